What follows belongs to an exercise in optimizing a design on an open flow for small area and a short achievable clock period; a production flow would make more cautious choices.
Function was checked by simulation only, so behaviour that the tests miss may differ from the original.
Order is by start time. A run may have started before the one above it ended, and the first run may already hold edits.
The series may have gaps, and a smaller design here may also do less where the tests do not look.

## flow/design.v

```verilog
module f16_round #(
    parameter W = 22
) (
    input  wire              sign,
    input  wire [W-1:0]      mag,
    input  wire signed [7:0] exp,
    output reg  [15:0]       res,
    output reg               ovf
);
    integer i;
    reg  [5:0]         len;       
    reg  signed [8:0]  e;         
    reg  signed [8:0]  eq;        
    reg  signed [8:0]  sh;        
    reg  [5:0]         shr;
    reg  [3:0]         shl;
    reg  [W-1:0]       mask;
    reg  [W:0]         n;
    reg                rbit;
    reg                sticky;
    reg  [8:0]         eb;        
    reg  [16:0]        pat;
    always @* begin
        len = 6'd0;
        for (i = 0; i < W; i = i + 1)
            if (mag[i]) len = i + 1;
        e   = $signed({3'b000, len}) - 9'sd1 + exp;
        eq  = (e < -9'sd14) ? -9'sd14 : e;
        sh  = eq - 9'sd10 - exp;
        n      = {(W+1){1'b0}};
        rbit   = 1'b0;
        sticky = 1'b0;
        shr    = 6'd0;
        shl    = 4'd0;
        mask   = {W{1'b0}};
        if (sh <= 0) begin
            shl = -sh;
            n   = {1'b0, mag} << shl;
        end else begin
            shr    = (sh > W + 1) ? (W + 1) : sh[5:0];
            n      = {1'b0, mag >> shr};
            rbit   = (shr <= W) ? mag[shr-1] : 1'b0;
            mask   = ~({W{1'b1}} << (shr - 1));
            sticky = |(mag & mask);
            if (rbit && (sticky || n[0]))
                n = n + 1'b1;
        end
        eb  = eq + 9'sd14;
        pat = {eb[6:0], 10'd0} + n;
        ovf = 1'b0;
        if (mag == {W{1'b0}}) begin
            res = {sign, 15'd0};
        end else if (pat >= 17'h07C00) begin
            res = {sign, 15'h7BFF};
            ovf = 1'b1;
        end else begin
            res = {sign, pat[14:0]};
        end
    end
endmodule
module f16_mul (
    input  wire [15:0] a,
    input  wire [15:0] b,
    output wire [15:0] y,
    output wire        ovf
);
    wire [4:0]  ea = (a[14:10] == 5'd0) ? 5'd1 : a[14:10];
    wire [4:0]  eb = (b[14:10] == 5'd0) ? 5'd1 : b[14:10];
    wire [10:0] ma = {a[14:10] != 5'd0, a[9:0]};
    wire [10:0] mb = {b[14:10] != 5'd0, b[9:0]};
    wire [21:0]       prod = ma * mb;
    wire signed [7:0] pexp = $signed({3'b000, ea}) + $signed({3'b000, eb}) - 8'sd50;
    f16_round #(.W(22)) u_round (
        .sign(a[15] ^ b[15]),
        .mag (prod),
        .exp (pexp),
        .res (y),
        .ovf (ovf)
    );
endmodule
module f16_add (
    input  wire [15:0] a,
    input  wire [15:0] b,
    output wire [15:0] y,
    output wire        ovf
);
    wire        swap = b[14:0] > a[14:0];
    wire [15:0] big  = swap ? b : a;
    wire [15:0] sml  = swap ? a : b;
    wire [4:0]  eg = (big[14:10] == 5'd0) ? 5'd1 : big[14:10];
    wire [4:0]  es = (sml[14:10] == 5'd0) ? 5'd1 : sml[14:10];
    wire [10:0] mg = {big[14:10] != 5'd0, big[9:0]};
    wire [10:0] ms = {sml[14:10] != 5'd0, sml[9:0]};
    wire [4:0]  d     = eg - es;
    wire [3:0]  dc    = (d > 5'd14) ? 4'd15 : d[3:0];
    wire [13:0] ms_x  = {ms, 3'b000};
    wire [13:0] ms_sh = ms_x >> dc;
    wire        stk   = |(ms_x & ~({14{1'b1}} << dc));
    wire [14:0] al    = {1'b0, ms_sh | {13'd0, stk}};
    wire [14:0] mg_x  = {1'b0, mg, 3'b000};
    wire        sub  = big[15] ^ sml[15];
    wire [14:0] sum  = sub ? (mg_x - al) : (mg_x + al);
    wire        zs   = (sum == 15'd0) ? (a[15] & b[15]) : big[15];
    wire signed [7:0] sexp = $signed({3'b000, eg}) - 8'sd28;
    f16_round #(.W(15)) u_round (
        .sign(zs),
        .mag (sum),
        .exp (sexp),
        .res (y),
        .ovf (ovf)
    );
endmodule
module cmp_dkey (
    input  wire [15:0] v0,
    input  wire [15:0] v1,
    input  wire [15:0] v2,
    input  wire [15:0] lo0,
    input  wire [15:0] lo1,
    input  wire [15:0] lo2,
    input  wire [15:0] hi0,
    input  wire [15:0] hi1,
    input  wire [15:0] hi2,
    input  wire [2:0]  use_c,
    input  wire        invert,
    input  wire [15:0] key_soft,
    output reg  [15:0] kd
);
    function [15:0] key_dist;
        input [15:0] v, lo, hi;
        begin
            if (v < lo)
                key_dist = lo - v;
            else if (v > hi)
                key_dist = v - hi;
            else
                key_dist = 16'd0;
        end
    endfunction
    wire [15:0] d0 = use_c[0] ? key_dist(v0, lo0, hi0) : 16'd0;
    wire [15:0] d1 = use_c[1] ? key_dist(v1, lo1, hi1) : 16'd0;
    wire [15:0] d2 = use_c[2] ? key_dist(v2, lo2, hi2) : 16'd0;
    wire [15:0] d01  = (d1 > d0) ? d1 : d0;
    wire [15:0] dmax = (d2 > d01) ? d2 : d01;
    integer i;
    reg [16:0] rem;
    reg [7:0]  q;
    reg [8:0]  m;
    reg [8:0]  k;
    reg [2:0]  p;
    reg [17:0] frac;
    always @* begin
        rem = {1'b0, key_soft - dmax};
        q   = 8'd0;
        for (i = 7; i >= 0; i = i - 1) begin
            rem = rem << 1;
            if (rem >= {1'b0, key_soft}) begin
                rem  = rem - {1'b0, key_soft};
                q[i] = 1'b1;
            end
        end
        if (dmax == 16'd0)
            m = 9'd256;
        else if (dmax >= key_soft)
            m = 9'd0;
        else
            m = {1'b0, q};
        k = invert ? (9'd256 - m) : m;
        p = 3'd0;
        for (i = 0; i < 8; i = i + 1)
            if (k[i]) p = i;
        if (use_c == 3'b000 || k[8])
            kd = 16'h3C00;
        else if (k == 9'd0)
            kd = 16'h0000;
        else
        begin
            frac = {10'd0, k[7:0]} << (4'd10 - p);
            kd   = {1'b0, 5'd7 + {2'b00, p}, frac[9:0]};
        end
    end
endmodule
module cmp_blend (
    input  wire        clk,
    input  wire        rst,
    input  wire        in_valid,
    input  wire [15:0] in_d_r,      
    input  wire [15:0] in_d_g,
    input  wire [15:0] in_d_b,
    input  wire [15:0] in_d_a,
    input  wire [15:0] in_c_r,      
    input  wire [15:0] in_c_g,
    input  wire [15:0] in_c_b,
    input  wire [15:0] in_apx,      
    input  wire [15:0] in_ga,       
    input  wire [15:0] in_ks,       
    input  wire        in_premul,   
    input  wire [15:0] in_key_lo0,  
    input  wire [15:0] in_key_lo1,
    input  wire [15:0] in_key_lo2,
    input  wire [15:0] in_key_hi0,
    input  wire [15:0] in_key_hi1,
    input  wire [15:0] in_key_hi2,
    input  wire [2:0]  in_key_use,
    input  wire        in_key_inv,
    input  wire [15:0] in_key_soft,
    output reg         out_valid,
    output reg  [15:0] out_d_r,     
    output reg  [15:0] out_d_g,
    output reg  [15:0] out_d_b,
    output reg  [15:0] out_d_a,
    output reg  [3:0]  out_sat      
);
    localparam [15:0] ONE = 16'h3C00;
    reg        v_q;
    reg [15:0] d_r, d_g, d_b, d_a, c_r, c_g, c_b, apx, ga, ks;
    reg        premul;
    reg [15:0] lo0, lo1, lo2, hi0, hi1, hi2, key_soft;
    reg [2:0]  use_c;
    reg        inv;
    always @(posedge clk) begin
        if (rst)
            v_q <= 1'b0;
        else
            v_q <= in_valid;
        d_r    <= in_d_r;
        d_g    <= in_d_g;
        d_b    <= in_d_b;
        d_a    <= in_d_a;
        c_r    <= in_c_r;
        c_g    <= in_c_g;
        c_b    <= in_c_b;
        apx    <= in_apx;
        ga     <= in_ga;
        ks     <= in_ks;
        premul <= in_premul;
        lo0    <= in_key_lo0;
        lo1    <= in_key_lo1;
        lo2    <= in_key_lo2;
        hi0    <= in_key_hi0;
        hi1    <= in_key_hi1;
        hi2    <= in_key_hi2;
        use_c  <= in_key_use;
        inv    <= in_key_inv;
        key_soft   <= in_key_soft;
    end
    wire [15:0] kd;
    cmp_dkey u_dkey (
        .v0(d_r), .v1(d_g), .v2(d_b),
        .lo0(lo0), .lo1(lo1), .lo2(lo2),
        .hi0(hi0), .hi1(hi1), .hi2(hi2),
        .use_c(use_c), .invert(inv), .key_soft(key_soft),
        .kd(kd)
    );
    wire [15:0] gks, f, a;
    wire [14:0] ov;
    f16_mul u_gks (.a(ga),  .b(ks), .y(gks), .ovf(ov[0]));
    f16_mul u_f   (.a(gks), .b(kd), .y(f),   .ovf(ov[1]));
    f16_mul u_a   (.a(apx), .b(f),  .y(a),   .ovf(ov[2]));
    wire [15:0] scale = premul ? f : a;
    wire [15:0] p_r, p_g, p_b;
    f16_mul u_pr (.a(c_r), .b(scale), .y(p_r), .ovf(ov[3]));
    f16_mul u_pg (.a(c_g), .b(scale), .y(p_g), .ovf(ov[4]));
    f16_mul u_pb (.a(c_b), .b(scale), .y(p_b), .ovf(ov[5]));
    wire [15:0] r;
    f16_add u_r (.a(ONE), .b({~a[15], a[14:0]}), .y(r), .ovf(ov[6]));
    wire [15:0] t_r, t_g, t_b, t_a;
    f16_mul u_tr (.a(d_r), .b(r), .y(t_r), .ovf(ov[7]));
    f16_mul u_tg (.a(d_g), .b(r), .y(t_g), .ovf(ov[8]));
    f16_mul u_tb (.a(d_b), .b(r), .y(t_b), .ovf(ov[9]));
    f16_mul u_ta (.a(d_a), .b(r), .y(t_a), .ovf(ov[10]));
    wire [15:0] n_r, n_g, n_b, n_a;
    f16_add u_nr (.a(p_r), .b(t_r), .y(n_r), .ovf(ov[11]));
    f16_add u_ng (.a(p_g), .b(t_g), .y(n_g), .ovf(ov[12]));
    f16_add u_nb (.a(p_b), .b(t_b), .y(n_b), .ovf(ov[13]));
    f16_add u_na (.a(a),   .b(t_a), .y(n_a), .ovf(ov[14]));
    integer j;
    reg [3:0] nsat;
    always @* begin
        nsat = 4'd0;
        for (j = 0; j < 15; j = j + 1)
            nsat = nsat + {3'd0, ov[j]};
    end
    always @(posedge clk) begin
        if (rst)
            out_valid <= 1'b0;
        else
            out_valid <= v_q;
        out_d_r <= n_r;
        out_d_g <= n_g;
        out_d_b <= n_b;
        out_d_a <= n_a;
        out_sat <= nsat;
    end
endmodule
```

## flow/run.sh

```bash
#!/bin/bash
# synth_recipe.tcl (not shown) runs the flow's synth.tcl, then flattens the netlist and writes it again
# the make line also repeats each setting of config.mk as NAME=value (left out here)
make -C /OpenROAD-flow-scripts/flow DESIGN_CONFIG=/design/flow/config.mk WORK_HOME=/design/flow/orfs CLKGATE_MAP_FILE= SYNTH_SCRIPT=/design/flow/synth_recipe.tcl finish
```

## flow/config.mk

```make
export PLATFORM = sky130hd
export DESIGN_NAME = cmp_blend
export DESIGN_NICKNAME = cmp_blend
export VERILOG_FILES = /design/flow/design.v
export SDC_FILE = /design/flow/constraint.sdc
export NUM_CORES = 4
export LEC_CHECK = 0
export CAP_MARGIN = 20
export CORE_MARGIN = 2
export CORE_UTILIZATION = 40
export SLEW_MARGIN = 20
```

## flow/constraint.sdc

```tcl
create_clock -name core_clock -period 125.0 [get_ports {clk}]
set_input_delay 25.0000 -clock core_clock [delete_from_list [all_inputs] [get_ports {clk}]]
set_output_delay 25.0000 -clock core_clock [all_outputs]
set_load 0.01 [all_outputs]
```

==> flow_summary_export.csv, run 1 <==
group,metric,value,unit
outcome,status,"complete, no violations",
finish,multiInputGateArea,128000,um^2
setup_path,worst_r2r_endpoint,"out_sat[2]$_DFF_P_",
min_path,hp-class,"reg -> reg",
sta,setup-violations-final,0,
synthesis,synth_edf_count,0,
setup_path,reg2reg_slack,6.71,ns
finish,regArea,6950,um^2
clock_tree,cts.root.buffer_cell,"clkbuf_16",
min_path,min_from,"v_q$_SDFF_PP0_",
die,ios,349,
setup_path,path_max_fanout,32,
sta,clock_skew,0.0987,ns
setup_path,crit_type,"reg -> reg",
setup_path,start_kind,"flip-flop",
synthesis,synthFlopType,"dfxtp_1",
setup_path,crit_end,"out_sat[2]$_DFF_P_",
die,start_util,0.402,
detailed_routing,drt_pre_antenna_iters,7,
setup_path,path_depth,601,
setup_path,crit_family,"compound AO/OA/AOI/OAI gates",
setup_path,max_stage_delay,0.81,ns
detailed_routing,viasPerCell,5.92,
grt,grt_pass1_vias,143000,
clock_tree,cts_buffers,52,
synthesis,ys_warn_count,4,
detailed_routing,vias,152000,
finish,nets,23700,
placed_design,gp_congestion,1.02,
grt,grt_first_pass_wirelength,840000,um
setup_path,cp.arrival,118.91,ns
grt,grt_max_degree,138,
clock_tree,cts.clk_slew.worst_paths,0.06,ns
setup_path,crit_start,"d_r[0]$_DFF_P_",
min_path,min_path_cells,1,
clock_tree,htree_num_levels,2,
setup_path,ff2ff_path_depth,601,
detailed_routing,drtAntennaViolNets,0,
synthesis,synth_cells,20500,
finish,area_growth,13.4,%
setup_path,end_kind,"flip-flop",
synthesis,ys_async_sr_fraction,0,
detailed_routing,initialDrtViolationCount,15100,
die,num_rows,219,
die,fp.dieH,602,um
die,core_area,356000,um^2
sta,tightest_slew,1.25,ns
sta,slew_violations,0,
run,max_cap_viol_count,0,
setup_path,cpMostUsedCell,"ha_1",
setup_path,reg2reg_from,"d_r[0]$_DFF_P_",
synthesis,synth_cell_type_count,147,
clock_tree,clk_path_buf_depth,3,
synthesis,ys_seq_area_frac,0.0486,
synthesis,synth_area_per_cell,6.98,um^2
finish,final_cell_area,162000,um^2
grt,grt_usage,0.288,
synthesis,synth_seq_cells,347,
die,die_x,602,um
finish,drive_gt1_frac,0.103,
grt,antenna_found_initial,35,
placed_design,io_buffer_count,348,
clock_tree,insertion_delay,0.79,ns
setup_path,cp_num_buf_inv,71,
detailed_routing,detail_route.wl_per_cell,21.3,um
detailed_routing,totalWireLength,548000,um
detailed_routing,drc,0,
placed_design,postPlaceCellArea,154000,um^2
die,floorplan.die_area,362000,um^2
sta,hold_violations,0,
sta,fin_crit,118.29,ns
min_path,hold_end,"out_valid$_SDFF_PP0_",
finish,n_fill_cell,36600,
clock_tree,clock_sinks,347,
clock_tree,cts_tree,"done",
setup_path,crit_required,125.62,ns
grt,gr-total-overflow,0,
clock_tree,holdBufCountCts,0,
sta,period_share,0.946,
setup_path,critical_path.slowest_cell,"o311ai_0",
synthesis,synth_area,143000,um^2
placed_design,dp_hpwl,442000,um
sta,max_freq,8.45,MHz
sta,relSlewSlack,0.167,
## synthesized netlist by cell type, types with 135 or more instances
library cell,number,share of area
a211oi_1,232,0.012
a21o_1,290,0.015
a21oi_1,1621,0.057
a31oi_1,217,0.0095
and2_1,586,0.026
and3_1,154,0.0067
clkbuf_1,892,0.023
dfxtp_1,347,0.049
fa_1,882,0.12
ha_1,1649,0.14
inv_1,2124,0.056
mux2i_1,348,0.024
nand2_1,2227,0.058
nand2b_1,251,0.011
nand3_1,424,0.015
nand4_1,171,0.0075
nor2_1,2048,0.054
nor2b_1,235,0.010
nor3_1,568,0.020
o211ai_1,229,0.012
o21a_1,135,0.0071
o21ai_0,1131,0.040
o21bai_1,258,0.014
or3_1,135,0.0059
xnor2_1,844,0.052
xor2_1,329,0.020
## metrics by stage
stage	setup WS (ns)	hold slack [ns]	TNS, ns	utilization	std cells
2_1_floorplan	0.0568	0.414	0	-	20500
3_3_place_gp	-2.74	0.574	-10.44	0.433	25300
3_5_place_dp	-4.62	0.562	-68.04	0.433	25300
4_1_cts	0.0178	0.571	0	0.440	25400
5_1_grt	-0.550	0.574	-1.64	0.456	25700
6_report	6.71	0.524	0	0.456	25700
## cell type report
class                      count  share of cell area
tap                         4751              0.0367
multi-input combinational  17000               0.790
inverter                    2160              0.0506
sequential                   347              0.0428
clock inverter                33             0.00305
antenna                       59            0.000910
timing repair inverter         9            0.000293
timing repair buffer        1299              0.0675
clock buffer                  63             0.00865
## layer usage
layer | track usage | up-vias | share of wire | wire length (um)
met5 | 0 | - | 0.000069 | 38
met1 | 0.397 | 72400 | 0.44 | 241000
met3 | 0.0366 | 990 | 0.079 | 43300
met4 | 0.0995 | 6 | 0.039 | 21400
li1 | - | 72200 | - | -
met2 | 0.460 | 6514 | 0.44 | 243000
## what timing repair did
item                       4_1_cts  5_1_grt
pin swaps                        7      177
setup endpoints to repair       64       64
gates cloned                     7       14
gates resized for setup        131      715
setup buffers                   26      251
## kinds of logic (layout without fill, tap and decap cells)
| group | count (synthesis) | count (layout) | synth area share |
|---|---|---|---|
| and+or+nand+nor | 7322 | 7325 | 0.242 |
| AOI/OAI and AO/OA | 5456 | 5458 | 0.247 |
| buffers and inverters | 3169 | 3564 | 0.0838 |
| adders and majority gates | 2543 | 2543 | 0.269 |
| xor gates and xnor gates | 1175 | 1175 | 0.0721 |
| muxes | 484 | 484 | 0.0379 |
| DFF | 347 | 347 | 0.0486 |
| other | 1 | 61 | 0.0000262 |
## layout by cell type, fill, tap and decap left out, drive strengths merged, types with 100 or more instances in the layout
master,n
o21ai,1189
fa,882
o211ai,237
nor3,575
and3,155
dfxtp,347
o21bai,259
nor4,117
ha,1649
nor2,2052
nand2,2232
o22ai,125
nand4,173
nand3,425
xor2,330
a31oi,219
inv,2135
xnor2,845
o21a,135
clkdlybuf4s50,348
mux2,100
mux2i,349
nand2b,252
o31ai,131
nor2b,235
a211oi,240
buf,947
a21o,291
a21oi,1627
and2,592
or3,135
or2,133
Power of run 1 is not shown: the default activity estimate is doubtful for this run.
==> run 2, diff against run 1 <==
==> flow/design.v (replaced) <==
module f16_rnd_r #(
    parameter W  = 22,
    parameter SW = 5
) (
    input  wire          sign,
    input  wire [W-1:0]  p,
    input  wire [SW-1:0] sh,
    input  wire [5:0]    e0,
    input  wire          zero,
    output wire [15:0]   y,
    output wire          ovf
);
    wire [W:0]  pe   = {p, 1'b0};
    wire [W:0]  q    = pe >> sh;                    
    wire [W:0]  mask = ~({(W+1){1'b1}} << sh);
    wire        st   = |(pe & mask);
    wire [10:0] n    = q[11:1];
    wire        inc  = q[0] & (st | n[0]);
    wire [16:0] pat  = {1'b0, e0, 10'd0} + {6'd0, n} + {16'd0, inc};
    assign ovf = ~zero & (pat >= 17'h07C00);
    assign y   = zero ? {sign, 15'd0} : ovf ? {sign, 15'h7BFF} : {sign, pat[14:0]};
endmodule
module f16_rnd_l (
    input  wire        sign,
    input  wire [14:0] sn,
    input  wire [4:0]  e0,
    input  wire        zero,
    output wire [15:0] y,
    output wire        ovf
);
    wire [10:0] n   = sn[14:4];
    wire        inc = sn[3] & ((|sn[2:0]) | n[0]);
    wire [15:0] pat = {1'b0, e0, 10'd0} + {5'd0, n} + {15'd0, inc};
    assign ovf = ~zero & (pat >= 16'h7C00);
    assign y   = zero ? {sign, 15'd0} : ovf ? {sign, 15'h7BFF} : {sign, pat[14:0]};
endmodule
module f16_umul #(
    parameter NA = 11,
    parameter NB = 11
) (
    input  wire [NA-1:0]    a,
    input  wire [NB-1:0]    b,
    output wire [NA+NB-1:0] p
);
    wire [NA-1:0] s [0:NB-1];
    wire [NA-1:0] c [0:NB-1];
    assign s[0] = a & {NA{b[0]}};
    assign c[0] = {NA{1'b0}};
    assign p[0] = s[0][0];
    genvar i, j;
    generate
        for (i = 1; i < NB; i = i + 1) begin : row
            for (j = 0; j < NA; j = j + 1) begin : col
                wire x = a[j] & b[i];
                wire y = (j == NA - 1) ? 1'b0 : s[i-1][j+1];
                wire z = c[i-1][j];
                assign s[i][j] = x ^ y ^ z;
                assign c[i][j] = (x & y) | (x & z) | (y & z);
            end
            assign p[i] = s[i][0];
        end
    endgenerate
    wire [NA:0] cr;
    assign cr[0] = 1'b0;
    generate
        for (j = 0; j < NA; j = j + 1) begin : fin
            wire y = (j == NA - 1) ? 1'b0 : s[NB-1][j+1];
            wire z = c[NB-1][j];
            assign p[NB+j]  = y ^ z ^ cr[j];
            assign cr[j+1] = (y & z) | (y & cr[j]) | (z & cr[j]);
        end
    endgenerate
endmodule
module f16_lead #(
    parameter W  = 22,
    parameter LW = 5
) (
    input  wire [W-1:0]  v,
    output reg  [LW-1:0] l
);
    integer i;
    always @* begin
        l = {LW{1'b0}};
        for (i = 0; i < W; i = i + 1)
            if (v[i]) l = i;
    end
endmodule
module f16_mul (
    input  wire [15:0] a,
    input  wire [15:0] b,
    output wire [15:0] y,
    output wire        ovf
);
    wire        za = a[14:10] == 5'd0;
    wire        zb = b[14:10] == 5'd0;
    wire [4:0]  ea = {a[14:11], a[10] | za};
    wire [4:0]  eb = {b[14:11], b[10] | zb};
    wire [10:0] ma = {~za, a[9:0]};
    wire [10:0] mb = {~zb, b[9:0]};
    wire        zero = (a[14:0] == 15'd0) | (b[14:0] == 15'd0);
    wire [21:0] p;
    f16_umul #(.NA(11), .NB(11)) u_mul (.a(ma), .b(mb), .p(p));
    wire [4:0] l;
    f16_lead #(.W(22), .LW(5)) u_lead (.v(p), .l(l));
    wire signed [7:0] e0r = $signed({3'd0, l}) + $signed({3'd0, ea}) + $signed({3'd0, eb}) - 8'sd36;
    wire        sub = e0r[7];
    wire [5:0]  sh  = sub ? (6'd26 - {1'b0, ea} - {1'b0, eb}) : ({1'b0, l} - 6'd10);
    wire [5:0]  e0  = sub ? 6'd0 : e0r[5:0];
    f16_rnd_r #(.W(22), .SW(5)) u_rnd (
        .sign(a[15] ^ b[15]), .p(p), .sh(sh[4:0]), .e0(e0), .zero(zero),
        .y(y), .ovf(ovf)
    );
endmodule
module f16_mulk (
    input  wire [15:0] g,
    input  wire [8:0]  k,
    output wire [15:0] y
);
    wire        zg   = g[14:10] == 5'd0;
    wire [4:0]  eg   = {g[14:11], g[10] | zg};
    wire [10:0] mg   = {~zg, g[9:0]};
    wire        zero = (g[14:0] == 15'd0) | (k[7:0] == 8'd0);
    wire [18:0] p;
    f16_umul #(.NA(11), .NB(8)) u_mul (.a(mg), .b(k[7:0]), .p(p));
    wire [4:0] l;
    f16_lead #(.W(19), .LW(5)) u_lead (.v(p), .l(l));
    wire signed [6:0] e0r = $signed({2'd0, l}) + $signed({2'd0, eg}) - 7'sd19;
    wire        sub = e0r[6];
    wire [4:0]  sh  = sub ? (5'd9 - eg) : (l - 5'd10);
    wire [5:0]  e0  = sub ? 6'd0 : e0r[5:0];
    wire [15:0] yr;
    wire        ovf_unused;
    f16_rnd_r #(.W(19), .SW(4)) u_rnd (
        .sign(g[15]), .p(p), .sh(sh[3:0]), .e0(e0), .zero(zero),
        .y(yr), .ovf(ovf_unused)
    );
    assign y = k[8] ? g : yr;
endmodule
module f16_add (
    input  wire [15:0] a,
    input  wire [15:0] b,
    output wire [15:0] y,
    output wire        ovf
);
    wire        swap = b[14:0] > a[14:0];
    wire [15:0] big  = swap ? b : a;
    wire [15:0] sml  = swap ? a : b;
    wire        zg = big[14:10] == 5'd0;
    wire        zs = sml[14:10] == 5'd0;
    wire [4:0]  eg = {big[14:11], big[10] | zg};
    wire [4:0]  es = {sml[14:11], sml[10] | zs};
    wire [10:0] mg = {~zg, big[9:0]};
    wire [10:0] ms = {~zs, sml[9:0]};
    wire [4:0]  d     = eg - es;
    wire [3:0]  dc    = (d > 5'd14) ? 4'd15 : d[3:0];
    wire [13:0] ms_x  = {ms, 3'b000};
    wire [13:0] ms_sh = ms_x >> dc;
    wire        stk   = |(ms_x & ~({14{1'b1}} << dc));
    wire [14:0] al    = {1'b0, ms_sh[13:1], ms_sh[0] | stk};
    wire [14:0] mg_x  = {1'b0, mg, 3'b000};
    wire        sb   = big[15] ^ sml[15];
    wire [14:0] sum  = sb ? (mg_x - al) : (mg_x + al);
    wire        zsum = sum == 15'd0;
    wire        sgn  = zsum ? (a[15] & b[15]) : big[15];
    wire [3:0] l;
    f16_lead #(.W(15), .LW(4)) u_lead (.v(sum), .l(l));
    wire [3:0]  lz = 4'd14 - l;
    wire [3:0]  t  = ({1'b0, lz} > eg) ? eg[3:0] : lz;
    wire [14:0] sn = sum << t;
    wire [4:0]  e0 = eg - {1'b0, t};
    f16_rnd_l u_rnd (.sign(sgn), .sn(sn), .e0(e0), .zero(zsum), .y(y), .ovf(ovf));
endmodule
module cmp_dkey (
    input  wire [15:0] v0,
    input  wire [15:0] v1,
    input  wire [15:0] v2,
    input  wire [15:0] lo0,
    input  wire [15:0] lo1,
    input  wire [15:0] lo2,
    input  wire [15:0] hi0,
    input  wire [15:0] hi1,
    input  wire [15:0] hi2,
    input  wire [2:0]  use_c,
    input  wire        invert,
    input  wire [15:0] key_soft,
    output wire [8:0]  k
);
    function [15:0] key_dist;
        input [15:0] v, lo, hi;
        begin
            if (v < lo)
                key_dist = lo - v;
            else if (v > hi)
                key_dist = v - hi;
            else
                key_dist = 16'd0;
        end
    endfunction
    wire [15:0] d0 = use_c[0] ? key_dist(v0, lo0, hi0) : 16'd0;
    wire [15:0] d1 = use_c[1] ? key_dist(v1, lo1, hi1) : 16'd0;
    wire [15:0] d2 = use_c[2] ? key_dist(v2, lo2, hi2) : 16'd0;
    wire [15:0] d01  = (d1 > d0) ? d1 : d0;
    wire [15:0] dmax = (d2 > d01) ? d2 : d01;
    wire [15:0] rem [0:8];
    wire [7:0]  q;
    assign rem[0] = key_soft - dmax;
    genvar i;
    generate
        for (i = 0; i < 8; i = i + 1) begin : div
            wire [16:0] r2   = {rem[i], 1'b0};
            wire [17:0] diff = {1'b0, r2} - {2'b00, key_soft};
            assign q[7-i]    = ~diff[17];
            assign rem[i+1]  = diff[17] ? r2[15:0] : diff[15:0];
        end
    endgenerate
    wire       dz = dmax == 16'd0;
    wire       ge = dmax >= key_soft;
    wire [8:0] m  = dz ? 9'd256 : ge ? 9'd0 : {1'b0, q};
    assign k = (use_c == 3'b000) ? 9'd256 : invert ? (9'd256 - m) : m;
endmodule
module cmp_blend (
    input  wire        clk,
    input  wire        rst,
    input  wire        in_valid,
    input  wire [15:0] in_d_r,      
    input  wire [15:0] in_d_g,
    input  wire [15:0] in_d_b,
    input  wire [15:0] in_d_a,
    input  wire [15:0] in_c_r,      
    input  wire [15:0] in_c_g,
    input  wire [15:0] in_c_b,
    input  wire [15:0] in_apx,      
    input  wire [15:0] in_ga,       
    input  wire [15:0] in_ks,       
    input  wire        in_premul,   
    input  wire [15:0] in_key_lo0,  
    input  wire [15:0] in_key_lo1,
    input  wire [15:0] in_key_lo2,
    input  wire [15:0] in_key_hi0,
    input  wire [15:0] in_key_hi1,
    input  wire [15:0] in_key_hi2,
    input  wire [2:0]  in_key_use,
    input  wire        in_key_inv,
    input  wire [15:0] in_key_soft,
    output reg         out_valid,
    output reg  [15:0] out_d_r,     
    output reg  [15:0] out_d_g,
    output reg  [15:0] out_d_b,
    output reg  [15:0] out_d_a,
    output reg  [3:0]  out_sat      
);
    localparam [15:0] ONE = 16'h3C00;
    reg        v0_q;
    reg [15:0] d_r, d_g, d_b, d_a, c_r, c_g, c_b, apx, ga, ks;
    reg        premul;
    reg [15:0] lo0, lo1, lo2, hi0, hi1, hi2, key_soft;
    reg [2:0]  use_c;
    reg        inv;
    always @(posedge clk) begin
        if (rst)
            v0_q <= 1'b0;
        else
            v0_q <= in_valid;
        d_r    <= in_d_r;
        d_g    <= in_d_g;
        d_b    <= in_d_b;
        d_a    <= in_d_a;
        c_r    <= in_c_r;
        c_g    <= in_c_g;
        c_b    <= in_c_b;
        apx    <= in_apx;
        ga     <= in_ga;
        ks     <= in_ks;
        premul <= in_premul;
        lo0    <= in_key_lo0;
        lo1    <= in_key_lo1;
        lo2    <= in_key_lo2;
        hi0    <= in_key_hi0;
        hi1    <= in_key_hi1;
        hi2    <= in_key_hi2;
        use_c  <= in_key_use;
        inv    <= in_key_inv;
        key_soft <= in_key_soft;
    end
    wire [8:0] k;
    cmp_dkey u_dkey (
        .v0(d_r), .v1(d_g), .v2(d_b),
        .lo0(lo0), .lo1(lo1), .lo2(lo2),
        .hi0(hi0), .hi1(hi1), .hi2(hi2),
        .use_c(use_c), .invert(inv), .key_soft(key_soft),
        .k(k)
    );
    wire [15:0] gks;
    wire        ov_gks;
    f16_mul u_gks (.a(ga), .b(ks), .y(gks), .ovf(ov_gks));
    reg        v1_q;
    reg [15:0] d1_r, d1_g, d1_b, d1_a, c1_r, c1_g, c1_b, apx1, gks1;
    reg [8:0]  k1;
    reg        premul1, sat1;
    always @(posedge clk) begin
        if (rst)
            v1_q <= 1'b0;
        else
            v1_q <= v0_q;
        d1_r <= d_r; d1_g <= d_g; d1_b <= d_b; d1_a <= d_a;
        c1_r <= c_r; c1_g <= c_g; c1_b <= c_b;
        apx1 <= apx; gks1 <= gks; k1 <= k;
        premul1 <= premul; sat1 <= ov_gks;
    end
    wire [15:0] f, a, r;
    wire        ov_a, ov_r;
    f16_mulk u_f (.g(gks1), .k(k1), .y(f));
    f16_mul  u_a (.a(apx1), .b(f), .y(a), .ovf(ov_a));
    f16_add  u_r (.a(ONE), .b({~a[15], a[14:0]}), .y(r), .ovf(ov_r));
    reg        v2_q;
    reg [15:0] d2_r, d2_g, d2_b, d2_a, c2_r, c2_g, c2_b, a2, s2, r2;
    reg [1:0]  sat2;
    always @(posedge clk) begin
        if (rst)
            v2_q <= 1'b0;
        else
            v2_q <= v1_q;
        d2_r <= d1_r; d2_g <= d1_g; d2_b <= d1_b; d2_a <= d1_a;
        c2_r <= c1_r; c2_g <= c1_g; c2_b <= c1_b;
        a2 <= a; s2 <= premul1 ? f : a; r2 <= r;
        sat2 <= {1'b0, sat1} + {1'b0, ov_a} + {1'b0, ov_r};
    end
    wire [15:0] p_r, p_g, p_b, t_r, t_g, t_b, t_a, n_r, n_g, n_b, n_a;
    wire [10:0] ov;
    f16_mul u_pr (.a(c2_r), .b(s2), .y(p_r), .ovf(ov[0]));
    f16_mul u_pg (.a(c2_g), .b(s2), .y(p_g), .ovf(ov[1]));
    f16_mul u_pb (.a(c2_b), .b(s2), .y(p_b), .ovf(ov[2]));
    f16_mul u_tr (.a(d2_r), .b(r2), .y(t_r), .ovf(ov[3]));
    f16_mul u_tg (.a(d2_g), .b(r2), .y(t_g), .ovf(ov[4]));
    f16_mul u_tb (.a(d2_b), .b(r2), .y(t_b), .ovf(ov[5]));
    f16_mul u_ta (.a(d2_a), .b(r2), .y(t_a), .ovf(ov[6]));
    f16_add u_nr (.a(p_r), .b(t_r), .y(n_r), .ovf(ov[7]));
    f16_add u_ng (.a(p_g), .b(t_g), .y(n_g), .ovf(ov[8]));
    f16_add u_nb (.a(p_b), .b(t_b), .y(n_b), .ovf(ov[9]));
    f16_add u_na (.a(a2),  .b(t_a), .y(n_a), .ovf(ov[10]));
    integer j;
    reg [3:0] nsat;
    always @* begin
        nsat = {2'd0, sat2};
        for (j = 0; j < 11; j = j + 1)
            nsat = nsat + {3'd0, ov[j]};
    end
    always @(posedge clk) begin
        if (rst)
            out_valid <= 1'b0;
        else
            out_valid <= v2_q;
        out_d_r <= n_r;
        out_d_g <= n_g;
        out_d_b <= n_b;
        out_d_a <= n_a;
        out_sat <= nsat;
    end
endmodule
==> flow_summary_export.csv, run 2 <==
group,metric,value,unit
outcome,status,"complete, no violations",
setup_path,critical_path.slowest_cell,"or4b_1",
clock_tree,cts_buffers,86,
clock_tree,cts.clk_slew.worst_paths,0.07,ns
sta,relSlewSlack,0.121,
placed_design,dp_hpwl,313000,um
synthesis,synth_top_cells_by_area,"fa_1 17%, dfxtp_1 11%, ha_1 9.2%",
setup_path,crit_type,"reg -> reg",
finish,n_fill_cell,29600,
synthesis,synth_area_per_cell,7.78,um^2
synthesis,synth_area,116000,um^2
detailed_routing,detail_route.wl_per_cell,21.0,um
sta,clock_skew,0.0860,ns
synthesis,synth_xor_area_frac,0.0371,
synthesis,ys_async_sr_fraction,0,
synthesis,synth_top_area_cell,"fa_1",
finish,post-route-util,0.436,
clock_tree,htree_num_levels,3,
synthesis,synthMuxAreaShare,0.0493,
sta,whs,0.310,ns
die,core_area,288000,um^2
setup_path,path_max_fanout,27,
clock_tree,clk_path_buf_depth,4,
setup_path,crit_required,125.75,ns
die,die_x,543,um
sta,slew_violations,0,
grt,antenna_found_initial,28,
clock_tree,cts_tree,"done",
detailed_routing,drt_pre_antenna_iters,7,
synthesis,synth_edf_count,0,
clock_tree,cts_resized,0,
sta,period_share,0.367,
grt,gr-total-overflow,0,
die,num_rows,197,
grt,grt_usage,0.259,
die,floorplan.die_area,295000,um^2
die,fp.dieH,543,um
placed_design,io_buffer_count,348,
sta,tns,0,ns
die,start_util,0.403,
grt,grt_first_pass_wirelength,612000,um
finish,area_growth,8.22,%
clock_tree,insertion_delay,0.85,ns
synthesis,synth_seq_cells,666,
setup_path,max_stage_delay,0.79,ns
sta,hold_violations,0,
min_path,hp-class,"reg -> reg",
finish,nets,16900,
synthesis,synth-simple-area-share,0.226,
sta,rsz0062_at_grt,"false",
synthesis,synth_cell_type_count,152,
sta,max_freq,21.8,MHz
finish,layout_common_cells,"1438 x inv_1, 1312 x nand2_1, 1063 x nor2_1",
sta,fin_crit,45.89,ns
detailed_routing,vias,110000,
synthesis,yosysTopAreaCellShare,0.175,
grt,grt_max_degree,47,
synthesis,synthFlopType,"dfxtp_1",
detailed_routing,initialDrtViolationCount,10600,
synthesis,synthAdderAreaFrac,0.267,
setup_path,start_kind,"flip-flop",
sta,tightest_slew,1.30,ns
finish,final_common_cell,"inv_1",
placed_design,gp_congestion,0.979,
finish,drive_gt1_frac,0.0530,
die,ios,349,
grt,grt_pass1_vias,105000,
detailed_routing,viasPerCell,5.88,
synthesis,ys_warn_count,7,
synthesis,synth_common_cells,"1438 x inv_1, 1312 x nand2_1, 1065 x nor2_1, 1013 x fa_1, 993 x and2_1",
clock_tree,cts.root.buffer_cell,"clkbuf_16",
synthesis,synth_compound_gate_area_share,0.229,
detailed_routing,totalWireLength,391000,um
placed_design,place_ws,79.59,ns
synthesis,ys_seq_area_frac,0.115,
clock_tree,clock_sinks,666,
detailed_routing,drtAntennaViolNets,0,
clock_tree,post_cts_buffers,0,
sta,fin_ws,79.11,ns
run,max_cap_viol_count,0,
setup_path,cp.arrival,46.64,ns
setup_path,end_kind,"flip-flop",
synthesis,post-synth-top-count-cell,"inv_1",
clock_tree,holdBufCountCts,0,
sta,setup-violations-final,0,
setup_path,cpMostUsedCell,"fa_1",
synthesis,synth_cells,14900,
synthesis,synth_comb_area_leader,"adder cells",
detailed_routing,drc,0,
==> run 2: metrics by stage <==
stage,cells,instance area [um^2]
2_1_floorplan,14900,116000
3_5_place_dp,18400,123000
3_3_place_gp,18400,123000
4_1_cts,18600,125000
5_1_grt,18600,126000
6_report,18700,126000
==> run 2: final timing paths <==
kind                                          start               end  slack [ns]  depth (start not counted)
worst min register to register      d_a[15]$_DFF_P_  d1_a[15]$_DFF_P_        0.31                          0
worst max-delay path            gks1[11]$_SDFF_PP0_  r2[9]$_SDFF_PP0_       79.11                        155
worst max register to register  gks1[11]$_SDFF_PP0_  r2[9]$_SDFF_PP0_       79.11                        155
worst min-delay path                d_a[15]$_DFF_P_  d1_a[15]$_DFF_P_        0.31                          0
==> run 2: worst max-delay path, delay by kind of cell, from the launching register on <==
| family | cells | cell delay (ns) |
|---|---|---|
| buf+inv | 19 | 2.83 |
| flops | 1 | 0.30 |
| simple gates | 33 | 9.07 |
| xor+xnor | 3 | 0.86 |
| compound gates | 45 | 11.58 |
| mux | 7 | 1.69 |
| fa+ha+maj | 48 | 19.36 |
==> run 2: layer usage <==
layer	up-vias	GRT usage	part of all wire
met5	-	0	0.00018
met4	10	0.107	0.041
met3	624	0.0333	0.067
met2	3859	0.409	0.45
met1	53000	0.354	0.45
li1	52200	-	-
==> run 2: final cells by class <==
type / count / area (um^2) / area share
Multi-Input combinational cell: 12000 / 94100 / 0.748
Timing Repair Buffer: 544 / 4950 / 0.0394
Tap cell: 3781 / 4730 / 0.0376
Sequential cell: 666 / 13300 / 0.106
Clock inverter: 48 / 592 / 0.00471
Antenna cell: 72 / 180 / 0.00143
Inverter: 1458 / 5470 / 0.0435
Clock buffer: 104 / 2340 / 0.0186
==> run 2: cell families after synthesis <==
kind of cell / count (synthesis)
multiplexers: 517
buffers and inverters: 2280
adder cells (fa/ha/maj): 1874
AO/OA/AOI/OAI: 3911
XOR/XNOR: 492
AND/OR/NAND/NOR: 5182
flip-flops: 666
other: 1
Power of run 2 is left out: the tool's default activity adds up to more than one toggle a clock period on the data nets, which glitch-free logic cannot reach.
==> run 3, diff against run 2 <==
==> flow/design.v (replaced) <==
module f16_rca #(
    parameter W = 16
) (
    input  wire [W-1:0] a,
    input  wire [W-1:0] b,
    input  wire         ci,
    output wire [W-1:0] s,
    output wire         co
);
    wire [W:0] c;
    assign c[0] = ci;
    genvar i;
    generate
        for (i = 0; i < W; i = i + 1) begin : bit_
            assign s[i]   = a[i] ^ b[i] ^ c[i];
            assign c[i+1] = (a[i] & b[i]) | (a[i] & c[i]) | (b[i] & c[i]);
        end
    endgenerate
    assign co = c[W];
endmodule
module f16_lzc #(
    parameter W  = 11,
    parameter LW = 4
) (
    input  wire [W-1:0]  v,
    output reg  [LW-1:0] n
);
    integer i;
    always @* begin
        n = W;
        for (i = 0; i < W; i = i + 1)
            if (v[i]) n = W - 1 - i;
    end
endmodule
module f16_shr #(
    parameter W  = 23,
    parameter SW = 5
) (
    input  wire [W-1:0]  x,
    input  wire [SW-1:0] sh,
    output wire [W-1:0]  q,
    output wire          st
);
    wire [W-1:0] v [0:SW];
    wire [SW:0]  s;
    assign v[0] = x;
    assign s[0] = 1'b0;
    genvar j;
    generate
        for (j = 0; j < SW; j = j + 1) begin : stage
            localparam integer K = SW - 1 - j;
            localparam integer D = 1 << K;
            if (D < W) begin : part
                assign v[j+1] = sh[K] ? {{D{1'b0}}, v[j][W-1:D]} : v[j];
                assign s[j+1] = s[j] | (sh[K] & (|v[j][D-1:0]));
            end else begin : all
                assign v[j+1] = sh[K] ? {W{1'b0}} : v[j];
                assign s[j+1] = s[j] | (sh[K] & (|v[j]));
            end
        end
    endgenerate
    assign q  = v[SW];
    assign st = s[SW];
endmodule
module f16_prnd #(
    parameter NA = 11,
    parameter NB = 11
) (
    input  wire                sign,
    input  wire                zero,
    input  wire [NA+NB-1:0]    p,
    input  wire [4:0]          lz,
    input  wire signed [7:0]   w,
    input  wire [4:0]          shs,
    output wire [15:0]         y,
    output wire                ovf
);
    localparam integer N = NA + NB;
    wire       wp  = ~w[7];                         
    wire [4:0] shn = (N - 12) - lz;
    wire [4:0] sh  = wp ? shn : shs;
    reg top;
    integer i;
    always @* begin
        top = 1'b0;
        for (i = 0; i < N; i = i + 1)
            if (lz == i) top = p[N-1-i];
    end
    wire extra = top & wp;
    wire [N:0] q;
    wire       stq;
    f16_shr #(.W(N + 1), .SW(5)) u_sh (.x({p, 1'b0}), .sh(sh), .q(q), .st(stq));
    wire [10:0] n   = extra ? q[12:2] : q[11:1];
    wire        rb  = extra ? q[1] : q[0];
    wire        st  = stq | (extra & q[0]);
    wire        inc = rb & (st | n[0]);
    wire [5:0]  e0  = wp ? (w[5:0] + {5'd0, extra}) : 6'd0;
    wire [16:0] pat = {1'b0, e0, 10'd0} + {6'd0, n} + {16'd0, inc};
    assign ovf = ~zero & (pat[16:10] >= 7'd31);
    assign y   = zero ? {sign, 15'd0} : ovf ? {sign, 15'h7BFF} : {sign, pat[14:0]};
endmodule
module f16_umul #(
    parameter NA   = 11,
    parameter NB   = 11,
    parameter FAST = 1
) (
    input  wire [NA-1:0]    a,
    input  wire [NB-1:0]    b,
    output wire [NA+NB-1:0] p
);
    wire [NA-1:0] s [0:NB-1];
    wire [NA-1:0] c [0:NB-1];
    assign s[0] = a & {NA{b[0]}};
    assign c[0] = {NA{1'b0}};
    assign p[0] = s[0][0];
    genvar i, j;
    generate
        for (i = 1; i < NB; i = i + 1) begin : row
            for (j = 0; j < NA; j = j + 1) begin : col
                wire x = a[j] & b[i];
                wire y = (j == NA - 1) ? 1'b0 : s[i-1][j+1];
                wire z = c[i-1][j];
                assign s[i][j] = x ^ y ^ z;
                assign c[i][j] = (x & y) | (x & z) | (y & z);
            end
            assign p[i] = s[i][0];
        end
    endgenerate
    wire [NA-1:0] fs = {1'b0, s[NB-1][NA-1:1]};
    wire [NA-1:0] fc = c[NB-1];
    generate
        if (FAST) begin : fast
            assign p[NA+NB-1:NB] = fs + fc;
        end else begin : slow
            wire co;
            f16_rca #(.W(NA)) u_add (.a(fs), .b(fc), .ci(1'b0), .s(p[NA+NB-1:NB]), .co(co));
        end
    endgenerate
endmodule
module f16_mul #(
    parameter FAST  = 1,
    parameter BNORM = 0
) (
    input  wire [15:0] a,
    input  wire [15:0] b,
    output wire [15:0] y,
    output wire        ovf
);
    wire        za   = a[14:10] == 5'd0;
    wire        zb   = b[14:10] == 5'd0;
    wire [4:0]  ea   = {a[14:11], a[10] | za};
    wire [4:0]  eb   = {b[14:11], b[10] | zb};
    wire [10:0] ma   = {~za, a[9:0]};
    wire [10:0] mb   = {~zb, b[9:0]};
    wire        zero = (a[14:0] == 15'd0) | (b[14:0] == 15'd0);
    wire [21:0] p;
    f16_umul #(.NA(11), .NB(11), .FAST(FAST)) u_mul (.a(ma), .b(mb), .p(p));
    wire [3:0] lza, lzb;
    f16_lzc #(.W(11), .LW(4)) u_lza (.v(ma), .n(lza));
    generate
        if (BNORM) begin : bn
            assign lzb = 4'd0;
        end else begin : bs
            f16_lzc #(.W(11), .LW(4)) u_lzb (.v(mb), .n(lzb));
        end
    endgenerate
    wire [4:0] lz = {1'b0, lza} + {1'b0, lzb};
    wire [5:0] es = {1'b0, ea} + {1'b0, eb};
    wire signed [7:0] w = $signed({2'd0, es}) - $signed({3'd0, lz}) - 8'sd16;
    wire [4:0] shs = 5'd26 - es[4:0];
    f16_prnd #(.NA(11), .NB(11)) u_rnd (
        .sign(a[15] ^ b[15]), .zero(zero), .p(p), .lz(lz), .w(w), .shs(shs),
        .y(y), .ovf(ovf)
    );
endmodule
module f16_mulk #(
    parameter FAST = 1
) (
    input  wire [15:0] g,
    input  wire [8:0]  k,
    output wire [15:0] y
);
    wire        zg   = g[14:10] == 5'd0;
    wire [4:0]  eg   = {g[14:11], g[10] | zg};
    wire [10:0] mg   = {~zg, g[9:0]};
    wire        zero = (g[14:0] == 15'd0) | (k[7:0] == 8'd0);
    wire [18:0] p;
    f16_umul #(.NA(11), .NB(8), .FAST(FAST)) u_mul (.a(mg), .b(k[7:0]), .p(p));
    wire [3:0] lzg, lzk;
    f16_lzc #(.W(11), .LW(4)) u_lzg (.v(mg), .n(lzg));
    f16_lzc #(.W(8), .LW(4)) u_lzk (.v(k[7:0]), .n(lzk));
    wire [4:0] lz = {1'b0, lzg} + {1'b0, lzk};
    wire signed [7:0] w = $signed({3'd0, eg}) - $signed({3'd0, lz}) - 8'sd2;
    wire [4:0] shs = 5'd9 - eg;
    wire [15:0] yr;
    wire        ovf_unused;
    f16_prnd #(.NA(11), .NB(8)) u_rnd (
        .sign(g[15]), .zero(zero), .p(p), .lz(lz), .w(w), .shs(shs),
        .y(yr), .ovf(ovf_unused)
    );
    assign y = k[8] ? g : yr;
endmodule
module f16_add #(
    parameter FAST = 1
) (
    input  wire [15:0] a,
    input  wire [15:0] b,
    output wire [15:0] y,
    output wire        ovf
);
    wire swap;
    generate
        if (FAST) begin : cf
            assign swap = b[14:0] > a[14:0];
        end else begin : cs
            wire [14:0] dd;
            wire        co;
            f16_rca #(.W(15)) u_cmp (.a(a[14:0]), .b(~b[14:0]), .ci(1'b1), .s(dd), .co(co));
            assign swap = ~co;
        end
    endgenerate
    wire [15:0] big = swap ? b : a;
    wire [15:0] sml = swap ? a : b;
    wire        zg = big[14:10] == 5'd0;
    wire        zs = sml[14:10] == 5'd0;
    wire [4:0]  eg = {big[14:11], big[10] | zg};
    wire [4:0]  es = {sml[14:11], sml[10] | zs};
    wire [10:0] mg = {~zg, big[9:0]};
    wire [10:0] ms = {~zs, sml[9:0]};
    wire [4:0]  d  = eg - es;
    wire [3:0]  dc = (d > 5'd14) ? 4'd15 : d[3:0];
    wire [13:0] ms_sh;
    wire        stk;
    f16_shr #(.W(14), .SW(4)) u_al (.x({ms, 3'b000}), .sh(dc), .q(ms_sh), .st(stk));
    wire [14:0] al   = {1'b0, ms_sh[13:1], ms_sh[0] | stk};
    wire [14:0] mg_x = {1'b0, mg, 3'b000};
    wire        sb = big[15] ^ sml[15];
    wire [14:0] sum;
    generate
        if (FAST) begin : af
            assign sum = mg_x + (al ^ {15{sb}}) + {14'd0, sb};
        end else begin : as
            wire co;
            f16_rca #(.W(15)) u_sum (.a(mg_x), .b(al ^ {15{sb}}), .ci(sb), .s(sum), .co(co));
        end
    endgenerate
    wire zsum = sum == 15'd0;
    wire sgn  = zsum ? (a[15] & b[15]) : big[15];
    wire [3:0]  lz;
    f16_lzc #(.W(15), .LW(4)) u_lz (.v(sum), .n(lz));
    wire [3:0]  t  = ({1'b0, lz} > eg) ? eg[3:0] : lz;
    wire [14:0] sn = sum << t;
    wire [4:0]  e0 = eg - {1'b0, t};
    wire [10:0] n   = sn[14:4];
    wire        inc = sn[3] & ((|sn[2:0]) | n[0]);
    wire [15:0] pat = {1'b0, e0, 10'd0} + {5'd0, n} + {15'd0, inc};
    assign ovf = ~zsum & (pat[15:10] >= 6'd31);
    assign y   = zsum ? {sgn, 15'd0} : ovf ? {sgn, 15'h7BFF} : {sgn, pat[14:0]};
endmodule
module cmp_dkey (
    input  wire [15:0] v0,
    input  wire [15:0] v1,
    input  wire [15:0] v2,
    input  wire [15:0] lo0,
    input  wire [15:0] lo1,
    input  wire [15:0] lo2,
    input  wire [15:0] hi0,
    input  wire [15:0] hi1,
    input  wire [15:0] hi2,
    input  wire [2:0]  use_c,
    input  wire        invert,
    input  wire [15:0] key_soft,
    output wire [8:0]  k
);
    wire [15:0] d0, d1, d2;
    cmp_kdist u_k0 (.v(v0), .lo(lo0), .hi(hi0), .en(use_c[0]), .d(d0));
    cmp_kdist u_k1 (.v(v1), .lo(lo1), .hi(hi1), .en(use_c[1]), .d(d1));
    cmp_kdist u_k2 (.v(v2), .lo(lo2), .hi(hi2), .en(use_c[2]), .d(d2));
    wire g10 = d1 > d0;
    wire g20 = d2 > d0;
    wire g21 = d2 > d1;
    wire [15:0] dmax = (~g10 & ~g20) ? d0 : (g10 & ~g21) ? d1 : d2;
    wire [16:0] r0 = {1'b0, key_soft} - {1'b0, dmax};
    wire [15:0] rem [0:8];
    wire [7:0]  q;
    assign rem[0] = r0[15:0];
    genvar i;
    generate
        for (i = 0; i < 8; i = i + 1) begin : div
            wire [16:0] r2   = {rem[i], 1'b0};
            wire [17:0] diff = {1'b0, r2} - {2'b00, key_soft};
            assign q[7-i]    = ~diff[17];
            assign rem[i+1]  = diff[17] ? r2[15:0] : diff[15:0];
        end
    endgenerate
    wire       dz = dmax == 16'd0;
    wire       ge = r0[16] | (r0[15:0] == 16'd0);
    wire [8:0] m  = dz ? 9'd256 : ge ? 9'd0 : {1'b0, q};
    assign k = (use_c == 3'b000) ? 9'd256 : invert ? (9'd256 - m) : m;
endmodule
module cmp_kdist (
    input  wire [15:0] v,
    input  wire [15:0] lo,
    input  wire [15:0] hi,
    input  wire        en,
    output wire [15:0] d
);
    wire [16:0] x  = {1'b0, lo} - {1'b0, v};        
    wire [16:0] z  = {1'b0, v} - {1'b0, hi};        
    wire        lt = ~x[16] & (x[15:0] != 16'd0);   
    wire        gt = ~z[16] & (z[15:0] != 16'd0);   
    assign d = ~en ? 16'd0 : lt ? x[15:0] : gt ? z[15:0] : 16'd0;
endmodule
module cmp_blend (
    input  wire        clk,
    input  wire        rst,
    input  wire        in_valid,
    input  wire [15:0] in_d_r,      
    input  wire [15:0] in_d_g,
    input  wire [15:0] in_d_b,
    input  wire [15:0] in_d_a,
    input  wire [15:0] in_c_r,      
    input  wire [15:0] in_c_g,
    input  wire [15:0] in_c_b,
    input  wire [15:0] in_apx,      
    input  wire [15:0] in_ga,       
    input  wire [15:0] in_ks,       
    input  wire        in_premul,   
    input  wire [15:0] in_key_lo0,  
    input  wire [15:0] in_key_lo1,
    input  wire [15:0] in_key_lo2,
    input  wire [15:0] in_key_hi0,
    input  wire [15:0] in_key_hi1,
    input  wire [15:0] in_key_hi2,
    input  wire [2:0]  in_key_use,
    input  wire        in_key_inv,
    input  wire [15:0] in_key_soft,
    output reg         out_valid,
    output reg  [15:0] out_d_r,     
    output reg  [15:0] out_d_g,
    output reg  [15:0] out_d_b,
    output reg  [15:0] out_d_a,
    output reg  [3:0]  out_sat      
);
    localparam [15:0] ONE = 16'h3C00;
    reg        v0_q;
    reg [15:0] d_r, d_g, d_b, d_a, c_r, c_g, c_b, apx, ga, ks;
    reg        premul;
    reg [15:0] lo0, lo1, lo2, hi0, hi1, hi2, key_soft;
    reg [2:0]  use_c;
    reg        inv;
    always @(posedge clk) begin
        if (rst)
            v0_q <= 1'b0;
        else
            v0_q <= in_valid;
        d_r    <= in_d_r;
        d_g    <= in_d_g;
        d_b    <= in_d_b;
        d_a    <= in_d_a;
        c_r    <= in_c_r;
        c_g    <= in_c_g;
        c_b    <= in_c_b;
        apx    <= in_apx;
        ga     <= in_ga;
        ks     <= in_ks;
        premul <= in_premul;
        lo0    <= in_key_lo0;
        lo1    <= in_key_lo1;
        lo2    <= in_key_lo2;
        hi0    <= in_key_hi0;
        hi1    <= in_key_hi1;
        hi2    <= in_key_hi2;
        use_c  <= in_key_use;
        inv    <= in_key_inv;
        key_soft <= in_key_soft;
    end
    wire [8:0] k;
    cmp_dkey u_dkey (
        .v0(d_r), .v1(d_g), .v2(d_b),
        .lo0(lo0), .lo1(lo1), .lo2(lo2),
        .hi0(hi0), .hi1(hi1), .hi2(hi2),
        .use_c(use_c), .invert(inv), .key_soft(key_soft),
        .k(k)
    );
    wire [15:0] gks;
    wire        ov_gks;
    f16_mul #(.FAST(0)) u_gks (.a(ga), .b(ks), .y(gks), .ovf(ov_gks));
    reg        v1_q;
    reg [15:0] d1_r, d1_g, d1_b, d1_a, c1_r, c1_g, c1_b, apx1, gks1;
    reg [8:0]  k1;
    reg        premul1, sat1;
    always @(posedge clk) begin
        if (rst)
            v1_q <= 1'b0;
        else
            v1_q <= v0_q;
        d1_r <= d_r; d1_g <= d_g; d1_b <= d_b; d1_a <= d_a;
        c1_r <= c_r; c1_g <= c_g; c1_b <= c_b;
        apx1 <= apx; gks1 <= gks; k1 <= k;
        premul1 <= premul; sat1 <= ov_gks;
    end
    wire [15:0] f, a;
    wire        ov_a;
    f16_mulk #(.FAST(1)) u_f (.g(gks1), .k(k1), .y(f));
    f16_mul  #(.FAST(1)) u_a (.a(apx1), .b(f), .y(a), .ovf(ov_a));
    reg        v2_q;
    reg [15:0] d2_r, d2_g, d2_b, d2_a, c2_r, c2_g, c2_b, a2, s2;
    reg [1:0]  sat2;
    always @(posedge clk) begin
        if (rst)
            v2_q <= 1'b0;
        else
            v2_q <= v1_q;
        d2_r <= d1_r; d2_g <= d1_g; d2_b <= d1_b; d2_a <= d1_a;
        c2_r <= c1_r; c2_g <= c1_g; c2_b <= c1_b;
        a2 <= a; s2 <= premul1 ? f : a;
        sat2 <= {1'b0, sat1} + {1'b0, ov_a};
    end
    wire [15:0] r;
    wire        ov_r_unused;
    f16_add #(.FAST(1)) u_r (.a(ONE), .b({~a2[15], a2[14:0]}), .y(r), .ovf(ov_r_unused));
    wire [15:0] p_r, p_g, p_b, t_r, t_g, t_b, t_a;
    wire [6:0]  ov3;
    f16_mul #(.FAST(0))               u_pr (.a(c2_r), .b(s2), .y(p_r), .ovf(ov3[0]));
    f16_mul #(.FAST(0))               u_pg (.a(c2_g), .b(s2), .y(p_g), .ovf(ov3[1]));
    f16_mul #(.FAST(0))               u_pb (.a(c2_b), .b(s2), .y(p_b), .ovf(ov3[2]));
    f16_mul #(.FAST(1), .BNORM(1))    u_tr (.a(d2_r), .b(r),  .y(t_r), .ovf(ov3[3]));
    f16_mul #(.FAST(1), .BNORM(1))    u_tg (.a(d2_g), .b(r),  .y(t_g), .ovf(ov3[4]));
    f16_mul #(.FAST(1), .BNORM(1))    u_tb (.a(d2_b), .b(r),  .y(t_b), .ovf(ov3[5]));
    f16_mul #(.FAST(1), .BNORM(1))    u_ta (.a(d2_a), .b(r),  .y(t_a), .ovf(ov3[6]));
    integer j;
    reg [3:0] nsat3;
    always @* begin
        nsat3 = {2'd0, sat2};
        for (j = 0; j < 7; j = j + 1)
            nsat3 = nsat3 + {3'd0, ov3[j]};
    end
    reg        v3_q;
    reg [15:0] p3_r, p3_g, p3_b, t3_r, t3_g, t3_b, t3_a, a3;
    reg [3:0]  sat3;
    always @(posedge clk) begin
        if (rst)
            v3_q <= 1'b0;
        else
            v3_q <= v2_q;
        p3_r <= p_r; p3_g <= p_g; p3_b <= p_b;
        t3_r <= t_r; t3_g <= t_g; t3_b <= t_b; t3_a <= t_a;
        a3 <= a2; sat3 <= nsat3;
    end
    wire [15:0] n_r, n_g, n_b, n_a;
    wire [3:0]  ov4;
    f16_add #(.FAST(0)) u_nr (.a(p3_r), .b(t3_r), .y(n_r), .ovf(ov4[0]));
    f16_add #(.FAST(0)) u_ng (.a(p3_g), .b(t3_g), .y(n_g), .ovf(ov4[1]));
    f16_add #(.FAST(0)) u_nb (.a(p3_b), .b(t3_b), .y(n_b), .ovf(ov4[2]));
    f16_add #(.FAST(0)) u_na (.a(a3),   .b(t3_a), .y(n_a), .ovf(ov4[3]));
    wire [3:0] nsat = sat3 + {3'd0, ov4[0]} + {3'd0, ov4[1]} + {3'd0, ov4[2]} + {3'd0, ov4[3]};
    always @(posedge clk) begin
        if (rst)
            out_valid <= 1'b0;
        else
            out_valid <= v3_q;
        out_d_r <= n_r;
        out_d_g <= n_g;
        out_d_b <= n_b;
        out_d_a <= n_a;
        out_sat <= nsat;
    end
endmodule
--- a/flow/config.mk
+++ b/flow/config.mk
@@ -5,7 +5,8 @@
 export SDC_FILE = /design/flow/constraint.sdc
 export NUM_CORES = 4
 export LEC_CHECK = 0
+export ABC_AREA = 1
 export CAP_MARGIN = 20
 export CORE_MARGIN = 2
-export CORE_UTILIZATION = 40
+export CORE_UTILIZATION = 55
 export SLEW_MARGIN = 20
==> flow_summary_export.csv, run 3 <==
group,metric,value,unit
outcome,status,"complete, no violations",
synthesis,ys_seq_area_frac,0.152,
clock_tree,cts.clk_slew.worst_paths,0.08,ns
clock_tree,cts_resized,0,
finish,drive_gt1_frac,0.0331,
setup_path,max_stage_delay,0.62,ns
synthesis,synth_seq_cells,783,
placed_design,dp_hpwl,244000,um
die,ios,349,
sta,clock_skew,0.0557,ns
clock_tree,cts_tree,"done",
clock_tree,clock_sinks,783,
die,die_x,437,um
detailed_routing,drt_pre_antenna_iters,8,
grt,grt_max_degree,56,
sta,whs,0.309,ns
sta,max_freq,35.0,MHz
setup_path,crit_required,125.65,ns
grt,grt_pass1_vias,95400,
synthesis,synth_common_cells,"3627 x nand2_1, 2696 x inv_1, 1385 x nor2_1, 1236 x o21ai_0, 1001 x fa_1",
die,start_util,0.555,
placed_design,place_ws,97.12,ns
sta,period_share,0.228,
sta,hold_violations,0,
detailed_routing,detail_route.wl_per_cell,16.5,um
grt,antenna_found_initial,15,
finish,nets,17300,
sta,rsz0062_at_grt,"false",
placed_design,io_buffer_count,348,
finish,final_common_cell,"nand2_1",
synthesis,synthFlopType,"dfxtp_1",
synthesis,ys_async_sr_fraction,0,
detailed_routing,viasPerCell,5.43,
clock_tree,cts_buffers,91,
synthesis,synth_cell_type_count,90,
synthesis,synth_cells,15200,
sta,fin_ws,96.44,ns
sta,tns,0,ns
synthesis,yosysTopAreaCellShare,0.194,
die,floorplan.die_area,191000,um^2
clock_tree,cts.root.buffer_cell,"clkbuf_16",
synthesis,post-synth-top-count-cell,"nand2_1",
clock_tree,holdBufCountCts,0,
synthesis,synth_area_per_cell,6.80,um^2
sta,slew_violations,0,
placed_design,gp_congestion,0.970,
setup_path,end_kind,"flip-flop",
setup_path,cpMostUsedCell,"inv_1",
setup_path,critical_path.slowest_cell,"nor2_2",
clock_tree,clk_path_buf_depth,3,
detailed_routing,vias,96600,
sta,relSlewSlack,0.270,
run,max_cap_viol_count,0,
clock_tree,insertion_delay,0.78,ns
setup_path,start_kind,"flip-flop",
synthesis,synth_top_cells_by_area,"fa_1 19%, dfxtp_1 15%, nand2_1 13%",
sta,setup-violations-final,0,
die,fp.dieH,437,um
detailed_routing,drc,0,
detailed_routing,drtAntennaViolNets,0,
sta,fin_crit,28.56,ns
synthesis,ys_warn_count,13,
finish,area_growth,8.23,%
synthesis,synth_edf_count,0,
finish,layout_common_cells,"3627 x nand2_1, 2696 x inv_1, 1384 x nor2_1",
grt,grt_first_pass_wirelength,479000,um
detailed_routing,totalWireLength,294000,um
grt,gr-total-overflow,0,
finish,n_fill_cell,17800,
synthesis,synth_area,103000,um^2
setup_path,crit_type,"reg -> reg",
clock_tree,htree_num_levels,3,
setup_path,path_max_fanout,29,
setup_path,cp.arrival,29.21,ns
die,num_rows,158,
synthesis,synth_top_area_cell,"fa_1",
clock_tree,post_cts_buffers,0,
die,core_area,186000,um^2
min_path,hp-class,"reg -> reg",
detailed_routing,initialDrtViolationCount,6906,
grt,grt_usage,0.306,
sta,tightest_slew,1.09,ns
run 3: layer usage:
| metal | routed length [um] | up-vias | track usage |
|---|---|---|---|
| met1 | 124000 | 45600 | 0.384 |
| met2 | 141000 | 2573 | 0.535 |
| li1 | - | 47700 | - |
| met4 | 12800 | 2 | 0.121 |
| met5 | 13 | - | 0 |
| met3 | 15500 | 592 | 0.0328 |
run 3: worst max-delay path, delay by kind of cell, from the launching register on:
kind                     cells  cell delay (ns)
AO/OA/AOI/OAI               61            11.93
AND/OR/NAND/NOR             50             7.53
adder cells (fa/ha/maj)     12             4.18
buffers and inverters       25             3.93
XOR/XNOR                     2             0.47
flip-flops                   1             0.37
run 3: through the flow:
step / cell area, um^2 / std cells / util
after floorplan: 103000 / 15200 / -
after global placement: 108000 / 17600 / 0.583
after detailed placement: 108000 / 17600 / 0.583
after CTS: 112000 / 17800 / 0.600
after global routing: 112000 / 17800 / 0.600
final: 112000 / 17800 / 0.600
run 3: kinds of logic (layout without fill, tap and decap cells):
group,after synthesis,count (layout),share of synthesized area
simple gates,6260,6260,0.252
buf+inv,3265,3388,0.120
compound gates,2435,2435,0.132
fa+ha+maj,1773,1773,0.288
flops,783,783,0.152
xor+xnor,603,603,0.0514
mux,40,40,0.00388
other cells,1,6,0.0000364
run 3: worst paths after layout:
kind              startpoint          endpoint  slack, ns  depth (start not counted)
max           d_r[2]$_DFF_P_  k1[8]$_SDFF_PN1_      96.44                        150
min          c1_g[7]$_DFF_P_   c2_g[7]$_DFF_P_       0.31                          0
min reg2reg  c1_g[7]$_DFF_P_   c2_g[7]$_DFF_P_       0.31                          0
max reg2reg   d_r[2]$_DFF_P_  k1[8]$_SDFF_PN1_      96.44                        150
run 3: layout make-up:
| type | count | area, um^2 | share of cell area |
|---|---|---|---|
| diodes | 5 | 12.5 | 0.000112 |
| clock buffers | 112 | 2440 | 0.0218 |
| clock inverters | 58 | 719 | 0.00645 |
| inverters | 2783 | 10400 | 0.0936 |
| multi-input cells | 11100 | 75000 | 0.673 |
| flip-flops and latches | 783 | 15700 | 0.141 |
| well taps | 2480 | 3100 | 0.0278 |
| repair buffers | 435 | 4140 | 0.0371 |
Power of run 3 is left out for the same reason.
==> run 4, diff against run 3 <==
--- a/flow/design.v
+++ b/flow/design.v
@@ -94,10 +94,10 @@
     wire        rb  = extra ? q[1] : q[0];
     wire        st  = stq | (extra & q[0]);
     wire        inc = rb & (st | n[0]);
-    wire [5:0]  e0  = wp ? (w[5:0] + {5'd0, extra}) : 6'd0;
+    wire [5:0]  e0  = (wp & ~zero) ? (w[5:0] + {5'd0, extra}) : 6'd0;    
     wire [16:0] pat = {1'b0, e0, 10'd0} + {6'd0, n} + {16'd0, inc};
-    assign ovf = ~zero & (pat[16:10] >= 7'd31);
-    assign y   = zero ? {sign, 15'd0} : ovf ? {sign, 15'h7BFF} : {sign, pat[14:0]};
+    assign ovf = pat[16:10] >= 7'd31;
+    assign y   = {sign, ovf ? 15'h7BFF : pat[14:0]};
 endmodule
 module f16_umul #(
     parameter NA   = 11,
@@ -250,12 +250,12 @@
     f16_lzc #(.W(15), .LW(4)) u_lz (.v(sum), .n(lz));
     wire [3:0]  t  = ({1'b0, lz} > eg) ? eg[3:0] : lz;
     wire [14:0] sn = sum << t;
-    wire [4:0]  e0 = eg - {1'b0, t};
+    wire [4:0]  e0 = zsum ? 5'd0 : eg - {1'b0, t};    
     wire [10:0] n   = sn[14:4];
     wire        inc = sn[3] & ((|sn[2:0]) | n[0]);
     wire [15:0] pat = {1'b0, e0, 10'd0} + {5'd0, n} + {15'd0, inc};
-    assign ovf = ~zsum & (pat[15:10] >= 6'd31);
-    assign y   = zsum ? {sgn, 15'd0} : ovf ? {sgn, 15'h7BFF} : {sgn, pat[14:0]};
+    assign ovf = pat[15:10] >= 6'd31;
+    assign y   = {sgn, ovf ? 15'h7BFF : pat[14:0]};
 endmodule
 module cmp_dkey (
     input  wire [15:0] v0,
@@ -272,30 +272,44 @@
     input  wire [15:0] key_soft,
     output wire [8:0]  k
 );
-    wire [15:0] d0, d1, d2;
-    cmp_kdist u_k0 (.v(v0), .lo(lo0), .hi(hi0), .en(use_c[0]), .d(d0));
-    cmp_kdist u_k1 (.v(v1), .lo(lo1), .hi(hi1), .en(use_c[1]), .d(d1));
-    cmp_kdist u_k2 (.v(v2), .lo(lo2), .hi(hi2), .en(use_c[2]), .d(d2));
-    wire g10 = d1 > d0;
-    wire g20 = d2 > d0;
-    wire g21 = d2 > d1;
-    wire [15:0] dmax = (~g10 & ~g20) ? d0 : (g10 & ~g21) ? d1 : d2;
-    wire [16:0] r0 = {1'b0, key_soft} - {1'b0, dmax};
-    wire [15:0] rem [0:8];
-    wire [7:0]  q;
-    assign rem[0] = r0[15:0];
+    wire [15:0] m0, m1, m2;
+    wire        nz0, nz1, nz2;
+    cmp_kdist u_k0 (.v(v0), .lo(lo0), .hi(hi0), .en(use_c[0]), .nz(nz0), .dm1(m0));
+    cmp_kdist u_k1 (.v(v1), .lo(lo1), .hi(hi1), .en(use_c[1]), .nz(nz1), .dm1(m1));
+    cmp_kdist u_k2 (.v(v2), .lo(lo2), .hi(hi2), .en(use_c[2]), .nz(nz2), .dm1(m2));
+    wire [16:0] x0 = {nz0, m0};
+    wire [16:0] x1 = {nz1, m1};
+    wire [16:0] x2 = {nz2, m2};
+    wire g10 = x1 > x0;
+    wire g20 = x2 > x0;
+    wire g21 = x2 > x1;
+    wire [16:0] xm = (~g10 & ~g20) ? x0 : (g10 & ~g21) ? x1 : x2;
+    wire        dz = ~xm[16];
+    wire [15:0] dm = xm[15:0];
+    wire [16:0] sd = {1'b0, key_soft} + {1'b0, ~dm};
+    wire        ge = ~sd[16] | (sd[15:0] == 16'd0);
+    wire [17:0] s1 = {2'b00, key_soft};
+    wire [17:0] s2 = {1'b0, key_soft, 1'b0};
+    wire [17:0] s3 = s1 + s2;
+    wire [15:0] rem [0:4];
+    wire [7:0]  qn;
+    assign rem[0] = dm;
     genvar i;
     generate
-        for (i = 0; i < 8; i = i + 1) begin : div
-            wire [16:0] r2   = {rem[i], 1'b0};
-            wire [17:0] diff = {1'b0, r2} - {2'b00, key_soft};
-            assign q[7-i]    = ~diff[17];
-            assign rem[i+1]  = diff[17] ? r2[15:0] : diff[15:0];
+        for (i = 0; i < 4; i = i + 1) begin : div
+            wire [17:0] r4 = {rem[i], 2'b11};
+            wire [18:0] e1 = {1'b0, r4} - {1'b0, s1};
+            wire [18:0] e2 = {1'b0, r4} - {1'b0, s2};
+            wire [18:0] e3 = {1'b0, r4} - {1'b0, s3};
+            wire        c1 = ~e1[18];
+            wire        c2 = ~e2[18];
+            wire        c3 = ~e3[18];
+            assign qn[7-2*i] = c2;
+            assign qn[6-2*i] = c3 | (c1 & ~c2);
+            assign rem[i+1]  = c3 ? e3[15:0] : c2 ? e2[15:0] : c1 ? e1[15:0] : r4[15:0];
         end
     endgenerate
-    wire       dz = dmax == 16'd0;
-    wire       ge = r0[16] | (r0[15:0] == 16'd0);
-    wire [8:0] m  = dz ? 9'd256 : ge ? 9'd0 : {1'b0, q};
+    wire [8:0] m = dz ? 9'd256 : ge ? 9'd0 : {1'b0, ~qn};
     assign k = (use_c == 3'b000) ? 9'd256 : invert ? (9'd256 - m) : m;
 endmodule
 module cmp_kdist (
@@ -303,13 +317,15 @@
     input  wire [15:0] lo,
     input  wire [15:0] hi,
     input  wire        en,
-    output wire [15:0] d
+    output wire        nz,
+    output wire [15:0] dm1
 );
-    wire [16:0] x  = {1'b0, lo} - {1'b0, v};        
-    wire [16:0] z  = {1'b0, v} - {1'b0, hi};        
-    wire        lt = ~x[16] & (x[15:0] != 16'd0);   
-    wire        gt = ~z[16] & (z[15:0] != 16'd0);   
-    assign d = ~en ? 16'd0 : lt ? x[15:0] : gt ? z[15:0] : 16'd0;
+    wire [16:0] x  = {1'b0, lo} + {1'b0, ~v};       
+    wire [16:0] z  = {1'b0, v} + {1'b0, ~hi};       
+    wire        lt = x[16];
+    wire        gt = z[16];
+    assign nz  = en & (lt | gt);
+    assign dm1 = ~en ? 16'd0 : lt ? x[15:0] : gt ? z[15:0] : 16'd0;
 endmodule
 module cmp_blend (
     input  wire        clk,
==> flow_summary_export.csv, run 4 <==
group,metric,value,unit
outcome,status,"complete, no violations",
synthesis,synth_top_area_cell,"fa_1",
setup_path,reg2reg_slack,100.81,ns
clock_tree,cts_tree,"done",
die,ios,349,
sta,setup-violations-final,0,
finish,final_common_cell,"nand2_1",
setup_path,path_max_fanout,1,
clock_tree,htree_num_levels,3,
finish,drive_gt1_frac,0.0306,
placed_design,dp_hpwl,246000,um
clock_tree,insertion_delay,0.77,ns
detailed_routing,detail_route.wl_per_cell,16.4,um
synthesis,ys_warn_count,13,
synthesis,yosysTopAreaCellShare,0.194,
setup_path,crit_family,"buffers and inverters",
detailed_routing,drc,0,
min_path,hp-class,"reg -> reg",
placed_design,gp_congestion,0.975,
finish,layout_common_cells,"3740 x nand2_1, 2997 x inv_1, 1257 x o21ai_0",
detailed_routing,wl_met3,12700,um
clock_tree,clk_path_buf_depth,3,
sta,tns,0,ns
detailed_routing,viasPerCell,5.37,
finish,area_growth,8.03,%
clock_tree,cts.clk_slew.worst_paths,0.06,ns
synthesis,ys_async_sr_fraction,0,
sta,rsz0062_at_grt,"false",
grt,grt_usage,0.303,
synthesis,synth_top_cells_by_area,"fa_1 19%, dfxtp_1 15%, nand2_1 13%",
synthesis,ys_seq_area_frac,0.150,
clock_tree,holdBufCountCts,0,
clock_tree,clock_sinks,783,
setup_path,crit_type,"reg -> out",
die,start_util,0.551,
grt,antenna_found_initial,5,
synthesis,synth_seq_cells,783,
placed_design,io_buffer_count,348,
clock_tree,cts.root.buffer_cell,"clkbuf_16",
clock_tree,post_cts_buffers,0,
die,die_x,440,um
setup_path,cp.arrival,1.63,ns
detailed_routing,wl_met2,145000,um
detailed_routing,initialDrtViolationCount,6303,
setup_path,critical_path.slowest_cell,"clkdlybuf4s50_1",
die,core_area,190000,um^2
setup_path,start_kind,"flip-flop",
grt,grt_first_pass_wirelength,479000,um
synthesis,synth_edf_count,0,
run,max_cap_viol_count,0,
synthesis,synth_area_per_cell,6.82,um^2
detailed_routing,totalWireLength,295000,um
detailed_routing,drt-met1-wl,126000,um
clock_tree,cts_resized,0,
finish,regArea,15700,um^2
setup_path,cp_num_buf_inv,1,
finish,n_fill_cell,18000,
synthesis,post-synth-top-count-cell,"nand2_1",
grt,grt_max_degree,57,
finish,nets,17500,
detailed_routing,highest_layer,"met5",
synthesis,synthFlopType,"dfxtp_1",
detailed_routing,vias,96400,
die,fp.dieH,440,um
sta,slew_violations,0,
detailed_routing,drt_pre_antenna_iters,6,
synthesis,synth_area,105000,um^2
synthesis,synth_cell_type_count,80,
sta,relSlewSlack,0.215,
sta,max_freq,37.6,MHz
grt,gr-total-overflow,0,
clock_tree,cts_buffers,86,
finish,multiInputGateArea,75500,um^2
synthesis,synth_cells,15300,
sta,period_share,0.213,
grt,grt_pass1_vias,94700,
setup_path,crit_required,100.00,ns
sta,clock_skew,0.0454,ns
sta,tightest_slew,1.17,ns
setup_path,cp_cell_sequence,"clkdlybuf4s50_1",
setup_path,end_kind,"output pin",
sta,hold_violations,0,
synthesis,synth_common_cells,"3742 x nand2_1, 2997 x inv_1, 1261 x o21ai_0, 1011 x fa_1, 965 x nor2_1",
sta,fin_crit,26.63,ns
die,num_rows,160,
detailed_routing,drtAntennaViolNets,0,
setup_path,max_stage_delay,0.55,ns
die,floorplan.die_area,194000,um^2
## run 4: cell types whose count changed in the layout (fill, tap and decap cells not counted), moves of 40 or more
| cell | change |
|---|---|
| nand3_1 | +54 |
| or2_2 | +42 |
| nor2_1 | -419 |
| inv_1 | +301 |
| xor2_1 | +43 |
| xnor2_1 | -45 |
| nand2_1 | +113 |
| a21oi_1 | +40 |
| ha_1 | +77 |
| a31oi_1 | -42 |
## run 4: cells by family after synthesis
kind of cell / Yosys count / synth area share
other: 1 / 0.0000359
AND/OR/NAND/NOR: 5976 / 0.237
flip-flops: 783 / 0.150
buffers and inverters: 3554 / 0.128
multiplexers: 53 / 0.00508
XOR/XNOR: 601 / 0.0505
adder cells (fa/ha/maj): 1860 / 0.295
AO/OA/AOI/OAI: 2494 / 0.133
## run 4: cell type report
class / instances / share of cell area
sequential: 783 / 0.139
multi-input combinational: 11000 / 0.668
clock inverter: 51 / 0.00560
timing repair buffer: 442 / 0.0371
tap: 2511 / 0.0278
clock buffer: 107 / 0.0206
antenna: 6 / 0.000133
inverter: 3064 / 0.102
## run 4: metal layers
| metal | GRT usage | vias up |
|---|---|---|
| li1 | - | 48000 |
| met1 | 0.375 | 45500 |
| met2 | 0.544 | 2260 |
| met3 | 0.0304 | 539 |
| met4 | 0.108 | 2 |
| met5 | 0 | - |
## run 4: worst paths after layout
check,startpoint,to,cells past startpoint
setup / recovery,out_d_a[9]$_SDFF_PN1_,out_d_a[9],1
hold / removal,c1_r[11]$_DFF_P_,c2_r[11]$_DFF_P_,0
setup reg to reg,a2[14]$_DFF_P_,sat3[2]$_DFF_P_,123
hold reg to reg,c1_r[11]$_DFF_P_,c2_r[11]$_DFF_P_,0
## run 4: per-stage QoR
| step | utilization | worst slack [ns] | instances | area, um^2 | hold slack (ns) |
|---|---|---|---|---|---|
| floorplan | - | 99.67 | 15300 | 105000 | 0.310 |
| CTS | 0.596 | 98.30 | 17900 | 113000 | 0.316 |
| detailed placement | 0.580 | 99.13 | 17800 | 110000 | 0.312 |
| finish | 0.596 | 98.37 | 17900 | 113000 | 0.319 |
| global route | 0.596 | 98.29 | 17900 | 113000 | 0.320 |
| global placement | 0.580 | 99.18 | 17800 | 110000 | 0.310 |
Power of run 4 is left out for the same reason.
==> run 5, diff against run 4 <==
--- a/flow/design.v
+++ b/flow/design.v
@@ -79,17 +79,10 @@
     wire       wp  = ~w[7];                         
     wire [4:0] shn = (N - 12) - lz;
     wire [4:0] sh  = wp ? shn : shs;
-    reg top;
-    integer i;
-    always @* begin
-        top = 1'b0;
-        for (i = 0; i < N; i = i + 1)
-            if (lz == i) top = p[N-1-i];
-    end
-    wire extra = top & wp;
     wire [N:0] q;
     wire       stq;
     f16_shr #(.W(N + 1), .SW(5)) u_sh (.x({p, 1'b0}), .sh(sh), .q(q), .st(stq));
+    wire extra = q[12] & wp;
     wire [10:0] n   = extra ? q[12:2] : q[11:1];
     wire        rb  = extra ? q[1] : q[0];
     wire        st  = stq | (extra & q[0]);
@@ -164,7 +157,7 @@
             f16_lzc #(.W(11), .LW(4)) u_lzb (.v(mb), .n(lzb));
         end
     endgenerate
-    wire [4:0] lz = {1'b0, lza} + {1'b0, lzb};
+    wire [4:0] lz = {1'b0, lza | lzb};
     wire [5:0] es = {1'b0, ea} + {1'b0, eb};
     wire signed [7:0] w = $signed({2'd0, es}) - $signed({3'd0, lz}) - 8'sd16;
     wire [4:0] shs = 5'd26 - es[4:0];
==> flow/flow/run.sh (new file) <==
#!/bin/bash
# The standard layout (standard.sh), except that synthesis maps the logic
# with ABC's area-only standard-cell mapping (map -a, in abc_area.script)
# in place of ORFS's abc_area.script. Everything else, registers included,
# is the standard synthesis and flow.
set -euo pipefail
here=$(pwd)
rm -rf "$here/abc_scripts"
cp -r "$FLOW_HOME/scripts" "$here/abc_scripts"
cp "$here/flow/abc_area.script" "$here/abc_scripts/abc_area.script"
bash "$here/standard.sh" SCRIPTS_DIR="$here/abc_scripts" synth > "$here/synth.log" 2>&1
bash "$here/standard.sh" > "$here/layout.log" 2>&1
==> flow/flow/abc_area.script (new file) <==
strash
dch
map -a
topo
stime -c
buffer -c
upsize -c
dnsize -c
==> flow/standard.sh (new file) <==
#!/bin/bash
# synth_recipe.tcl (not shown) runs the flow's synth.tcl, then flattens the netlist and writes it again
# the make line also repeats each setting of config.mk as NAME=value (left out here)
make -C /OpenROAD-flow-scripts/flow DESIGN_CONFIG=/design/flow/config.mk WORK_HOME=/design/flow/orfs CLKGATE_MAP_FILE= SYNTH_SCRIPT=/design/flow/synth_recipe.tcl "${@:-finish}"
removed: flow/run.sh
==> flow_summary_export.csv, run 5 <==
group,metric,value,unit
outcome,status,"complete, no violations",
synthesis,synth_top_area_cell,"fa_1",
die,floorplan.die_area,180000,um^2
clock_tree,cts.clk_slew.worst_paths,0.07,ns
synthesis,yosysTopAreaCellShare,0.207,
grt,grt_max_degree,58,
die,fp.dieH,424,um
clock_tree,cts.root.buffer_cell,"clkbuf_16",
min_path,min_from,"c_b[4]$_DFF_P_",
setup_path,cp_num_buf_inv,1,
sta,slew_violations,0,
synthesis,synth_seq_cells,783,
synthesis,ys_seq_area_frac,0.161,
synthesis,synth_cell_type_count,94,
detailed_routing,drtAntennaViolNets,0,
sta,hold_violations,0,
setup_path,reg2reg_from,"a2[13]$_DFF_P_",
min_path,hp-class,"reg -> reg",
setup_path,cp.arrival,1.61,ns
setup_path,critical_path.slowest_cell,"clkdlybuf4s50_1",
die,core_area,176000,um^2
finish,stdcell_count,16100,
synthesis,synth_area_per_cell,7.13,um^2
sta,clock_skew,0.0431,ns
finish,post-route-util,0.599,
grt,antenna_found_initial,9,
clock_tree,clk_path_buf_depth,3,
die,num_rows,154,
placed_design,dp.cells,16000,
sta,tns,0,ns
clock_tree,post_cts_buffers,0,
finish,drive_gt1_frac,0.0401,
setup_path,crit_start,"out_d_r[14]$_SDFF_PN1_",
grt,gr-total-overflow,0,
grt,grt_usage,0.306,
synthesis,synthFlopType,"dfxtp_1",
clock_tree,holdBufCountCts,0,
clock_tree,clock_sinks,783,
synthesis,synth_edf_count,0,
die,start_util,0.552,
synthesis,post-synth-top-count-cell,"nand2_1",
clock_tree,cts_tree,"done",
clock_tree,insertion_delay,0.77,ns
sta,tightest_slew,1.17,ns
setup_path,crit_required,100.00,ns
finish,nets,15800,
setup_path,end_kind,"output pin",
setup_path,cp_cell_sequence,"clkdlybuf4s50_1",
synthesis,synth_top_cells_by_area,"fa_1 21%, dfxtp_1 16%, ha_1 10%",
placed_design,gp_congestion,0.947,
placed_design,io_buffer_count,348,
die,die_x,424,um
sta,rsz0062_at_grt,"false",
setup_path,path_max_fanout,1,
detailed_routing,drt_pre_antenna_iters,6,
clock_tree,htree_num_levels,3,
detailed_routing,detail_route.wl_per_cell,17.1,um
grt,grt_first_pass_wirelength,447000,um
detailed_routing,totalWireLength,275000,um
sta,max_freq,37.6,MHz
detailed_routing,viasPerCell,5.43,
synthesis,ys_warn_count,11,
die,ios,349,
synthesis,ys_async_sr_fraction,0,
finish,layout_common_cells,"2461 x nand2_1, 2042 x inv_1, 2030 x nor2_1",
detailed_routing,vias,87600,
setup_path,start_kind,"flip-flop",
clock_tree,cts_resized,0,
finish,final_common_cell,"nand2_1",
synthesis,synth_common_cells,"2461 x nand2_1, 2042 x inv_1, 2032 x nor2_1, 1142 x o21ai_0, 1006 x fa_1",
synthesis,synth_cells,13600,
detailed_routing,initialDrtViolationCount,5972,
synthesis,synth_area,97200,um^2
sta,setup-violations-final,0,
sta,fin_crit,26.61,ns
placed_design,dp_hpwl,231000,um
run,max_cap_viol_count,0,
setup_path,max_stage_delay,0.54,ns
setup_path,crit_family,"buffers and inverters",
sta,period_share,0.213,
clock_tree,cts_buffers,88,
finish,area_growth,8.39,%
setup_path,crit_type,"reg -> out",
sta,relSlewSlack,0.213,
grt,grt_pass1_vias,85700,
detailed_routing,drc,0,
run 5: cell count changes in the layout (fill, tap and decap cells not counted), moves of 39 or more:
cell,previous run,this run
nand3_1,698,260
xor2_1,461,415
o21ai_0,1257,1130
nor3_1,120,182
o21ai_2,2,42
o21bai_1,91,52
ha_1,849,792
o21ai_1,40,92
nor2_1,965,2030
nand3b_1,49,9
nand2_1,3740,2461
inv_1,2997,2042
a21oi_1,617,682
run 5: cells by family after synthesis:
group	share of synthesized area
flip-flops	0.161
XOR/XNOR	0.0516
AND/OR/NAND/NOR	0.226
other	0.0000386
multiplexers	0.00443
AO/OA/AOI/OAI	0.142
adder cells (fa/ha/maj)	0.309
buffers and inverters	0.106
run 5: layer usage:
layer,wire length [um],vias to the layer above,GRT usage
li1,-,43500,-
met1,122000,41300,0.403
met2,127000,2266,0.514
met3,13400,512,0.0300
met4,13000,0,0.129
met5,0,-,0
run 5: area by class of cell:
type | count | area [um^2]
flip-flops and latches | 783 | 15700
well taps | 2340 | 2930
inverters | 2182 | 8200
multi-input cells | 10200 | 71300
clock inverters | 56 | 716
diodes | 2 | 5.00
clock buffers | 105 | 2390
fillers | 16700 | 70600
repair buffers | 436 | 4140
run 5: final timing paths:
| kind | to | slack [ns] | cells past startpoint |
|---|---|---|---|
| worst max-delay path | out_d_r[14] | 98.39 | 1 |
| worst min-delay path | c1_b[4]$_DFF_P_ | 0.32 | 0 |
| worst max register to register | sat3[2]$_DFF_P_ | 101.65 | 117 |
| worst min register to register | c1_b[4]$_DFF_P_ | 0.32 | 0 |
run 5: stage by stage:
stage / hold WS (ns) / instance area, um^2 / setup WS [ns]
5_1_grt: 0.325 / 105000 / 98.31
3_3_place_gp: 0.310 / 102000 / 99.18
3_5_place_dp: 0.312 / 102000 / 99.15
4_1_cts: 0.317 / 105000 / 98.32
2_1_floorplan: 0.310 / 97200 / 99.67
6_report: 0.315 / 105000 / 98.39
Power of run 5 is left out for the same reason.
==> run 6, diff against run 5 <==
--- a/flow/design.v
+++ b/flow/design.v
@@ -273,10 +273,8 @@
     wire [16:0] x0 = {nz0, m0};
     wire [16:0] x1 = {nz1, m1};
     wire [16:0] x2 = {nz2, m2};
-    wire g10 = x1 > x0;
-    wire g20 = x2 > x0;
-    wire g21 = x2 > x1;
-    wire [16:0] xm = (~g10 & ~g20) ? x0 : (g10 & ~g21) ? x1 : x2;
+    wire [16:0] x01 = (x1 > x0) ? x1 : x0;
+    wire [16:0] xm  = (x2 > x01) ? x2 : x01;
     wire        dz = ~xm[16];
     wire [15:0] dm = xm[15:0];
     wire [16:0] sd = {1'b0, key_soft} + {1'b0, ~dm};
==> flow/flow/run.sh (replaced) <==
#!/bin/bash
# The standard layout (standard.sh) with two changes:
#  - synthesis maps the logic with ABC's area-only standard-cell mapping
#    (map -a, in abc_area.script) in place of ORFS's abc_area.script;
#    the registers, and every other synthesis step, are the standard ones;
#  - every input and output port still gets its own buffer, but a plain
#    buf_1 rather than the delay cell buffer_ports picks by default.
set -euo pipefail
here=$(pwd)
ports="BUFFER_PORTS_ARGS=-buffer_cell sky130_fd_sc_hd__buf_1"
rm -rf "$here/abc_scripts"
cp -r "$FLOW_HOME/scripts" "$here/abc_scripts"
cp "$here/flow/abc_area.script" "$here/abc_scripts/abc_area.script"
bash "$here/standard.sh" SCRIPTS_DIR="$here/abc_scripts" "$ports" synth > "$here/synth.log" 2>&1
bash "$here/standard.sh" "$ports" > "$here/layout.log" 2>&1
--- a/flow/config.mk
+++ b/flow/config.mk
@@ -8,5 +8,5 @@
 export ABC_AREA = 1
 export CAP_MARGIN = 20
 export CORE_MARGIN = 2
-export CORE_UTILIZATION = 55
+export CORE_UTILIZATION = 65
 export SLEW_MARGIN = 20
==> flow_summary_export.csv, run 6 <==
group,metric,value,unit
outcome,status,"complete, no violations",
grt,grt_first_pass_wirelength,451000,um
synthesis,synth_xor_area_frac,0.0506,
detailed_routing,vias,89800,
setup_path,critical_path.slowest_cell,"dfxtp_1",
setup_path,cp_cell_sequence,"buf_1",
finish,nets,15800,
clock_tree,htree_num_levels,3,
clock_tree,post_cts_buffers,0,
synthesis,synth_compound_gate_area_share,0.146,
sta,setup-violations-final,0,
synthesis,synth_area,96700,um^2
setup_path,reg2reg_slack,100.40,ns
die,ios,349,
sta,clock_skew,0.0444,ns
run,max_cap_viol_count,0,
die,num_rows,141,
synthesis,synth_comb_area_leader,"adder cells",
detailed_routing,drt_pre_antenna_iters,6,
clock_tree,holdBufCountCts,0,
die,die_x,390,um
synthesis,synth_seq_cells,783,
sta,rsz0062_at_grt,"false",
detailed_routing,detail_route.wl_per_cell,17.8,um
placed_design,dp_hpwl,231000,um
sta,slew_violations,0,
grt,grt_pass1_vias,89600,
setup_path,crit_family,"flip-flops",
min_path,min_path_cells,0,
synthesis,synth_edf_count,0,
die,start_util,0.655,
min_path,hp-class,"reg -> reg",
synthesis,ys_warn_count,11,
setup_path,end_kind,"output pin",
synthesis,ys_seq_area_frac,0.162,
clock_tree,insertion_delay,0.73,ns
die,core_area,148000,um^2
setup_path,crit_type,"reg -> out",
synthesis,synth_cells,13700,
synthesis,synthMuxAreaShare,0.00300,
setup_path,path_max_fanout,1,
clock_tree,clk_path_buf_depth,3,
grt,grt_usage,0.368,
clock_tree,cts.clk_slew.worst_paths,0.08,ns
clock_tree,cts_resized,0,
grt,antenna_found_initial,18,
setup_path,cp.arrival,1.22,ns
setup_path,worst_r2r_endpoint,"k1[8]$_SDFF_PN1_",
synthesis,synth_cell_type_count,82,
sta,tns,0,ns
placed_design,io_buffer_count,348,
finish,drive_gt1_frac,0.0395,
sta,tightest_slew,1.15,ns
detailed_routing,drtAntennaViolNets,0,
sta,hold_violations,0,
finish,layout_common_cells,"2432 x nand2_1, 2128 x inv_1, 2035 x nor2_1",
synthesis,yosysTopAreaCellShare,0.208,
setup_path,cp_num_buf_inv,1,
sta,period_share,0.210,
synthesis,synthAdderAreaFrac,0.308,
finish,area_growth,5.64,%
synthesis,synth_area_per_cell,7.08,um^2
detailed_routing,viasPerCell,5.70,
setup_path,reg2reg_from,"d_r[0]$_DFF_P_",
synthesis,ys_async_sr_fraction,0,
detailed_routing,totalWireLength,280000,um
placed_design,gp_congestion,1.06,
sta,fin_crit,26.22,ns
setup_path,max_stage_delay,0.34,ns
synthesis,synthFlopType,"dfxtp_1",
clock_tree,cts_buffers,85,
grt,gr-total-overflow,0,
synthesis,synth_top_area_cell,"fa_1",
finish,post-route-util,0.692,
clock_tree,cts.root.buffer_cell,"clkbuf_16",
setup_path,crit_required,100.00,ns
die,fp.dieH,390,um
finish,n_fill_cell,12600,
synthesis,synth-simple-area-share,0.224,
min_path,min_from,"d1_a[7]$_DFF_P_",
synthesis,synth_common_cells,"2432 x nand2_1, 2128 x inv_1, 2040 x nor2_1, 1110 x o21ai_0, 1006 x fa_1",
finish,final_common_cell,"nand2_1",
synthesis,synth_top_cells_by_area,"fa_1 21%, dfxtp_1 16%, ha_1 10%",
die,floorplan.die_area,152000,um^2
setup_path,start_kind,"flip-flop",
sta,relSlewSlack,0.231,
detailed_routing,drc,0,
sta,max_freq,38.1,MHz
setup_path,ff2ff_path_depth,125,
clock_tree,clock_sinks,783,
detailed_routing,initialDrtViolationCount,7035,
synthesis,post-synth-top-count-cell,"nand2_1",
min_path,hold_end,"d2_a[7]$_DFF_P_",
grt,grt_max_degree,57,
clock_tree,cts_tree,"done",
[run 6: cell types whose count changed after synthesis, sizes merged, moves of 14 or more]
cell,previous run,this run
nand2,2495,2458
inv,2100,2199
o21ai,1264,1286
mux2i,43,29
a31oi,129,101
o221ai,11,25
nor3,192,173
nor2,2052,2067
a21oi,689,752
nand4,82,66
ha,792,775
[run 6: logic make-up after synthesis]
| group | after synthesis |
|---|---|
| AND/OR/NAND/NOR | 5291 |
| adder cells (fa/ha/maj) | 1781 |
| multiplexers | 29 |
| flip-flops | 783 |
| AO/OA/AOI/OAI | 2521 |
| buffers and inverters | 2700 |
| XOR/XNOR | 558 |
| other | 1 |
[run 6: how the worst max path moves through the flow]
stage,endpoint,startpoint,cells past startpoint
finish,out_d_b[3],out_d_b[3]$_SDFF_PP1_,1
global route,k1[8]$_SDFF_PN1_,d_r[0]$_DFF_P_,129
CTS,out_d_b[3],out_d_b[3]$_SDFF_PP1_,1
detailed placement,out_d_r[15],out_d_r[15]$_DFF_P_,1
global placement,out_d_b[6],out_d_b[6]$_SDFF_PP1_,1
floorplan,out_d_a[0],out_d_a[0]$_SDFF_PN1_,0
[run 6: metal layers]
layer  vias up  wire length, um  GRT usage
met3       849            19900     0.0537
met4         8            17300      0.205
li1      43400                -          -
met5         -               48          0
met2      3325           132000      0.630
met1     42200           110000      0.444
[run 6: area by class of cell]
cell class	instances	area, um^2	share of cell area
Clock buffer	100	2330	0.0228
Tap cell	1930	2410	0.0236
Clock inverter	54	583	0.00571
Inverter	2275	8550	0.0837
Sequential cell	783	15700	0.153
Antenna cell	7	17.5	0.000171
Timing Repair Buffer	417	1820	0.0179
Multi-Input combinational cell	10200	70800	0.693
[run 6: per-stage QoR]
| stage | setup slack (ns) | area, um^2 | hold WS [ns] | std cells |
|---|---|---|---|---|
| after floorplan | 99.67 | 96700 | 0.310 | 13700 |
| after global placement | 99.56 | 99200 | 0.310 | 15600 |
| after detailed placement | 99.54 | 99200 | 0.312 | 15600 |
| after CTS | 98.75 | 102000 | 0.305 | 15700 |
| after global routing | 98.50 | 102000 | 0.318 | 15700 |
| final | 98.78 | 102000 | 0.301 | 15700 |
Power of run 6 is left out for the same reason.
==> run 7, diff against run 6 <==
--- a/flow/design.v
+++ b/flow/design.v
@@ -273,8 +273,10 @@
     wire [16:0] x0 = {nz0, m0};
     wire [16:0] x1 = {nz1, m1};
     wire [16:0] x2 = {nz2, m2};
-    wire [16:0] x01 = (x1 > x0) ? x1 : x0;
-    wire [16:0] xm  = (x2 > x01) ? x2 : x01;
+    wire g10 = x1 > x0;
+    wire g20 = x2 > x0;
+    wire g21 = x2 > x1;
+    wire [16:0] xm = (~g10 & ~g20) ? x0 : (g10 & ~g21) ? x1 : x2;
     wire        dz = ~xm[16];
     wire [15:0] dm = xm[15:0];
     wire [16:0] sd = {1'b0, key_soft} + {1'b0, ~dm};
--- a/flow/flow/run.sh
+++ b/flow/flow/run.sh
@@ -1,7 +1,7 @@
 #!/bin/bash
 # The standard layout (standard.sh) with two changes:
 #  - synthesis maps the logic with ABC's area-only standard-cell mapping
-#    (map -a, in abc_area.script) in place of ORFS's abc_area.script;
+#    (two rounds of map -a, in abc_area.script) in place of ORFS's abc_area.script;
 #    the registers, and every other synthesis step, are the standard ones;
 #  - every input and output port still gets its own buffer, but a plain
 #    buf_1 rather than the delay cell buffer_ports picks by default.
==> flow/flow/abc_area.script (replaced) <==
strash
dch
map -a
strash
dch
map -a
topo
stime -c
buffer -c
upsize -c
dnsize -c
==> flow_summary_export.csv, run 7 <==
group,metric,value,unit
outcome,status,"complete, no violations",
setup_path,cp_cell_sequence,"buf_1",
synthesis,synth_seq_cells,783,
clock_tree,clk_path_buf_depth,3,
finish,n_fill_cell,12400,
finish,final_common_cell,"nand2_1",
synthesis,synthFlopType,"dfxtp_1",
die,start_util,0.656,
die,ios,349,
placed_design,io_buffer_count,348,
synthesis,synth_compound_gate_area_share,0.145,
min_path,hp-class,"reg -> reg",
setup_path,crit_family,"flip-flops",
finish,regArea,15700,um^2
clock_tree,insertion_delay,0.74,ns
synthesis,synth_cells,13400,
run,max_cap_viol_count,0,
setup_path,cp.arrival,1.20,ns
synthesis,ys_warn_count,11,
grt,grt_pass1_vias,86700,
sta,slew_violations,0,
sta,relSlewSlack,0.296,
sta,fin_crit,26.20,ns
detailed_routing,viasPerCell,5.67,
min_path,hold_end,"c1_r[5]$_DFF_P_",
synthesis,synthAdderAreaFrac,0.314,
synthesis,synth_cell_type_count,94,
synthesis,synth_top_area_cell,"fa_1",
setup_path,worst_r2r_endpoint,"k1[8]$_SDFF_PN1_",
clock_tree,cts_buffers,90,
clock_tree,htree_num_levels,3,
synthesis,post-synth-top-count-cell,"nand2_1",
setup_path,path_max_fanout,1,
min_path,min_from,"c_r[5]$_DFF_P_",
finish,multiInputGateArea,70000,um^2
sta,setup-violations-final,0,
die,core_area,146000,um^2
die,num_rows,140,
grt,grt_first_pass_wirelength,437000,um
finish,nets,15600,
detailed_routing,vias,87800,
sta,clock_skew,0.0320,ns
setup_path,cp_num_buf_inv,1,
setup_path,start_kind,"flip-flop",
placed_design,gp_congestion,0.985,
synthesis,synth_common_cells,"2346 x nand2_1, 2088 x inv_1, 2056 x nor2_1, 1138 x o21ai_0, 1006 x fa_1",
synthesis,synthMuxAreaShare,0.00650,
synthesis,ys_async_sr_fraction,0,
synthesis,synth_comb_area_leader,"adder cells",
setup_path,crit_required,100.00,ns
finish,area_growth,6.02,%
grt,gr-total-overflow,0,
synthesis,synth-simple-area-share,0.219,
clock_tree,cts_resized,0,
synthesis,ys_seq_area_frac,0.164,
sta,fin_ws,98.80,ns
setup_path,max_stage_delay,0.31,ns
die,floorplan.die_area,150000,um^2
setup_path,reg2reg_from,"d_b[0]$_DFF_P_",
detailed_routing,totalWireLength,270000,um
sta,tightest_slew,1.05,ns
detailed_routing,drtAntennaViolNets,0,
clock_tree,clock_sinks,783,
setup_path,critical_path.slowest_cell,"dfxtp_1",
detailed_routing,initialDrtViolationCount,7104,
die,die_x,388,um
synthesis,synth_area,95700,um^2
clock_tree,cts_tree,"done",
setup_path,crit_type,"reg -> out",
setup_path,end_kind,"output pin",
clock_tree,holdBufCountCts,0,
sta,hold_violations,0,
grt,grt_max_degree,58,
synthesis,synth_top_cells_by_area,"fa_1 21%, dfxtp_1 16%, ha_1 10%",
synthesis,synth_edf_count,0,
finish,drive_gt1_frac,0.0360,
min_path,min_path_cells,0,
grt,grt_usage,0.357,
setup_path,ff2ff_path_depth,132,
finish,layout_common_cells,"2346 x nand2_1, 2088 x inv_1, 2053 x nor2_1",
synthesis,yosysTopAreaCellShare,0.211,
clock_tree,cts.root.buffer_cell,"clkbuf_16",
detailed_routing,detail_route.wl_per_cell,17.4,um
clock_tree,post_cts_buffers,0,
grt,antenna_found_initial,18,
setup_path,reg2reg_slack,101.72,ns
placed_design,dp_hpwl,223000,um
placed_design,place_ws,99.54,ns
detailed_routing,drc,0,
sta,tns,0,ns
synthesis,synth_xor_area_frac,0.0471,
sta,rsz0062_at_grt,"false",
sta,period_share,0.210,
sta,max_freq,38.2,MHz
detailed_routing,drt_pre_antenna_iters,8,
synthesis,synth_area_per_cell,7.15,um^2
die,fp.dieH,388,um
setup_path,path_depth,1,
clock_tree,cts.clk_slew.worst_paths,0.07,ns
[run 7: cell types whose count changed in the layout (fill, tap and decap cells not counted), sizes merged, moves of 20 or more]
cell	previous run	this run
o21ai	1286	1229
nand3	274	235
a21oi	752	662
o21bai	63	42
mux2i	29	61
inv	2215	2147
a21o	8	31
a22oi	31	61
nor3	173	153
nand2	2458	2368
o22ai	37	90
xor2	416	368
[run 7: worst max path at each step]
stage	startpoint	end	slack, ns
after floorplan	out_d_a[0]$_SDFF_PN1_	out_d_a[0]	99.67
after global placement	out_d_r[15]$_DFF_P_	out_d_r[15]	99.57
after detailed placement	out_sat[2]$_DFF_P_	out_sat[2]	99.54
after CTS	out_valid$_SDFF_PP0_	out_valid	98.75
after global routing	out_sat[2]$_DFF_P_	out_sat[2]	98.74
final	out_valid$_SDFF_PP0_	out_valid	98.80
[run 7: layout make-up]
| class | count | area share |
|---|---|---|
| diodes | 5 | 0.000123 |
| clock buffers | 107 | 0.0240 |
| clock inverters | 60 | 0.00755 |
| inverters | 2200 | 0.0816 |
| multi-input cells | 10000 | 0.690 |
| flip-flops and latches | 783 | 0.155 |
| well taps | 1917 | 0.0237 |
| repair buffers | 416 | 0.0180 |
[run 7: cells by family (layout without fill, tap and decap cells)]
kind of cell / after synthesis / in the layout
mux: 62 / 62
xor+xnor: 513 / 513
simple gates: 5161 / 5161
other cells: 1 / 6
compound gates: 2466 / 2466
buf+inv: 2603 / 2783
flops: 783 / 783
fa+ha+maj: 1798 / 1798
[run 7: metrics by stage]
step | instances | utilization | cell area, um^2 | hold slack (ns)
floorplan | 13400 | - | 95700 | 0.310
global placement | 15300 | 0.673 | 98200 | 0.310
detailed placement | 15300 | 0.673 | 98200 | 0.312
CTS | 15500 | 0.695 | 101000 | 0.313
global route | 15500 | 0.695 | 101000 | 0.328
finish | 15500 | 0.695 | 101000 | 0.319
[run 7: metal layers]
metal | wire length (um) | vias up | GRT usage | part of all wire
met5 | 64 | - | 0 | 0.00024
met4 | 14500 | 10 | 0.171 | 0.054
met3 | 21300 | 735 | 0.0563 | 0.079
met2 | 123000 | 3181 | 0.589 | 0.45
met1 | 112000 | 41200 | 0.458 | 0.41
li1 | - | 42700 | - | -
Power of run 7 is left out for the same reason.
==> run 8, diff against run 7 <==
--- a/flow/config.mk
+++ b/flow/config.mk
@@ -9,4 +9,6 @@
 export CAP_MARGIN = 20
 export CORE_MARGIN = 2
 export CORE_UTILIZATION = 65
+export CTS_CLUSTER_DIAMETER = 100
+export CTS_CLUSTER_SIZE = 30
 export SLEW_MARGIN = 20
==> flow_summary_export.csv, run 8 <==
group,metric,value,unit
synthesis,yosysTopAreaCellShare,0.211,
setup_path,max_stage_delay,0.32,ns
grt,grt_pass1_vias,86400,
setup_path,cp.arrival,1.18,ns
die,die_x,388,um
synthesis,synth_area,95700,um^2
synthesis,post-synth-top-count-cell,"nand2_1",
clock_tree,htree_num_levels,2,
grt,gr-total-overflow,0,
min_path,min_from,"c_g[2]$_DFF_P_",
setup_path,reg2reg_slack,101.79,ns
synthesis,synth_common_cells,"2346 x nand2_1, 2088 x inv_1, 2056 x nor2_1, 1138 x o21ai_0, 1006 x fa_1",
setup_path,critical_path.slowest_cell,"dfxtp_1",
clock_tree,cts_resized,0,
finish,n_fill_cell,12600,
clock_tree,post_cts_buffers,0,
synthesis,synth_area_per_cell,7.15,um^2
setup_path,crit_family,"flip-flops",
clock_tree,cts_buffers,45,
synthesis,synthFlopType,"dfxtp_1",
die,fp.dieH,388,um
clock_tree,holdBufCountCts,0,
synthesis,synth_top_area_cell,"fa_1",
grt,grt_max_degree,58,
sta,fin_crit,26.18,ns
die,start_util,0.656,
detailed_routing,totalWireLength,269000,um
sta,setup-violations-final,0,
clock_tree,clock_sinks,783,
setup_path,path_max_fanout,1,
setup_path,reg2reg_from,"a2[0]$_DFF_P_",
placed_design,io_buffer_count,348,
placed_design,dp_hpwl,223000,um
synthesis,ys_async_sr_fraction,0,
detailed_routing,detail_route.wl_per_cell,17.5,um
run,max_cap_viol_count,0,
setup_path,worst_r2r_endpoint,"sat3[1]$_DFF_P_",
setup_path,cp_cell_sequence,"buf_1",
synthesis,synth_cell_type_count,94,
min_path,min_path_cells,0,
detailed_routing,initialDrtViolationCount,7149,
min_path,hold_end,"c1_g[2]$_DFF_P_",
detailed_routing,drt_pre_antenna_iters,7,
die,core_area,146000,um^2
clock_tree,cts_tree,"done",
sta,tightest_slew,1.07,ns
setup_path,crit_required,100.00,ns
synthesis,synth_seq_cells,783,
finish,layout_common_cells,"2346 x nand2_1, 2088 x inv_1, 2053 x nor2_1",
sta,clock_skew,0.0478,ns
finish,nets,15500,
detailed_routing,drc,0,
die,floorplan.die_area,150000,um^2
clock_tree,clk_path_buf_depth,3,
die,ios,349,
sta,period_share,0.209,
setup_path,cp_num_buf_inv,1,
setup_path,end_kind,"output pin",
min_path,hp-class,"reg -> reg",
synthesis,ys_warn_count,11,
finish,drive_gt1_frac,0.0299,
grt,grt_usage,0.355,
synthesis,ys_seq_area_frac,0.164,
sta,max_freq,38.2,MHz
sta,tns,0,ns
clock_tree,cts.clk_slew.worst_paths,0.10,ns
outcome,status,"complete, no violations",
placed_design,gp_congestion,0.985,
synthesis,synth_edf_count,0,
detailed_routing,vias,87600,
setup_path,start_kind,"flip-flop",
synthesis,synth_top_cells_by_area,"fa_1 21%, dfxtp_1 16%, ha_1 10%",
sta,slew_violations,0,
sta,relSlewSlack,0.289,
detailed_routing,drtAntennaViolNets,0,
sta,hold_violations,0,
detailed_routing,viasPerCell,5.69,
setup_path,crit_type,"reg -> out",
grt,grt_first_pass_wirelength,435000,um
clock_tree,cts.root.buffer_cell,"clkbuf_16",
grt,antenna_found_initial,16,
finish,area_growth,4.43,%
sta,rsz0062_at_grt,"false",
setup_path,ff2ff_path_depth,107,
finish,final_common_cell,"nand2_1",
clock_tree,insertion_delay,0.72,ns
synthesis,synth_cells,13400,
die,num_rows,140,
[run 8: cell counts after synthesis]
Identical to the previous run, type by type.
[run 8: how the worst max path moves through the flow]
| stage | start | cells past startpoint | to | slack [ns] |
|---|---|---|---|---|
| 3_5_place_dp | out_sat[2]$_DFF_P_ | 1 | out_sat[2] | 99.54 |
| 4_1_cts | out_valid$_SDFF_PP0_ | 1 | out_valid | 98.77 |
| 5_1_grt | out_d_g[1]$_SDFF_PN1_ | 1 | out_d_g[1] | 98.77 |
| 6_report | out_valid$_SDFF_PP0_ | 1 | out_valid | 98.82 |
| 2_1_floorplan | out_d_a[0]$_SDFF_PN1_ | 0 | out_d_a[0] | 99.67 |
| 3_3_place_gp | out_d_r[15]$_DFF_P_ | 1 | out_d_r[15] | 99.57 |
[run 8: cell type report]
class                   count  area [um^2]  area share
inverters                2200         8280      0.0829
flip-flops and latches    783        15700       0.157
clock inverters            30          543     0.00544
clock buffers              47         1140      0.0114
diodes                      3         7.51   0.0000752
multi-input cells       10000        70000       0.701
well taps                1917         2400      0.0240
repair buffers            416         1820      0.0183
[run 8: cells by family (layout without fill, tap and decap cells)]
kind of cell,Yosys count,count (layout),synth area share
compound gates,2466,2466,0.145
flops,783,783,0.164
other cells,1,4,0.0000392
mux,62,62,0.00650
fa+ha+maj,1798,1798,0.314
simple gates,5161,5161,0.219
buf+inv,2603,2693,0.104
xor+xnor,513,513,0.0471
[run 8: worst reg2reg max path, delay by kind of cell (launching register included)]
family          cells  cell delay, ns
fa+ha+maj          18            7.40
simple gates       45            7.09
compound gates     23            4.71
buf+inv            17            2.70
xor+xnor            4            0.75
flops               1            0.36
[run 8: stage by stage]
stage          worst slack (ns)  instance area, um^2  cells  utilization  hold WS (ns)
2_1_floorplan             99.67                95700  13400            -         0.310
6_report                  98.82                99900  15400        0.685         0.321
5_1_grt                   98.77                99900  15400        0.684         0.317
3_3_place_gp              99.57                98200  15300        0.673         0.310
4_1_cts                   98.77                99900  15400        0.684         0.318
3_5_place_dp              99.54                98200  15300        0.673         0.312
[run 8: routing by layer]
layer	GRT usage	part of all wire	routed length, um	vias up
met5	0	0.00026	71	-
met4	0.163	0.051	13800	10
met3	0.0497	0.076	20500	724
met2	0.589	0.45	122000	3235
met1	0.459	0.42	112000	41000
li1	-	-	-	42600
Power of run 8 is left out for the same reason.
==> run 9, diff against run 8 <==
==> flow/flow/run.sh (replaced) <==
#!/bin/bash
# The standard layout (standard.sh) with these changes:
#  - synthesis maps all the logic with ABC (its area-oriented mapper amap,
#    then ORFS's usual buffering and sizing; see abc_area.script) in place of
#    ORFS's abc_area.script, and without first extracting full and half adder
#    cells (ADDER_MAP_FILE empty); the registers, and every other synthesis
#    step, are the standard ones;
#  - every input and output port still gets its own buffer, but a plain
#    buf_1 rather than the delay cell buffer_ports picks by default.
set -euo pipefail
here=$(pwd)
ports="BUFFER_PORTS_ARGS=-buffer_cell sky130_fd_sc_hd__buf_1"
rm -rf "$here/abc_scripts"
cp -r "$FLOW_HOME/scripts" "$here/abc_scripts"
cp "$here/flow/abc_area.script" "$here/abc_scripts/abc_area.script"
bash "$here/standard.sh" SCRIPTS_DIR="$here/abc_scripts" ADDER_MAP_FILE= "$ports" synth > "$here/synth.log" 2>&1
bash "$here/standard.sh" "$ports" > "$here/layout.log" 2>&1
==> flow/flow/abc_area.script (replaced) <==
strash
dch
amap -m
topo
stime -c
buffer -c
upsize -c
dnsize -c
==> flow_summary_export.csv, run 9 <==
group,metric,value,unit
outcome,status,"complete, no violations",
finish,regArea,15700,um^2
placed_design,dp.cells,17800,
clock_tree,cts.clk_slew.worst_paths,0.11,ns
sta,period_share,0.209,
setup_path,worst_r2r_endpoint,"k1[7]$_SDFF_PN0_",
detailed_routing,vias,114000,
die,floorplan.die_area,143000,um^2
synthesis,synth_area,91200,um^2
synthesis,ys_async_sr_fraction,0,
setup_path,path_depth,1,
finish,final_common_cell,"nor2_1",
setup_path,end_kind,"output pin",
finish,nets,16200,
finish,stdcell_count,17900,
synthesis,synth_top_cells_by_area,"dfxtp_1 17%, nor2_1 17%, o21ai_0 10%",
grt,grt_max_degree,52,
sta,whs,0.307,ns
die,start_util,0.654,
finish,multiInputGateArea,68700,um^2
synthesis,synth_area_per_cell,5.72,um^2
placed_design,io_buffer_count,348,
die,fp.dieH,379,um
detailed_routing,initialDrtViolationCount,12800,
placed_design,gp_congestion,1.04,
sta,relSlewSlack,0.265,
setup_path,crit_family,"flip-flops",
synthesis,synth_edf_count,0,
finish,insertedDiodeCount,0,
synthesis,synth_top_area_cell,"dfxtp_1",
setup_path,cp.arrival,1.19,ns
clock_tree,insertion_delay,0.70,ns
clock_tree,cts_resized,0,
clock_tree,cts_tree,"done",
finish,layout_common_cells,"4150 x nor2_1, 2060 x nand2_1, 1852 x o21ai_0",
die,die_x,379,um
detailed_routing,viasPerCell,6.36,
clock_tree,post_cts_buffers,0,
setup_path,crit_start,"out_d_b[7]$_SDFF_PP1_",
setup_path,critical_path.slowest_cell,"dfxtp_1",
grt,antenna_found_initial,6,
sta,clock_skew,0.0495,ns
synthesis,synth_seq_cells,783,
clock_tree,holdBufCountCts,0,
grt,gr-total-overflow,0,
setup_path,crit_type,"reg -> out",
setup_path,cp_cell_sequence,"buf_1",
setup_path,ff2ff_path_depth,133,
die,core_area,139000,um^2
synthesis,synth_common_cells,"4154 x nor2_1, 2060 x nand2_1, 1856 x o21ai_0, 1658 x a21oi_1, 1001 x inv_1",
sta,tightest_slew,1.10,ns
die,num_rows,137,
synthesis,post-synth-top-count-cell,"nor2_1",
grt,grt_usage,0.404,
finish,n_fill_cell,12600,
placed_design,dp_hpwl,238000,um
grt,grt_pass1_vias,100000,
finish,area_growth,3.98,%
sta,setup-violations-final,0,
synthesis,synthFlopType,"dfxtp_1",
run,max_cap_viol_count,0,
detailed_routing,drc,0,
synthesis,yosysTopAreaCellShare,0.172,
setup_path,max_stage_delay,0.34,ns
setup_path,crit_required,100.00,ns
detailed_routing,drtAntennaViolNets,0,
synthesis,ys_warn_count,11,
sta,max_freq,38.2,MHz
sta,tns,0,ns
synthesis,synth_cells,16000,
detailed_routing,totalWireLength,307000,um
setup_path,crit_end,"out_d_b[7]",
sta,slew_violations,0,
finish,drive_gt1_frac,0.0504,
clock_tree,clk_path_buf_depth,3,
grt,grt_first_pass_wirelength,483000,um
detailed_routing,drt_pre_antenna_iters,13,
synthesis,synth_cell_type_count,127,
sta,fin_crit,26.19,ns
clock_tree,htree_num_levels,2,
clock_tree,cts_buffers,43,
die,ios,349,
synthesis,ys_seq_area_frac,0.172,
min_path,hp-class,"reg -> reg",
setup_path,start_kind,"flip-flop",
setup_path,cp_num_buf_inv,1,
setup_path,path_max_fanout,1,
sta,rsz0062_at_grt,"false",
detailed_routing,detail_route.wl_per_cell,17.2,um
setup_path,reg2reg_from,"d_r[1]$_DFF_P_",
clock_tree,cts.root.buffer_cell,"clkbuf_16",
clock_tree,clock_sinks,783,
setup_path,reg2reg_slack,101.61,ns
sta,hold_violations,0,
==> run 9: cell types whose count changed after synthesis, sizes merged, moves of 792 or more <==
cell,before,now
nor2,2081,4203
o21ai,1229,2030
fa,1006,0
inv,2123,1069
a21oi,662,1700
ha,792,0
==> run 9: final cells by class <==
cell class                      instances  share of cell area
Multi-Input combinational cell      13500               0.725
Timing Repair Buffer                  477              0.0240
Tap cell                             1876              0.0248
Sequential cell                       783               0.165
Clock buffer                           45              0.0115
Clock inverter                         24             0.00459
Inverter                             1133              0.0450
==> run 9: worst min path at each step <==
stage	start	end	slack (ns)	cells after the start
final	d1_b[2]$_DFF_P_	d2_b[2]$_DFF_P_	0.31	0
after global routing	d1_b[2]$_DFF_P_	d2_b[2]$_DFF_P_	0.30	0
after CTS	d1_b[2]$_DFF_P_	d2_b[2]$_DFF_P_	0.30	0
after detailed placement	c1_b[12]$_DFF_P_	c2_b[12]$_DFF_P_	0.31	0
after global placement	c1_b[4]$_DFF_P_	c2_b[4]$_DFF_P_	0.31	0
after floorplan	apx[0]$_DFF_P_	apx1[0]$_DFF_P_	0.31	0
==> run 9: cells by family after synthesis <==
group	after synthesis	share of synthesized area
flops	783	0.172
simple gates	7265	0.326
buf+inv	1643	0.0762
xor+xnor	59	0.00567
compound gates	6202	0.420
==> run 9: stage by stage <==
stage	setup WS, ns	utilization	area (um^2)
global placement	99.57	0.669	93200
finish	98.81	0.680	94800
CTS	98.77	0.680	94800
floorplan	99.67	-	91200
detailed placement	99.53	0.669	93200
global route	98.75	0.680	94800
==> run 9: routing by layer <==
metal,up-vias,track usage,part of all wire
li1,56600,-,-
met1,50000,0.494,0.39
met2,5746,0.655,0.43
met3,1272,0.0814,0.11
met4,2,0.238,0.063
met5,-,0,0.000042
Power of run 9 is left out for the same reason.
==> run 10, diff against run 9 <==
--- a/flow/flow/run.sh
+++ b/flow/flow/run.sh
@@ -1,6 +1,6 @@
 #!/bin/bash
 # The standard layout (standard.sh) with these changes:
-#  - synthesis maps all the logic with ABC (its area-oriented mapper amap,
+#  - synthesis maps all the logic with ABC (one round of dc2 rewriting, then its area-oriented mapper amap,
 #    then ORFS's usual buffering and sizing; see abc_area.script) in place of
 #    ORFS's abc_area.script, and without first extracting full and half adder
 #    cells (ADDER_MAP_FILE empty); the registers, and every other synthesis
==> flow/flow/abc_area.script (replaced) <==
strash
dc2
dch
amap -m
topo
stime -c
buffer -c
upsize -c
dnsize -c
==> flow_summary_export.csv, run 10 <==
group,metric,value,unit
grt,gr-total-overflow,0,
synthesis,ys_async_sr_fraction,0,
sta,rsz0062_at_grt,"false",
detailed_routing,vias,111000,
clock_tree,cts_resized,0,
detailed_routing,drtAntennaViolNets,0,
run,max_cap_viol_count,0,
clock_tree,holdBufCountCts,0,
clock_tree,cts.root.buffer_cell,"clkbuf_16",
setup_path,path_depth,1,
finish,regArea,15700,um^2
min_path,min_path_cells,0,
die,floorplan.die_area,141000,um^2
detailed_routing,viasPerCell,6.38,
grt,antenna_found_initial,17,
clock_tree,cts_tree,"done",
sta,fin_crit,26.21,ns
placed_design,dp_hpwl,231000,um
setup_path,start_kind,"flip-flop",
placed_design,gp_congestion,1.01,
sta,tightest_slew,1.22,ns
sta,slew_violations,0,
detailed_routing,totalWireLength,298000,um
clock_tree,cts.clk_slew.worst_paths,0.11,ns
setup_path,critical_path.slowest_cell,"dfxtp_1",
setup_path,cp_cell_sequence,"buf_1",
detailed_routing,wl_met2,132000,um
setup_path,ff2ff_path_depth,141,
sta,relSlewSlack,0.178,
sta,clock_skew,0.0484,ns
clock_tree,clk_path_buf_depth,3,
setup_path,cp.arrival,1.21,ns
grt,grt_pass1_vias,98600,
synthesis,synth_top_cells_by_area,"dfxtp_1 18%, nor2_1 17%, o21ai_0 11%",
synthesis,synth_cell_type_count,125,
die,die_x,375,um
grt,grt_usage,0.399,
min_path,hp-class,"reg -> reg",
placed_design,io_buffer_count,348,
outcome,status,"complete, no violations",
finish,multiInputGateArea,67400,um^2
setup_path,max_stage_delay,0.33,ns
synthesis,ys_warn_count,11,
finish,nets,15900,
finish,drive_gt1_frac,0.0464,
detailed_routing,initialDrtViolationCount,12200,
detailed_routing,highest_layer,"met5",
die,start_util,0.653,
clock_tree,post_cts_buffers,0,
die,core_area,137000,um^2
setup_path,crit_type,"reg -> out",
synthesis,synth_seq_cells,783,
finish,layout_common_cells,"4068 x nor2_1, 2002 x nand2_1, 1902 x o21ai_0",
die,num_rows,136,
grt,grt_first_pass_wirelength,473000,um
clock_tree,htree_num_levels,2,
sta,max_freq,38.2,MHz
detailed_routing,drc,0,
setup_path,crit_family,"flip-flops",
sta,hold_violations,0,
setup_path,cp_num_buf_inv,1,
synthesis,synth_top_area_cell,"dfxtp_1",
finish,n_fill_cell,12500,
synthesis,yosysTopAreaCellShare,0.175,
sta,whs,0.308,ns
sta,period_share,0.210,
clock_tree,cts_buffers,45,
detailed_routing,drt_pre_antenna_iters,9,
die,fp.dieH,375,um
finish,final_common_cell,"nor2_1",
synthesis,synth_area,89500,um^2
sta,tns,0,ns
setup_path,path_max_fanout,1,
synthesis,post-synth-top-count-cell,"nor2_1",
grt,grt_max_degree,53,
finish,area_growth,4.17,%
detailed_routing,drt-met1-wl,117000,um
die,ios,349,
synthesis,synth_edf_count,0,
sta,setup-violations-final,0,
synthesis,synth_common_cells,"4078 x nor2_1, 2002 x nand2_1, 1916 x o21ai_0, 1584 x a21oi_1, 904 x inv_1",
clock_tree,insertion_delay,0.73,ns
synthesis,synth_cells,15600,
synthesis,synth_area_per_cell,5.72,um^2
detailed_routing,wl_met3,31300,um
synthesis,synthFlopType,"dfxtp_1",
setup_path,crit_required,100.00,ns
setup_path,end_kind,"output pin",
synthesis,ys_seq_area_frac,0.175,
detailed_routing,detail_route.wl_per_cell,17.1,um
clock_tree,clock_sinks,783,
run 10: per-stage QoR:
step | std cells | instance area (um^2) | util | setup WS, ns
final | 17500 | 93200 | 0.680 | 98.79
after global routing | 17500 | 93200 | 0.680 | 98.76
after CTS | 17500 | 93100 | 0.680 | 98.76
after detailed placement | 17400 | 91500 | 0.668 | 99.54
after global placement | 17400 | 91500 | 0.668 | 99.57
after floorplan | 15600 | 89500 | - | 99.67
run 10: path summary, 6_finish.rpt:
path | startpoint | to | slack [ns]
setup / recovery | out_valid$_SDFF_PP0_ | out_valid | 98.79
hold / removal | d1_b[15]$_DFF_P_ | d2_b[15]$_DFF_P_ | 0.31
hold reg to reg | d1_b[15]$_DFF_P_ | d2_b[15]$_DFF_P_ | 0.31
setup reg to reg | d_g[1]$_DFF_P_ | k1[8]$_SDFF_PN1_ | 101.90
run 10: kinds of logic (layout without fill, tap and decap cells):
family                 count (synthesis)  count (layout)  synth area share
AND/OR/NAND/NOR                     7200            7200             0.332
AO/OA/AOI/OAI                       6045            6045             0.414
buffers and inverters               1550            1572            0.0733
flip-flops                           783             783             0.175
XOR/XNOR                              60              60           0.00587
other                                  0               5                 0
run 10: routing by layer:
| layer | vias up | global-route usage |
|---|---|---|
| met3 | 1236 | 0.0677 |
| met4 | 16 | 0.228 |
| met5 | - | 0 |
| li1 | 55400 | - |
| met2 | 5614 | 0.663 |
| met1 | 49100 | 0.486 |
run 10: layout make-up:
class,instances,share of cell area
Antenna cell,5,0.000134
Clock buffer,47,0.0123
Clock inverter,29,0.00545
Inverter,1024,0.0425
Multi-Input combinational cell,13300,0.723
Sequential cell,783,0.168
Tap cell,1794,0.0241
Timing Repair Buffer,472,0.0239
run 10: worst register-to-register path, delay by kind of cell, from the launching register on:
kind | cells | cell delay (ns)
AND/OR/NAND/NOR | 44 | 5.48
AO/OA/AOI/OAI | 83 | 14.93
flip-flops | 1 | 0.54
buffers and inverters | 14 | 2.04
Power of run 10 is left out for the same reason.

-- re-timing with driven ports --
The flow's constraints put no driver on any port. The routed layouts listed below were extracted and timed again, unchanged, in two steps. Step 1 sets driving cells, clkbuf_16 on the clock port and buf_2 on the other inputs (assumed; they add their load-dependent delay and slew). Step 2 adds t to the input delays and takes it off the output delays; t is the mean of the earliest and latest rising clock arrival at the registers after step 1. Input paths then give back, and output paths get back, about the clock's delay inside the block. Slacks: ideal ports / drivers / drivers and shift; pairs: ideal ports / drivers.
run | t, ns | slack for setup (ns) | worst hold slack (ns)
run 1 | 0.851 | 6.710 / 6.710 / 6.710 | 0.524 / 0.524 / 0.524
run 2 | 0.901 | 79.111 / 79.111 / 79.111 | 0.310 / 0.310 / 0.310
run 3 | 0.847 | 96.442 / 96.442 / 96.442 | 0.309 / 0.309 / 0.309
run 4 | 0.834 | 98.369 / 98.283 / 99.116 | 0.319 / 0.319 / 0.319
run 5 | 0.834 | 98.390 / 98.301 / 99.135 | 0.315 / 0.315 / 0.315
run 6 | 0.794 | 98.776 / 98.689 / 99.484 | 0.301 / 0.301 / 0.301
run 7 | 0.802 | 98.801 / 98.720 / 99.522 | 0.319 / 0.319 / 0.319
run 8 | 0.783 | 98.820 / 98.731 / 99.514 | 0.321 / 0.321 / 0.321
run 9 | 0.768 | 98.814 / 98.728 / 99.497 | 0.307 / 0.307 / 0.307
run 10 | 0.792 | 98.789 / 98.701 / 99.493 | 0.308 / 0.308 / 0.308
After both steps setup and hold are still met in every run listed.
